From an optimization exercise on the open Yosys and OpenROAD flow, aimed at small area and a short achievable clock period; shortcuts taken in it are not production practice.
RTL that was checked went through simulation tests only; none was proved equivalent to the original.
Runs are listed by start time; runs that overlapped did not see each other's results, and the first one shown may already differ from the original design.
The series may have gaps, and a smaller design here may also do less where the tests do not look.
For runs 1 and 2, only the layout was checked, not whether the RTL still works.
No driver is modelled on the clock port, so clocking that relies on it looks cheaper here than on a real chip.

**flow/config.mk**
```make
export PLATFORM = sky130hd
export DESIGN_NAME = win_matcher
export DESIGN_NICKNAME = win_matcher
export VERILOG_FILES = /design/flow/design.v
export SDC_FILE = /design/flow/constraint.sdc
export NUM_CORES = 8
export LEC_CHECK = 0
export CAP_MARGIN = 20
export CORE_MARGIN = 2
export CORE_UTILIZATION = 40
export SLEW_MARGIN = 20
```
**flow/constraint.sdc**
```tcl
create_clock -name core_clock -period 18.0 [get_ports {clk}]
set_input_delay 3.6000 -clock core_clock [delete_from_list [all_inputs] [get_ports {clk}]]
set_output_delay 3.6000 -clock core_clock [all_outputs]
set_load 0.01 [all_outputs]
```
**flow/design.v**
```verilog
module win_matcher (
    input              clk,
    input              rst,
    input              cfg_we,
    input      [5:0]   cfg_addr,
    input      [13:0]  cfg_data,
    input              maj_we,
    input      [3:0]   maj_grp,
    input      [8:0]   maj_data,
    input              bnd,
    input              bnd_open,
    input      [13:0]  bnd_slot,
    input      [13:0]  bnd_sweep,
    input      [5:0]   bnd_info,
    input      [1:0]   hit_valid,
    input      [27:0]  hit_tile,
    input      [27:0]  hit_out,
    input      [5:0]   hit_flags,
    output reg         rec_valid,
    output reg [2:0]   rec_beat,
    output     [111:0] rec_data
);
    localparam NWIN  = 16;
    localparam NGRP  = 16;
    localparam NLIST = 4;
    localparam NREC  = 40;
    localparam [13:0] CMAX = 14'h3FFF;
    localparam [27:0] SMAX = 28'hFFFFFFF;
    localparam [19:0] EMAX = 20'hFFFFF;
    reg [6:0] d_u0   [0:NWIN-1];
    reg [6:0] d_u1   [0:NWIN-1];
    reg [6:0] d_v0   [0:NWIN-1];
    reg [6:0] d_v1   [0:NWIN-1];
    reg       d_en   [0:NWIN-1];
    reg [3:0] d_grp  [0:NWIN-1];
    reg [2:0] d_um   [0:NWIN-1];
    reg       d_neg  [0:NWIN-1];
    reg [4:0] d_mse  [0:NWIN-1];
    reg [5:0] d_minc [0:NWIN-1];
    reg [7:0] d_msm  [0:NWIN-1];
    reg [8:0] maj    [0:NGRP-1];
    always @(posedge clk) begin
        if (cfg_we) begin
            case (cfg_addr[1:0])
                2'd0: begin
                    d_u0[cfg_addr[5:2]] <= cfg_data[13:7];
                    d_u1[cfg_addr[5:2]] <= cfg_data[6:0];
                end
                2'd1: begin
                    d_v0[cfg_addr[5:2]] <= cfg_data[13:7];
                    d_v1[cfg_addr[5:2]] <= cfg_data[6:0];
                end
                2'd2: begin
                    d_en [cfg_addr[5:2]] <= cfg_data[13];
                    d_grp[cfg_addr[5:2]] <= cfg_data[12:9];
                    d_um [cfg_addr[5:2]] <= cfg_data[8:6];
                    d_neg[cfg_addr[5:2]] <= cfg_data[5];
                    d_mse[cfg_addr[5:2]] <= cfg_data[4:0];
                end
                default: begin
                    d_minc[cfg_addr[5:2]] <= cfg_data[13:8];
                    d_msm [cfg_addr[5:2]] <= cfg_data[7:0];
                end
            endcase
        end
        if (maj_we)
            maj[maj_grp] <= (maj_data > 9'd256) ? 9'd256 : maj_data;
    end
    reg        open;           
    reg        cur;            
    reg        cbank;          
    reg        cl1, cl2;       
    reg [3:0]  ridx_cnt;       
    reg [13:0] h_slot  [0:1];
    reg [13:0] h_sweep [0:1];
    reg [5:0]  h_info  [0:1];
    reg [3:0]  h_ridx  [0:1];
    reg [13:0] h_hits  [0:1];
    wire opening = bnd && bnd_open;
    wire nbank   = ~cur;
    always @(posedge clk) begin
        if (rst) begin
            open     <= 1'b0;
            cur      <= 1'b0;
            cbank    <= 1'b0;
            cl1      <= 1'b0;
            cl2      <= 1'b0;
            ridx_cnt <= 4'd0;
        end else begin
            cl1 <= bnd && open;
            cl2 <= cl1;
            if (bnd) begin
                if (open)
                    cbank <= cur;
                open <= bnd_open;
                if (bnd_open) begin
                    cur      <= nbank;
                    ridx_cnt <= open ? ridx_cnt + 4'd1 : 4'd0;
                end
            end
        end
    end
    always @(posedge clk) begin
        if (opening) begin
            h_slot [nbank] <= bnd_slot;
            h_sweep[nbank] <= bnd_sweep;
            h_info [nbank] <= bnd_info;
            h_ridx [nbank] <= open ? ridx_cnt + 4'd1 : 4'd0;
        end
    end
    wire [1:0] nhits = {1'b0, hit_valid[0]} + {1'b0, hit_valid[1]};
    wire [14:0] hits_add = {1'b0, h_hits[cur]} + {13'd0, nhits};
    always @(posedge clk) begin
        if (opening)
            h_hits[nbank] <= 14'd0;
        if (open && !rst)
            h_hits[cur] <= (hits_add > {1'b0, CMAX}) ? CMAX : hits_add[13:0];
    end
    wire [6:0]  hu0 = hit_tile[6:0];
    wire [6:0]  hv0 = hit_tile[13:7];
    wire [6:0]  hu1 = hit_tile[20:14];
    wire [6:0]  hv1 = hit_tile[27:21];
    wire [12:0] pos0 = hit_out[13]  ? 13'd0 : hit_out[12:0];
    wire [12:0] pos1 = hit_out[27]  ? 13'd0 : hit_out[26:14];
    wire [14*NWIN-1:0] c_cnt;
    wire [28*NWIN-1:0] c_sum;
    genvar w;
    generate
        for (w = 0; w < NWIN; w = w + 1) begin : g_win
            reg [13:0] cnt0, cnt1;
            reg [27:0] sum0, sum1;
            wire q0 = hit_valid[0] && d_en[w] &&
                      d_u0[w] <= hu0 && hu0 <= d_u1[w] &&
                      d_v0[w] <= hv0 && hv0 <= d_v1[w] &&
                      ((hit_flags[2:0] & d_um[w]) == d_um[w]);
            wire q1 = hit_valid[1] && d_en[w] &&
                      d_u0[w] <= hu1 && hu1 <= d_u1[w] &&
                      d_v0[w] <= hv1 && hv1 <= d_v1[w] &&
                      ((hit_flags[5:3] & d_um[w]) == d_um[w]);
            wire [1:0]  cadd = {1'b0, q0} + {1'b0, q1};
            wire [13:0] sadd = (q0 ? {1'b0, pos0} : 14'd0) + (q1 ? {1'b0, pos1} : 14'd0);
            wire [13:0] cold = cur ? cnt1 : cnt0;
            wire [27:0] sold = cur ? sum1 : sum0;
            wire [14:0] cnew = {1'b0, cold} + {13'd0, cadd};
            wire [28:0] snew = {1'b0, sold} + {15'd0, sadd};
            wire [13:0] csat_new = cnew[14] ? CMAX : cnew[13:0];
            wire [27:0] ssat_new = snew[28] ? SMAX : snew[27:0];
            always @(posedge clk) begin
                if (opening && nbank == 1'b0) begin
                    cnt0 <= 14'd0;
                    sum0 <= 28'd0;
                end else if (open && cur == 1'b0) begin
                    cnt0 <= csat_new;
                    sum0 <= ssat_new;
                end
                if (opening && nbank == 1'b1) begin
                    cnt1 <= 14'd0;
                    sum1 <= 28'd0;
                end else if (open && cur == 1'b1) begin
                    cnt1 <= csat_new;
                    sum1 <= ssat_new;
                end
            end
            assign c_cnt[14*w +: 14] = cbank ? cnt1 : cnt0;
            assign c_sum[28*w +: 28] = cbank ? sum1 : sum0;
        end
    endgenerate
    reg [14*NREC-1:0] ev;
    reg [NWIN-1:0]    mbit;
    reg [NWIN-1:0]    wsat;
    reg [4:0]         gcnt;
    reg               gsat;
    reg [4:0]         nmatch;
    reg [38:0]        thr;
    reg [13:0]        c_w;
    reg [27:0]        s_w;
    reg [19:0]        e_w;
    reg               m;
    integer           k, j, g;
    always @* begin
        ev     = {14*NREC{1'b0}};
        mbit   = {NWIN{1'b0}};
        wsat   = {NWIN{1'b0}};
        nmatch = 5'd0;
        for (k = 0; k < NWIN; k = k + 1) begin
            c_w = c_cnt[14*k +: 14];
            s_w = c_sum[28*k +: 28];
            thr = {31'd0, d_msm[k]} << d_mse[k];
            e_w = (s_w > {8'd0, EMAX}) ? EMAX : s_w[19:0];
            m = (c_w >= ((d_minc[k] == 6'd0) ? 14'd1 : {8'd0, d_minc[k]})) &&
                ({11'd0, s_w} >= thr);
            if (d_neg[k])
                m = !m;
            if (!d_en[k])
                m = 1'b0;
            mbit[k] = m;
            wsat[k] = d_en[k] && (c_w == CMAX || s_w == SMAX);
            if (m) begin
                for (j = 0; j < NLIST; j = j + 1) begin
                    if (nmatch == j[4:0]) begin
                        ev[14*(22 + 3*j) +: 14] = {e_w[19:14], 4'd0, k[3:0]};
                        ev[14*(23 + 3*j) +: 14] = c_w;
                        ev[14*(24 + 3*j) +: 14] = e_w[13:0];
                    end
                end
                nmatch = nmatch + 5'd1;
            end
        end
        ev[14*0 +: 14] = h_slot[cbank];
        ev[14*1 +: 14] = h_sweep[cbank];
        ev[14*2 +: 14] = {h_info[cbank], 4'd0, h_ridx[cbank]};
        ev[14*3 +: 14] = h_hits[cbank];
        ev[14*4 +: 14] = mbit[13:0];
        ev[14*5 +: 14] = {12'd0, mbit[15:14]};
        for (g = 0; g < NGRP; g = g + 1) begin
            gcnt = 5'd0;
            gsat = 1'b0;
            for (k = 0; k < NWIN; k = k + 1) begin
                if (d_grp[k] == g[3:0]) begin
                    gcnt = gcnt + {4'd0, mbit[k]};
                    gsat = gsat | wsat[k];
                end
            end
            ev[14*(6 + g) +: 14] = {(maj[g] != 9'd0) && ({4'd0, gcnt} >= maj[g]), gsat, 3'd0, 4'd0, gcnt};
        end
        ev[14*34 +: 14] = {(nmatch > NLIST), 1'b0, 1'b0, 2'd0, 4'd0, nmatch};
        for (k = 0; k < NWIN; k = k + 1) begin
            if (d_en[k] && c_cnt[14*k +: 14] == CMAX) ev[14*34 + 12] = 1'b1;
            if (d_en[k] && c_sum[28*k +: 28] == SMAX) ev[14*34 + 11] = 1'b1;
        end
    end
    reg [14*NREC-1:0] rec;
    always @(posedge clk) begin
        if (cl2)
            rec <= ev;
    end
    always @(posedge clk) begin
        if (rst) begin
            rec_valid <= 1'b0;
            rec_beat  <= 3'd0;
        end else if (cl2) begin
            rec_valid <= 1'b1;
            rec_beat  <= 3'd0;
        end else if (rec_valid) begin
            if (rec_beat == 3'd4)
                rec_valid <= 1'b0;
            else
                rec_beat <= rec_beat + 3'd1;
        end
    end
    assign rec_data = rec[112*rec_beat +: 112];
endmodule
```
**flow/run.sh**
```bash
#!/bin/bash
# synth_recipe.tcl (not shown) runs the flow's synth.tcl, then flattens the netlist and writes it again
# the make line also repeats each setting of config.mk as NAME=value (left out here)
make -C /OpenROAD-flow-scripts/flow DESIGN_CONFIG=/design/flow/config.mk WORK_HOME=/design/flow/orfs CLKGATE_MAP_FILE= SYNTH_SCRIPT=/design/flow/synth_recipe.tcl finish
```
==> reports/metrics.yaml, run 1 <==
outcome: "finished clean"
final-max-slew-violation-count: 0
wire_per_inst_um: 29.7
hold_violations: 0
layout_min_cycle_time_ns: 15.88
cpPeakStageDelay_ns: 0.78
cts_tree: "done"
finish.instance_area_mm2: 0.257
use_met3: 0.0775
firstDrtPassIters: 7
grt_pass1_vias: 200000
crit_path_end_kind: "register"
cts_setup_buffers: 0
vias_per_cell: 6.24
critPathArrivalTime_ns: 16.65
root_buffer: "clkbuf_16"
synth_seq_area_share: 0.309
syn_to_final_growth_pct: 10.5
fillers: 56200
maxCapViolations: 0
clkSinkCount: 2842
cts_inserted_buffers: 350
yosys_warnings: 1
synth_nets: 29600
h-tree-depth: 5
timing.fmax_ghz: 0.0630
synth.avg_cell_area_um2: 8.61
min_path_type: "register to register"
clk_path_buf_depth: 4
rows: 279
gp_congestion: 1.04
vias: 217000
crit_required_ns: 18.77
setup_viol: 0
cp-start-kind: "register"
dpl.hpwl_um: 767000
io_pins: 253
grt_start_max_net_pins: 168
ant_nets: 0
tightest_slew_ns: 1.25
gr-usage-met1: 0.454
rsz0062_at_grt: "no"
crit_slowest_cell: "edfxtp_1"
die_h_um: 766
synthCells: 27000
core_mm2: 0.578
synth_edf_count: 1484
cts_resized: 0
yosysUniqueCellTypes: 112
wl_um: 1030000
synth_seq_cells: 2842
grt-ovfl-total: 0
drive_gt1_frac: 0.0924
portBuffers: 252
nets: 29300
start_util: 0.402
clkLatencyLatePin_ns: 1.06
skew_ns: 0.107
slew_headroom: 0.160
grt_pass1_wl_um: 1450000
setup-tns-final_ns: 0
grt-busiest-layer: "met2"
path_clk_slew_ns: 0.07
antenna_found_initial: 106
die_x_um: 766
cts_hold_buffers: 0
cpMostUsedCell: "ha_1"
critPathKind: "register to register"
ys.flop_type: "edfxtp_1"
drc: 0
initialDrtViolationCount: 27200
syn-cell-area_mm2: 0.232
period_share: 0.882
grt_use_met2: 0.495
cp_max_fo: 20
dieArea_mm2: 0.587
synth-async-reset-ratio: 0
place_area_mm2: 0.244
grt_usage: 0.336
==> critical path: cells and delay by family (launching register included) <==
| family | cells | cell delay, ns |
|---|---|---|
| adder cells (fa/ha/maj) | 18 | 5.11 |
| AO/OA/AOI/OAI | 14 | 3.35 |
| flip-flops | 1 | 0.78 |
| AND/OR/NAND/NOR | 17 | 2.71 |
| buffers and inverters | 5 | 0.33 |
| multiplexers | 10 | 3.30 |
==> sequential cells by signal, summed over array words and instances (netlist names), 3 cells and up, named ones only <==
register,count
d_msm,128
d_u0,112
d_um,48
h_info,12
maj,144
rec_beat,3
g_win.cnt0,224
h_sweep,28
h_slot,28
d_minc,96
d_en,16
d_u1,112
h_ridx,8
ridx_cnt,4
h_hits,28
d_grp,64
g_win.sum1,448
g_win.cnt1,224
d_v1,112
d_v0,112
rec,340
g_win.sum0,448
d_mse,80
d_neg,16
==> placed cells by master, fill, tap and decap left out, types with 422 or more instances in the layout <==
cell / instances
a311oi_1: 529
nand2b_1: 469
nor2_1: 2464
nor3_1: 422
mux2i_1: 1028
nor2b_1: 535
ha_1: 2243
nand2_1: 2845
mux2_2: 852
o21ai_0: 1105
edfxtp_1: 1484
dfxtp_1: 1352
xnor2_1: 498
inv_1: 1483
nand3_1: 785
a21oi_1: 1864
a211oi_1: 851
buf_4: 577
==> per-stage QoR <==
stage / util / instances / hold slack [ns] / setup slack, ns
floorplan: - / 27000 / 0.414 / 0.974
global placement: 0.423 / 34000 / 0.422 / 2.02
detailed placement: 0.423 / 34000 / 0.426 / 2.19
CTS: 0.443 / 34700 / 0.439 / 2.12
global route: 0.444 / 34700 / 0.456 / 1.01
finish: 0.444 / 34800 / 0.438 / 2.12
==> worst paths after layout <==
kind | start | endpoint | slack, ns | depth (start not counted)
setup / recovery | d_mse[0][0] | rec[167] | 2.12 | 64
hold / removal | cl1 | cl2 | 0.44 | 1
hold reg to reg | cl1 | cl2 | 0.44 | 1
setup reg to reg | d_mse[0][0] | rec[167] | 2.12 | 64
==> logic make-up (layout without fill, tap and decap cells) <==
group / after synthesis / count (layout) / share of synthesized area
and+or+nand+nor: 9097 / 9097 / 0.184
AOI/OAI and AO/OA: 6872 / 6872 / 0.195
buffers and inverters: 2994 / 2987 / 0.0494
DFF: 2842 / 2842 / 0.309
adders and majority gates: 2499 / 2499 / 0.142
muxes: 1943 / 1943 / 0.0913
xor gates and xnor gates: 734 / 734 / 0.0286
other: 0 / 75 / 0
==> synth_stat cells (217+ instances only) <==
library cell  number  area share
nand2_1         2849       0.046
nor2_1          2509       0.041
ha_1            2245        0.12
a21oi_1         1865       0.040
edfxtp_1        1484        0.19
inv_1           1484       0.024
dfxtp_1         1358        0.12
clkbuf_1        1201       0.019
o21ai_0         1107       0.024
mux2i_1         1032       0.044
a211oi_1         852       0.028
mux2_2           852       0.041
nand3_1          787       0.017
nor2b_1          564       0.015
a311oi_1         529       0.020
xnor2_1          501       0.019
nand2b_1         472       0.013
nor3_1           431      0.0093
nand4_1          411       0.011
o211ai_1         348       0.011
o21a_1           341       0.011
o22ai_1          306      0.0082
fa_1             242       0.021
nor4_1           224      0.0060
xor2_1           217      0.0082
==> layout make-up <==
type	count	area [um^2]	share of cell area
diodes	75	188	0.000732
clock buffers	443	9460	0.0369
clock inverters	206	2450	0.00956
inverters	1500	5640	0.0220
multi-input cells	21100	150000	0.586
flip-flops and latches	2842	71800	0.280
well taps	7727	9670	0.0377
repair buffers	838	7150	0.0279
==> per-layer routing <==
metal	vias to the layer above	part of all wire
li1	98800	-
met1	105000	0.42
met2	11000	0.41
met3	2089	0.10
met4	44	0.065
met5	-	0.00029
Power of run 1 is not shown: the default activity estimate is doubtful for this run.
==> inputs of run 2 (changes only) <==
==> flow/design.v (replaced) <==
module win_matcher (
    input              clk,
    input              rst,
    input              cfg_we,
    input      [5:0]   cfg_addr,
    input      [13:0]  cfg_data,
    input              maj_we,
    input      [3:0]   maj_grp,
    input      [8:0]   maj_data,
    input              bnd,
    input              bnd_open,
    input      [13:0]  bnd_slot,
    input      [13:0]  bnd_sweep,
    input      [5:0]   bnd_info,
    input      [1:0]   hit_valid,
    input      [27:0]  hit_tile,
    input      [27:0]  hit_out,
    input      [5:0]   hit_flags,
    output reg         rec_valid,
    output reg [2:0]   rec_beat,
    output     [111:0] rec_data
);
    localparam NWIN = 16;
    function ge7;
        input [6:0] x;
        input [6:0] y;
        integer i;
        reg r;
        begin
            r = 1'b1;
            for (i = 0; i < 7; i = i + 1)
                r = (x[i] & ~y[i]) | (x[i] & r) | (~y[i] & r);
            ge7 = r;
        end
    endfunction
    function [14:0] add14;
        input [13:0] a;
        input [13:0] b;
        reg [13:0] p, g, p0;
        integer i, j;
        begin
            p  = a ^ b;
            g  = a & b;
            p0 = p;
            for (i = 1; i <= 4; i = i + 1)
                for (j = 2**i - 1; j < 14; j = j + 2**i) begin
                    g[j] = g[j] | p[j] & g[j - 2**(i-1)];
                    p[j] = p[j] & p[j - 2**(i-1)];
                end
            for (i = 4; i > 0; i = i - 1)
                for (j = 2**i + 2**(i-1) - 1; j < 14; j = j + 2**i) begin
                    g[j] = g[j] | p[j] & g[j - 2**(i-1)];
                    p[j] = p[j] & p[j - 2**(i-1)];
                end
            add14 = {g[13], p0 ^ {g[12:0], 1'b0}};
        end
    endfunction
    function [27:0] ssum;
        input [27:0] s;
        input [13:0] a;
        reg [14:0] lo;
        reg [13:0] hp;
        reg [27:0] n;
        integer i;
        begin
            lo = add14(s[13:0], a);
            hp[0] = 1'b1;
            for (i = 1; i < 14; i = i + 1)
                hp[i] = hp[i-1] & s[13+i];
            for (i = 0; i < 14; i = i + 1)
                n[14+i] = s[14+i] ^ (lo[14] & hp[i]);
            n[13:0] = lo[13:0];
            ssum = (lo[14] & hp[13] & s[27]) ? 28'hFFFFFFF : n;
        end
    endfunction
    function [13:0] scnt;
        input [13:0] c;
        input        one;
        input        two;
        reg          t;
        reg [13:0]   hp;
        reg [13:0]   n;
        integer i;
        begin
            n[0] = c[0] ^ one;
            t    = two | (one & c[0]);
            hp[1] = 1'b1;
            for (i = 2; i < 14; i = i + 1)
                hp[i] = hp[i-1] & c[i-1];
            for (i = 1; i < 14; i = i + 1)
                n[i] = c[i] ^ (t & hp[i]);
            scnt = (t & hp[13] & c[13]) ? 14'h3FFF : n;
        end
    endfunction
    function [1:0] fa;
        input a, b, c;
        fa = {(a & b) | (a & c) | (b & c), a ^ b ^ c};
    endfunction
    function [1:0] ha;
        input a, b;
        ha = {a & b, a ^ b};
    endfunction
    function [4:0] pop16;
        input [15:0] x;
        reg [1:0] f0, f1, f2, f3, f4, f5, f6, f7, f8, f9, f10, f11, h0;
        begin
            f0  = fa(x[0],  x[1],  x[2]);
            f1  = fa(x[3],  x[4],  x[5]);
            f2  = fa(x[6],  x[7],  x[8]);
            f3  = fa(x[9],  x[10], x[11]);
            f4  = fa(x[12], x[13], x[14]);
            f5  = fa(f0[0], f1[0], f2[0]);
            f6  = fa(f3[0], f4[0], x[15]);
            h0  = ha(f5[0], f6[0]);
            f7  = fa(f0[1], f1[1], f2[1]);
            f8  = fa(f3[1], f4[1], f5[1]);
            f9  = ha(f6[1], h0[1]);
            f10 = fa(f7[0], f8[0], f9[0]);
            f11 = fa(f7[1], f8[1], f9[1]);
            pop16 = {f11[1], 3'd0} + {f11[0], 2'd0} + {f10[1], 2'd0} + {f10[0], 1'b0} + {4'd0, h0[0]};
        end
    endfunction
    reg [6:0] d_u0   [0:NWIN-1];
    reg [6:0] d_u1   [0:NWIN-1];
    reg [6:0] d_v0   [0:NWIN-1];
    reg [6:0] d_v1   [0:NWIN-1];
    reg       d_en   [0:NWIN-1];
    reg [3:0] d_grp  [0:NWIN-1];
    reg [2:0] d_um   [0:NWIN-1];
    reg       d_neg  [0:NWIN-1];
    reg [4:0] d_mse  [0:NWIN-1];
    reg [5:0] d_minc [0:NWIN-1];
    reg [7:0] d_msm  [0:NWIN-1];
    reg [4:0] d_maj  [0:15];
    always @(posedge clk) begin
        if (cfg_we) begin
            case (cfg_addr[1:0])
                2'd0: begin
                    d_u0[cfg_addr[5:2]] <= cfg_data[13:7];
                    d_u1[cfg_addr[5:2]] <= cfg_data[6:0];
                end
                2'd1: begin
                    d_v0[cfg_addr[5:2]] <= cfg_data[13:7];
                    d_v1[cfg_addr[5:2]] <= cfg_data[6:0];
                end
                2'd2: begin
                    d_en [cfg_addr[5:2]] <= cfg_data[13];
                    d_grp[cfg_addr[5:2]] <= cfg_data[12:9];
                    d_um [cfg_addr[5:2]] <= cfg_data[8:6];
                    d_neg[cfg_addr[5:2]] <= cfg_data[5];
                    d_mse[cfg_addr[5:2]] <= cfg_data[4:0];
                end
                default: begin
                    d_minc[cfg_addr[5:2]] <= cfg_data[13:8];
                    d_msm [cfg_addr[5:2]] <= cfg_data[7:0];
                end
            endcase
        end
        if (maj_we)
            d_maj[maj_grp] <= (maj_data > 9'd16) ? 5'd0 : maj_data[4:0];
    end
    reg        open;
    reg [3:0]  ridx;
    reg [6:1]  cl;         
    reg        opnd;       
    reg [13:0] h_slot, h_sweep;
    reg [5:0]  h_info;
    wire closing = bnd && open;
    always @(posedge clk) begin
        if (rst) begin
            open <= 1'b0;
            cl   <= 6'd0;
        end else begin
            cl <= {cl[5:1], closing};
            if (bnd)
                open <= bnd_open;
        end
    end
    always @(posedge clk) begin
        opnd <= bnd && bnd_open;
        if (bnd && bnd_open) begin
            ridx    <= open ? ridx + 4'd1 : 4'd0;
            h_slot  <= bnd_slot;
            h_sweep <= bnd_sweep;
            h_info  <= bnd_info;
        end
    end
    wire [6:0]  hu0 = hit_tile[6:0];
    wire [6:0]  hv0 = hit_tile[13:7];
    wire [6:0]  hu1 = hit_tile[20:14];
    wire [6:0]  hv1 = hit_tile[27:21];
    wire [12:0] pos0 = hit_out[12:0]  & {13{~hit_out[13]}};
    wire [12:0] pos1 = hit_out[26:14] & {13{~hit_out[27]}};
    reg [NWIN-1:0] qa0, qa1;
    reg [12:0]     pa0, pa1;
    reg [13:0]     pa01;
    reg [1:0]      hva;
    reg            firsta;
    integer w;
    always @(posedge clk) begin
        for (w = 0; w < NWIN; w = w + 1) begin
            qa0[w] <= hit_valid[0] & open & d_en[w] &
                      ge7(hu0, d_u0[w]) & ge7(d_u1[w], hu0) &
                      ge7(hv0, d_v0[w]) & ge7(d_v1[w], hv0) &
                      ~|(d_um[w] & ~hit_flags[2:0]);
            qa1[w] <= hit_valid[1] & open & d_en[w] &
                      ge7(hu1, d_u0[w]) & ge7(d_u1[w], hu1) &
                      ge7(hv1, d_v0[w]) & ge7(d_v1[w], hv1) &
                      ~|(d_um[w] & ~hit_flags[5:3]);
        end
        pa0    <= pos0;
        pa1    <= pos1;
        pa01   <= {1'b0, pos0} + {1'b0, pos1};
        hva    <= hit_valid & {2{open}};
        firsta <= opnd;
    end
    reg [13:0] hits;
    always @(posedge clk)
        hits <= scnt(hits & {14{~firsta}}, hva[0] ^ hva[1], hva[0] & hva[1]);
    reg [13:0] cnt [0:NWIN-1];
    reg [27:0] sum [0:NWIN-1];
    always @(posedge clk) begin : accum
        reg [13:0] sadd;
        for (w = 0; w < NWIN; w = w + 1) begin
            case ({qa1[w], qa0[w]})
                2'b00:   sadd = 14'd0;
                2'b01:   sadd = {1'b0, pa0};
                2'b10:   sadd = {1'b0, pa1};
                default: sadd = pa01;
            endcase
            cnt[w] <= scnt(cnt[w] & {14{~firsta}}, qa0[w] ^ qa1[w], qa0[w] & qa1[w]);
            sum[w] <= ssum(sum[w] & {28{~firsta}}, sadd);
        end
    end
    reg [NWIN-1:0] mb, ws, big, cs_w, cc_w;
    reg            csat_c, ssat_c;
    reg [14:0]     xw, sw;
    reg            hnz, ge;
    reg [5:0]      mc;
    integer k, i;
    always @* begin
        csat_c = 1'b0;
        ssat_c = 1'b0;
        for (k = 0; k < NWIN; k = k + 1) begin
            mc = {d_minc[k][5:1], d_minc[k][0] | (d_minc[k] == 6'd0)};
            ge = 1'b1;
            for (i = 0; i < 6; i = i + 1)
                ge = (cnt[k][i] & ~mc[i]) | (cnt[k][i] & ge) | (~mc[i] & ge);
            cc_w[k] = (|cnt[k][13:6]) | ge;
            xw = {7'd0, d_msm[k]} << d_mse[k][2:0];
            case (d_mse[k][4:3])
                2'd0:    begin sw = sum[k][14:0];             hnz = |sum[k][27:15]; end
                2'd1:    begin sw = sum[k][22:8];             hnz = |sum[k][27:23]; end
                2'd2:    begin sw = {3'd0, sum[k][27:16]};    hnz = 1'b0; end
                default: begin sw = {11'd0, sum[k][27:24]};   hnz = 1'b0; end
            endcase
            ge = 1'b1;
            for (i = 0; i < 15; i = i + 1)
                ge = (sw[i] & ~xw[i]) | (sw[i] & ge) | (~xw[i] & ge);
            cs_w[k] = hnz | ge;
            mb[k]  = d_en[k] & (d_neg[k] ^ (cc_w[k] & cs_w[k]));
            ws[k]  = d_en[k] & ((&cnt[k]) | (&sum[k]));
            if (d_en[k] & (&cnt[k])) csat_c = 1'b1;
            if (d_en[k] & (&sum[k])) ssat_c = 1'b1;
            big[k] = |sum[k][27:20];
        end
    end
    reg [4:0]  rk;         
    reg [15:0] sel [0:3];
    reg [38:0] ent_c [0:3];    
    integer j;
    always @* begin
        rk = 5'b00001;
        for (k = 0; k < NWIN; k = k + 1) begin
            for (j = 0; j < 4; j = j + 1)
                sel[j][k] = mb[k] & rk[j];
            if (mb[k])
                rk = {rk[4] | rk[3], rk[2:0], 1'b0};
        end
        for (j = 0; j < 4; j = j + 1) begin
            ent_c[j] = 39'd0;
            for (k = 0; k < NWIN; k = k + 1)
                ent_c[j] = ent_c[j] | ({39{sel[j][k]}} & {big[k], sum[k][19:0], cnt[k], k[3:0]});
        end
    end
    reg [NWIN-1:0] mbr, wsr;
    reg            csat_r, ssat_r;
    reg [38:0]     ent [0:3];
    always @(posedge clk) begin
        if (cl[2]) begin
            mbr    <= mb;
            wsr    <= ws;
            csat_r <= csat_c;
            ssat_r <= ssat_c;
            for (j = 0; j < 4; j = j + 1)
                ent[j] <= ent_c[j];
        end
    end
    function [13:0] lc0;
        input [38:0] e;
        lc0 = {e[38] ? 6'h3F : e[37:32], 4'd0, e[3:0]};
    endfunction
    function [13:0] lc2;
        input [38:0] e;
        lc2 = e[38] ? 14'h3FFF : e[31:18];
    endfunction
    reg [NWIN-1:0] gmemb [0:15];
    always @* begin
        for (i = 0; i < 16; i = i + 1)
            for (k = 0; k < NWIN; k = k + 1)
                gmemb[i][k] = (d_grp[k] == i);
    end
    wire [NWIN-1:0] m_in = cl[2] ? mb : mbr;
    wire [NWIN-1:0] s_in = cl[2] ? ws : wsr;
    reg [13:0] gunit [0:7];
    reg [4:0]  nmatch;
    reg [NWIN-1:0] mm;
    reg [4:0]  gm, gn;
    integer u;
    always @* begin
        for (u = 0; u < 8; u = u + 1) begin
            mm = {NWIN{1'b0}};
            gm = 5'd0;
            if (cl[2] && u < 2) begin
                mm = gmemb[u];
                gm = d_maj[u];
            end
            if (cl[3]) begin
                mm = gmemb[2 + u];
                gm = d_maj[2 + u];
            end
            if (cl[4] && u < 6) begin
                mm = gmemb[10 + u];
                gm = d_maj[10 + u];
            end
            if (cl[6] && u == 0)
                mm = {NWIN{1'b1}};
            gn = pop16(m_in & mm);
            gunit[u] = {(gm != 5'd0) && (gn >= gm), |(s_in & mm), 7'd0, gn};
        end
        nmatch = gunit[0][4:0];
    end
    reg [13:0] oc [0:7];
    assign rec_data = {oc[7], oc[6], oc[5], oc[4], oc[3], oc[2], oc[1], oc[0]};
    integer p;
    always @(posedge clk) begin
        if (closing) begin
            oc[0] <= h_slot;
            oc[1] <= h_sweep;
            oc[2] <= {h_info, 4'd0, ridx};
        end
        if (cl[2]) begin
            oc[3] <= hits;
            oc[4] <= mb[13:0];
            oc[5] <= {12'd0, mb[15:14]};
            oc[6] <= gunit[0];
            oc[7] <= gunit[1];
        end
        if (cl[3]) begin
            for (p = 0; p < 8; p = p + 1)
                oc[p] <= gunit[p];
        end
        if (cl[4]) begin
            for (p = 0; p < 6; p = p + 1)
                oc[p] <= gunit[p];
            oc[6] <= lc0(ent[0]);
            oc[7] <= ent[0][17:4];
        end
        if (cl[5]) begin
            oc[0] <= lc2(ent[0]);
            oc[1] <= lc0(ent[1]);
            oc[2] <= ent[1][17:4];
            oc[3] <= lc2(ent[1]);
            oc[4] <= lc0(ent[2]);
            oc[5] <= ent[2][17:4];
            oc[6] <= lc2(ent[2]);
            oc[7] <= lc0(ent[3]);
        end
        if (cl[6]) begin
            oc[0] <= ent[3][17:4];
            oc[1] <= lc2(ent[3]);
            oc[2] <= {(nmatch > 5'd4), csat_r, ssat_r, 6'd0, nmatch};
            oc[3] <= 14'd0;
            oc[4] <= 14'd0;
            oc[5] <= 14'd0;
            oc[6] <= 14'd0;
            oc[7] <= 14'd0;
        end
    end
    always @(posedge clk) begin
        if (rst) begin
            rec_valid <= 1'b0;
            rec_beat  <= 3'd0;
        end else begin
            rec_valid <= |cl[6:2];
            rec_beat  <= {cl[6], cl[5] | cl[4], cl[5] | cl[3]};
        end
    end
endmodule
==> run 2 against run 1 <==
Effect of this change:
- still clean
- setup slack improved by 4.9 ns
- via count decreased by 44%
- first-iteration DRC count decreased by 30%
- cell count decreased by 46%
- sequential share of layout area increased by 7.8 points
- fmax increased by 44%
- non-clock buffer count decreased by 179
- clock skew decreased by 0.018 ns
- critical path type unchanged
- highest routed layer unchanged
==> reports/metrics.yaml, run 2 <==
outcome: "finished clean"
crit_required_ns: 18.82
h-tree-depth: 4
skew_ns: 0.0889
setup_viol: 0
yosys-top-cells-area: "edfxtp_1 27%, dfxtp_1 13%, maj3_1 4.0%"
max_flop_register: "sum"
cts_hold_buffers: 0
synth_edf_count: 1208
synth_top_area_cell: "edfxtp_1"
drc: 0
ys.flop_type: "edfxtp_1"
final_util: 0.447
yosys_warnings: 9
maxCapViolations: 0
yosysUniqueCellTypes: 116
ant_nets: 0
cts_setup_buffers: 0
final-max-slew-violation-count: 0
die_h_um: 586
vias: 121000
clkSinkCount: 2089
synthCells: 14400
crit_slowest_cell: "a2bb2oi_1"
critPathKind: "register to register"
synth_top_cell_area_share: 0.268
grt_pass1_wl_um: 860000
min_path_type: "register to register"
antenna_found_initial: 44
portBuffers: 252
wl_um: 620000
period_share: 0.610
cts_inserted_buffers: 242
clkLatencyLatePin_ns: 1.02
grt_pass1_vias: 111000
tightest_slew_ns: 1.33
nets: 14800
cts_tree: "done"
finalHoldWorstSlack_ns: 0.326
cts_resized: 0
setup-tns-final_ns: 0
wire_per_inst_um: 33.0
drive_gt1_frac: 0.0903
vias_per_cell: 6.45
path_clk_slew_ns: 0.07
initialDrtViolationCount: 19100
synth-async-reset-ratio: 0
crit_cells: 33
largest_reg_flops: 448
final_cell_mix: "1373 x nand2_1, 1208 x edfxtp_1, 873 x dfxtp_1, 815 x o21ai_0, 759 x inv_1"
rows: 213
crit_family: "compound AO/OA/AOI/OAI gates"
cpPeakStageDelay_ns: 0.95
whs_path_depth: 0
syn-cell-area_mm2: 0.136
synth.most_common_cell: "nand2_1"
root_buffer: "clkbuf_16"
critPathArrivalTime_ns: 11.81
crit_path_end_kind: "register"
cp_max_fo: 40
synth_commonest_cells: "1373 x nand2_1, 1208 x edfxtp_1, 1086 x clkbuf_1"
cp-start-kind: "register"
synth_nets: 15200
grt_usage: 0.349
grt-ovfl-total: 0
layout_min_cycle_time_ns: 10.99
slew_headroom: 0.113
dpl.hpwl_um: 455000
clk_path_buf_depth: 4
start_util: 0.402
syn_to_final_growth_pct: 11.2
die_x_um: 586
worst-path-buf-inv: 6
gp_congestion: 1.04
io_pins: 253
dieArea_mm2: 0.344
reg2regPathDepth: 33
firstDrtPassIters: 17
synth_seq_cells: 2089
timing.fmax_ghz: 0.0910
synth.avg_cell_area_um2: 9.39
layout_top_registers: "sum (448), cnt (224), ent (156)"
grt_start_max_net_pins: 103
synth_seq_area_share: 0.398
core_mm2: 0.337
hold_violations: 0
mostFrequentLayoutCell: "nand2_1"
rsz0062_at_grt: "no"
## run 2: final timing paths
kind,to,slack [ns],startpoint
setup reg to reg,ent[3][19],7.01,d_mse[1][3]
hold reg to reg,firsta,0.33,opnd
hold / removal,firsta,0.33,opnd
setup / recovery,ent[3][19],7.01,d_mse[1][3]
## run 2: routing by layer
| layer | wire (um) | GRT usage | up-vias |
|---|---|---|---|
| li1 | - | - | 52600 |
| met1 | 250000 | 0.468 | 59600 |
| met2 | 254000 | 0.502 | 7534 |
| met3 | 73800 | 0.103 | 1554 |
| met4 | 41400 | 0.188 | 45 |
| met5 | 696 | 0.00322 | - |
## run 2: logic make-up (layout without fill, tap and decap cells)
kind of cell,Yosys count,after routing,share of synthesized area
xor gates and xnor gates,463,463,0.0299
DFF,2089,2089,0.398
and+or+nand+nor,4379,4379,0.160
AOI/OAI and AO/OA,3755,3755,0.196
adders and majority gates,1173,1173,0.110
buffers and inverters,2063,1889,0.0584
other,0,19,0
muxes,522,522,0.0483
## run 2: metrics by stage
step | cells | worst slack (ns) | area (um^2)
after floorplan | 14400 | 8.79 | 136000
after global placement | 18300 | 7.13 | 142000
after detailed placement | 18300 | 7.38 | 142000
after CTS | 18800 | 7.41 | 151000
after global routing | 18800 | 6.72 | 151000
final | 18800 | 7.01 | 151000
## run 2: worst register-to-register path, delay by kind of cell, from the launching register on
family | cells | cell delay [ns]
AO/OA/AOI/OAI | 15 | 3.17
XOR/XNOR | 1 | 0.19
adder cells (fa/ha/maj) | 4 | 1.24
buffers and inverters | 6 | 2.20
flip-flops | 1 | 0.91
multiplexers | 1 | 0.64
AND/OR/NAND/NOR | 6 | 2.51
## run 2: cell type report
| type | instances | area, um^2 |
|---|---|---|
| flip-flops and latches | 2089 | 53900 |
| clock buffers | 320 | 6800 |
| clock inverters | 135 | 1540 |
| inverters | 775 | 2920 |
| fillers | 32200 | 186000 |
| multi-input cells | 10300 | 74200 |
| diodes | 19 | 47.5 |
| well taps | 4515 | 5650 |
| repair buffers | 659 | 5580 |
Power of run 2 is not shown: the default activity estimate is doubtful for this run.
==> inputs of run 3 (changes only) <==
--- a/flow/design.v
+++ b/flow/design.v
@@ -26,10 +26,16 @@
         input [6:0] y;
         integer i;
-        reg r;
+        reg r, h0, h1;
         begin
             r = 1'b1;
-            for (i = 0; i < 7; i = i + 1)
+            for (i = 0; i < 4; i = i + 1)
                 r = (x[i] & ~y[i]) | (x[i] & r) | (~y[i] & r);
-            ge7 = r;
+            h0 = 1'b0;
+            h1 = 1'b1;
+            for (i = 4; i < 7; i = i + 1) begin
+                h0 = (x[i] & ~y[i]) | (x[i] & h0) | (~y[i] & h0);
+                h1 = (x[i] & ~y[i]) | (x[i] & h1) | (~y[i] & h1);
+            end
+            ge7 = r ? h1 : h0;
         end
     endfunction
@@ -56,5 +62,5 @@
         end
     endfunction
-    function [27:0] ssum;
+    function [28:0] ssum;
         input [27:0] s;
         input [13:0] a;
@@ -71,8 +77,8 @@
                 n[14+i] = s[14+i] ^ (lo[14] & hp[i]);
             n[13:0] = lo[13:0];
-            ssum = (lo[14] & hp[13] & s[27]) ? 28'hFFFFFFF : n;
+            ssum = {lo[14] & hp[13] & s[27], n};
         end
     endfunction
-    function [13:0] scnt;
+    function [14:0] scnt;
         input [13:0] c;
         input        one;
@@ -90,5 +96,5 @@
             for (i = 1; i < 14; i = i + 1)
                 n[i] = c[i] ^ (t & hp[i]);
-            scnt = (t & hp[13] & c[13]) ? 14'h3FFF : n;
+            scnt = {t & hp[13] & c[13], n};
         end
     endfunction
@@ -130,5 +136,5 @@
     reg       d_neg  [0:NWIN-1];
     reg [4:0] d_mse  [0:NWIN-1];
-    reg [5:0] d_minc [0:NWIN-1];
+    reg [5:0] d_minc [0:NWIN-1];    
     reg [7:0] d_msm  [0:NWIN-1];
     reg [4:0] d_maj  [0:15];
@@ -152,5 +158,5 @@
                 end
                 default: begin
-                    d_minc[cfg_addr[5:2]] <= cfg_data[13:8];
+                    d_minc[cfg_addr[5:2]] <= {cfg_data[13:9], cfg_data[8] | (cfg_data[13:8] == 6'd0)};
                     d_msm [cfg_addr[5:2]] <= cfg_data[7:0];
                 end
@@ -192,5 +198,5 @@
     wire [12:0] pos0 = hit_out[12:0]  & {13{~hit_out[13]}};
     wire [12:0] pos1 = hit_out[26:14] & {13{~hit_out[27]}};
-    reg [NWIN-1:0] qa0, qa1;
+    reg [NWIN-1:0] qa0, qa1, qa2;    
     reg [12:0]     pa0, pa1;
     reg [13:0]     pa01;
@@ -198,14 +204,18 @@
     reg            firsta;
     integer w;
-    always @(posedge clk) begin
+    always @(posedge clk) begin : qual
+        reg q0, q1;
         for (w = 0; w < NWIN; w = w + 1) begin
-            qa0[w] <= hit_valid[0] & open & d_en[w] &
+            q0      = hit_valid[0] & open & d_en[w] &
                       ge7(hu0, d_u0[w]) & ge7(d_u1[w], hu0) &
                       ge7(hv0, d_v0[w]) & ge7(d_v1[w], hv0) &
                       ~|(d_um[w] & ~hit_flags[2:0]);
-            qa1[w] <= hit_valid[1] & open & d_en[w] &
+            q1      = hit_valid[1] & open & d_en[w] &
                       ge7(hu1, d_u0[w]) & ge7(d_u1[w], hu1) &
                       ge7(hv1, d_v0[w]) & ge7(d_v1[w], hv1) &
                       ~|(d_um[w] & ~hit_flags[5:3]);
+            qa0[w] <= q0 & ~q1;
+            qa1[w] <= q1 & ~q0;
+            qa2[w] <= q0 & q1;
         end
         pa0    <= pos0;
@@ -216,26 +226,76 @@
     end
     reg [13:0] hits;
-    always @(posedge clk)
-        hits <= scnt(hits & {14{~firsta}}, hva[0] ^ hva[1], hva[0] & hva[1]);
-    reg [13:0] cnt [0:NWIN-1];
-    reg [27:0] sum [0:NWIN-1];
+    reg        hits_f;
+    always @(posedge clk) begin : hitcount
+        reg [14:0] hn;
+        hn     = scnt(hits & {14{~firsta}}, hva[0] ^ hva[1], hva[0] & hva[1]);
+        hits   <= hn[13:0];
+        hits_f <= ~firsta & (hits_f | hn[14]);
+    end
+    reg [13:0]     cnt [0:NWIN-1];
+    reg [27:0]     sum [0:NWIN-1];
+    reg [NWIN-1:0] cf, sf;
+    reg [NWIN-1:0] ccl, csl;   
+    function ctest;
+        input [3:0]  k;
+        input [13:0] c;
+        input        csat;
+        reg          ge;
+        integer      i;
+        begin
+            ge = 1'b1;
+            for (i = 0; i < 6; i = i + 1)
+                ge = (c[i] & ~d_minc[k][i]) | (c[i] & ge) | (~d_minc[k][i] & ge);
+            ctest = csat | (|c[13:6]) | ge;
+        end
+    endfunction
+    function stest;
+        input [3:0]  k;
+        input [27:0] s;
+        input        ssat;
+        reg   [14:0] xw, sw;
+        reg          hnz, ge, g0, g1;
+        integer      i;
+        begin
+            xw = {7'd0, d_msm[k]} << d_mse[k][2:0];
+            case (d_mse[k][4:3])
+                2'd0:    begin sw = s[14:0];                       hnz = ssat | (|s[27:15]); end
+                2'd1:    begin sw = s[22:8];                       hnz = ssat | (|s[27:23]); end
+                2'd2:    begin sw = {3'd0, s[27:16] | {12{ssat}}}; hnz = 1'b0; end
+                default: begin sw = {11'd0, s[27:24] | {4{ssat}}}; hnz = 1'b0; end
+            endcase
+            ge = 1'b1;
+            for (i = 0; i < 7; i = i + 1)
+                ge = (sw[i] & ~xw[i]) | (sw[i] & ge) | (~xw[i] & ge);
+            g1 = 1'b1;
+            g0 = 1'b0;
+            for (i = 7; i < 15; i = i + 1) begin
+                g1 = (sw[i] & ~xw[i]) | (sw[i] & g1) | (~xw[i] & g1);
+                g0 = (sw[i] & ~xw[i]) | (sw[i] & g0) | (~xw[i] & g0);
+            end
+            stest = hnz | (ge ? g1 : g0);
+        end
+    endfunction
     always @(posedge clk) begin : accum
         reg [13:0] sadd;
+        reg [14:0] cn;
+        reg [28:0] sn;
+        reg        cfn, sfn;
         for (w = 0; w < NWIN; w = w + 1) begin
-            case ({qa1[w], qa0[w]})
-                2'b00:   sadd = 14'd0;
-                2'b01:   sadd = {1'b0, pa0};
-                2'b10:   sadd = {1'b0, pa1};
-                default: sadd = pa01;
-            endcase
-            cnt[w] <= scnt(cnt[w] & {14{~firsta}}, qa0[w] ^ qa1[w], qa0[w] & qa1[w]);
-            sum[w] <= ssum(sum[w] & {28{~firsta}}, sadd);
+            sadd = ({14{qa0[w]}} & {1'b0, pa0}) | ({14{qa1[w]}} & {1'b0, pa1}) | ({14{qa2[w]}} & pa01);
+            cn = scnt(cnt[w] & {14{~firsta}}, qa0[w] | qa1[w], qa2[w]);
+            sn = ssum(sum[w] & {28{~firsta}}, sadd);
+            cfn = ~firsta & (cf[w] | cn[14]);
+            sfn = ~firsta & (sf[w] | sn[28]);
+            cnt[w] <= cn[13:0];
+            sum[w] <= sn[27:0];
+            cf[w]  <= cfn;
+            sf[w]  <= sfn;
+            ccl[w] <= ctest(w, cn[13:0], cfn);
+            csl[w] <= stest(w, sn[27:0], sfn);
         end
     end
-    reg [NWIN-1:0] mb, ws, big, cs_w, cc_w;
+    reg [NWIN-1:0] mb, ws, big;
     reg            csat_c, ssat_c;
-    reg [14:0]     xw, sw;
-    reg            hnz, ge;
-    reg [5:0]      mc;
     integer k, i;
     always @* begin
@@ -243,48 +303,56 @@
         ssat_c = 1'b0;
         for (k = 0; k < NWIN; k = k + 1) begin
-            mc = {d_minc[k][5:1], d_minc[k][0] | (d_minc[k] == 6'd0)};
-            ge = 1'b1;
-            for (i = 0; i < 6; i = i + 1)
-                ge = (cnt[k][i] & ~mc[i]) | (cnt[k][i] & ge) | (~mc[i] & ge);
-            cc_w[k] = (|cnt[k][13:6]) | ge;
-            xw = {7'd0, d_msm[k]} << d_mse[k][2:0];
-            case (d_mse[k][4:3])
-                2'd0:    begin sw = sum[k][14:0];             hnz = |sum[k][27:15]; end
-                2'd1:    begin sw = sum[k][22:8];             hnz = |sum[k][27:23]; end
-                2'd2:    begin sw = {3'd0, sum[k][27:16]};    hnz = 1'b0; end
-                default: begin sw = {11'd0, sum[k][27:24]};   hnz = 1'b0; end
-            endcase
-            ge = 1'b1;
-            for (i = 0; i < 15; i = i + 1)
-                ge = (sw[i] & ~xw[i]) | (sw[i] & ge) | (~xw[i] & ge);
-            cs_w[k] = hnz | ge;
-            mb[k]  = d_en[k] & (d_neg[k] ^ (cc_w[k] & cs_w[k]));
-            ws[k]  = d_en[k] & ((&cnt[k]) | (&sum[k]));
-            if (d_en[k] & (&cnt[k])) csat_c = 1'b1;
-            if (d_en[k] & (&sum[k])) ssat_c = 1'b1;
-            big[k] = |sum[k][27:20];
+            mb[k] = d_en[k] & (d_neg[k] ^ (ccl[k] & csl[k]));
+            ws[k]  = d_en[k] & (cf[k] | (&cnt[k]) | sf[k] | (&sum[k]));
+            if (d_en[k] & (cf[k] | (&cnt[k]))) csat_c = 1'b1;
+            if (d_en[k] & (sf[k] | (&sum[k]))) ssat_c = 1'b1;
+            big[k] = sf[k] | (|sum[k][27:20]);
         end
     end
-    reg [4:0]  rk;         
+    function [3:0] tadd;
+        input [3:0] a;
+        input [3:0] b;
+        begin
+            tadd[0] = a[0] | b[0];
+            tadd[1] = a[1] | (a[0] & b[0]) | b[1];
+            tadd[2] = a[2] | (a[1] & b[0]) | (a[0] & b[1]) | b[2];
+            tadd[3] = a[3] | (a[2] & b[0]) | (a[1] & b[1]) | (a[0] & b[2]) | b[3];
+        end
+    endfunction
+    reg [3:0]  qt [0:3];       
+    reg [3:0]  qb [0:3];       
+    reg [3:0]  lt [0:NWIN-1];  
+    reg [3:0]  rt;             
     reg [15:0] sel [0:3];
-    reg [38:0] ent_c [0:3];    
-    integer j;
+    reg [39:0] ent_c [0:3];    
+    integer j, q;
     always @* begin
-        rk = 5'b00001;
+        for (q = 0; q < 4; q = q + 1) begin
+            lt[4*q]   = 4'b0000;
+            lt[4*q+1] = {3'b000, mb[4*q]};
+            lt[4*q+2] = tadd({3'b000, mb[4*q]}, {3'b000, mb[4*q+1]});
+            lt[4*q+3] = tadd(lt[4*q+2], {3'b000, mb[4*q+2]});
+            qt[q]     = tadd(lt[4*q+3], {3'b000, mb[4*q+3]});
+        end
+        qb[0] = 4'b0000;
+        qb[1] = qt[0];
+        qb[2] = tadd(qt[0], qt[1]);
+        qb[3] = tadd(qb[2], qt[2]);
         for (k = 0; k < NWIN; k = k + 1) begin
-            for (j = 0; j < 4; j = j + 1)
-                sel[j][k] = mb[k] & rk[j];
-            if (mb[k])
-                rk = {rk[4] | rk[3], rk[2:0], 1'b0};
+            rt = tadd(qb[k/4], lt[k]);
+            sel[0][k] = mb[k] & ~rt[0];
+            sel[1][k] = mb[k] & rt[0] & ~rt[1];
+            sel[2][k] = mb[k] & rt[1] & ~rt[2];
+            sel[3][k] = mb[k] & rt[2] & ~rt[3];
         end
         for (j = 0; j < 4; j = j + 1) begin
-            ent_c[j] = 39'd0;
-            for (k = 0; k < NWIN; k = k + 1)
-                ent_c[j] = ent_c[j] | ({39{sel[j][k]}} & {big[k], sum[k][19:0], cnt[k], k[3:0]});
+            ent_c[j] = 40'd0;
+            for (k = j; k < NWIN; k = k + 1)
+                ent_c[j] = ent_c[j] | ({40{sel[j][k]}} & {cf[k], big[k], sum[k][19:0], cnt[k], k[3:0]});
         end
     end
     reg [NWIN-1:0] mbr, wsr;
     reg            csat_r, ssat_r;
-    reg [38:0]     ent [0:3];
+    reg [39:0]     ent [0:3];
     always @(posedge clk) begin
         if (cl[2]) begin
@@ -298,9 +366,13 @@
     end
     function [13:0] lc0;
-        input [38:0] e;
+        input [39:0] e;
         lc0 = {e[38] ? 6'h3F : e[37:32], 4'd0, e[3:0]};
     endfunction
+    function [13:0] lc1;
+        input [39:0] e;
+        lc1 = e[39] ? 14'h3FFF : e[17:4];
+    endfunction
     function [13:0] lc2;
-        input [38:0] e;
+        input [39:0] e;
         lc2 = e[38] ? 14'h3FFF : e[31:18];
     endfunction
@@ -311,6 +383,4 @@
                 gmemb[i][k] = (d_grp[k] == i);
     end
-    wire [NWIN-1:0] m_in = cl[2] ? mb : mbr;
-    wire [NWIN-1:0] s_in = cl[2] ? ws : wsr;
     reg [13:0] gunit [0:7];
     reg [4:0]  nmatch;
@@ -322,7 +392,7 @@
             mm = {NWIN{1'b0}};
             gm = 5'd0;
-            if (cl[2] && u < 2) begin
-                mm = gmemb[u];
-                gm = d_maj[u];
+            if (cl[2] && u >= 6) begin
+                mm = gmemb[u - 6];
+                gm = d_maj[u - 6];
             end
             if (cl[3]) begin
@@ -336,6 +406,11 @@
             if (cl[6] && u == 0)
                 mm = {NWIN{1'b1}};
-            gn = pop16(m_in & mm);
-            gunit[u] = {(gm != 5'd0) && (gn >= gm), |(s_in & mm), 7'd0, gn};
+            if (u >= 6) begin
+                gn = pop16((cl[2] ? mb : mbr) & mm);
+                gunit[u] = {(gm != 5'd0) && (gn >= gm), |((cl[2] ? ws : wsr) & mm), 7'd0, gn};
+            end else begin
+                gn = pop16(mbr & mm);
+                gunit[u] = {(gm != 5'd0) && (gn >= gm), |(wsr & mm), 7'd0, gn};
+            end
         end
         nmatch = gunit[0][4:0];
@@ -351,9 +426,9 @@
         end
         if (cl[2]) begin
-            oc[3] <= hits;
+            oc[3] <= hits | {14{hits_f}};
             oc[4] <= mb[13:0];
             oc[5] <= {12'd0, mb[15:14]};
-            oc[6] <= gunit[0];
-            oc[7] <= gunit[1];
+            oc[6] <= gunit[6];
+            oc[7] <= gunit[7];
         end
         if (cl[3]) begin
@@ -365,18 +440,18 @@
                 oc[p] <= gunit[p];
             oc[6] <= lc0(ent[0]);
-            oc[7] <= ent[0][17:4];
+            oc[7] <= lc1(ent[0]);
         end
         if (cl[5]) begin
             oc[0] <= lc2(ent[0]);
             oc[1] <= lc0(ent[1]);
-            oc[2] <= ent[1][17:4];
+            oc[2] <= lc1(ent[1]);
             oc[3] <= lc2(ent[1]);
             oc[4] <= lc0(ent[2]);
-            oc[5] <= ent[2][17:4];
+            oc[5] <= lc1(ent[2]);
             oc[6] <= lc2(ent[2]);
             oc[7] <= lc0(ent[3]);
         end
         if (cl[6]) begin
-            oc[0] <= ent[3][17:4];
+            oc[0] <= lc1(ent[3]);
             oc[1] <= lc2(ent[3]);
             oc[2] <= {(nmatch > 5'd4), csat_r, ssat_r, 6'd0, nmatch};
==> flow/flow/run.sh (new file) <==
#!/bin/bash
set -euo pipefail
SETUP_MARGIN=$(cat flow/setup_margin)
bash standard.sh SETUP_SLACK_MARGIN="$SETUP_MARGIN" finish > flow_make.log 2>&1
==> flow/flow/setup_margin (new file) <==
12.8
==> flow/standard.sh (new file) <==
#!/bin/bash
# synth_recipe.tcl (not shown) runs the flow's synth.tcl, then flattens the netlist and writes it again
# the make line also repeats each setting of config.mk as NAME=value (left out here)
make -C /OpenROAD-flow-scripts/flow DESIGN_CONFIG=/design/flow/config.mk WORK_HOME=/design/flow/orfs CLKGATE_MAP_FILE= SYNTH_SCRIPT=/design/flow/synth_recipe.tcl "${@:-finish}"
--- a/flow/config.mk
+++ b/flow/config.mk
@@ -9,3 +9,7 @@
 export CORE_MARGIN = 2
 export CORE_UTILIZATION = 40
+export CTS_BUF_LIST = sky130_fd_sc_hd__clkbuf_16 sky130_fd_sc_hd__clkbuf_8
+export CTS_CLUSTER_DIAMETER = 60
+export CTS_CLUSTER_SIZE = 30
+export PLACE_DENSITY = 0.55
 export SLEW_MARGIN = 20
removed: flow/run.sh
==> run 3 against run 2 <==
Effect of this change:
- clock-buffer cell count is 80 lower
- design area is 8.2% higher
- flip-flop and latch count is 85 higher
- global-route usage rose by 4.4 points
- critical path depth shrank 8
- sequential share of layout area decreased by 1.5 points
- setup slack better by 5.1 ns
- utilization is 3.8 points higher
- synthesized cell count up 0.60%
- critical path type unchanged
- critical endpoint is now csl[3]
==> reports/metrics.yaml, run 3 <==
grt-busiest-layer: "met2"
nets: 15700
largest_reg_flops: 448
max_flop_register: "sum"
outcome: "finished clean"
cts_tree: "done"
synth_nets: 15200
setup_viol: 0
skew_ns: 0.0829
rsz0062_at_grt: "yes"
layout_top_registers: "sum (448), cnt (224), ent (160)"
yosys_warnings: 12
yosys-top-cells-area: "edfxtp_1 27%, dfxtp_1 14%, maj3_1 4.9%"
maxCapViolations: 0
rows: 213
io_pins: 253
layout_min_cycle_time_ns: 5.85
yosysUniqueCellTypes: 99
clk_path_buf_depth: 4
grt_usage: 0.392
synth_seq_cells: 2174
reg2regPathDepth: 25
vias_per_cell: 6.58
h-tree-depth: 4
dieArea_mm2: 0.342
grt_pass1_wl_um: 949000
min_path_type: "register to register"
firstDrtPassIters: 15
clkLatencyLatePin_ns: 1.01
critPathKind: "register to register"
vias: 130000
syn_to_final_growth_pct: 20.9
grt_use_met2: 0.565
cp-start-kind: "register"
portBuffers: 252
synth_edf_count: 1212
wl_um: 702000
cp_max_fo: 5
period_share: 0.325
fin_ws_ns: 12.15
drive_gt1_frac: 0.195
final-max-slew-violation-count: 0
antenna_found_initial: 87
setup-tns-final_ns: 0
whs_path_depth: 0
die_h_um: 585
slew_headroom: 0.137
cpMostUsedCell: "buf_4"
crit_slowest_cell: "a222oi_1"
gr-usage-met1: 0.511
synth_top_cell_area_share: 0.270
dpl.hpwl_um: 498000
grt_start_max_net_pins: 158
synth_top_area_cell: "edfxtp_1"
syn-cell-area_mm2: 0.135
synth_commonest_cells: "1271 x nand2_1, 1212 x edfxtp_1, 1192 x nor2_1"
critPathArrivalTime_ns: 6.64
synth_seq_area_share: 0.413
start_util: 0.401
crit_path_end_kind: "register"
synthCells: 14500
place_ws_ns: 10.22
clkSinkCount: 2174
grt-ovfl-total: 0
hold_violations: 0
synth.most_common_cell: "nand2_1"
path_clk_slew_ns: 0.09
cts_hold_buffers: 0
synth.avg_cell_area_um2: 9.28
wire_per_inst_um: 35.6
cts_inserted_buffers: 225
ys.flop_type: "edfxtp_1"
gp_congestion: 1.05
final_util: 0.485
use_met3: 0.126
initialDrtViolationCount: 20900
crit_required_ns: 18.79
ant_nets: 0
synth-async-reset-ratio: 0
core_mm2: 0.336
timing.fmax_ghz: 0.171
mostFrequentLayoutCell: "nand2_1"
final_cell_mix: "1237 x nand2_1, 1212 x edfxtp_1, 1067 x nor2_1, 862 x dfxtp_1, 818 x inv_1"
die_x_um: 585
root_buffer: "clkbuf_16"
drc: 0
cpPeakStageDelay_ns: 0.81
grt_pass1_vias: 119000
tightest_slew_ns: 1.29
[run 3: cells by family after synthesis]
kind of cell | after synthesis | share of synthesized area
adder cells (fa/ha/maj) | 1239 | 0.114
multiplexers | 278 | 0.0216
XOR/XNOR | 434 | 0.0282
flip-flops | 2174 | 0.413
AO/OA/AOI/OAI | 3710 | 0.195
AND/OR/NAND/NOR | 4894 | 0.178
buffers and inverters | 1801 | 0.0506
[run 3: final cells by class]
class	instances	area, um^2
Fill cell	31600	173000
Sequential cell	2174	55900
Timing Repair Buffer	1134	11400
Timing Repair inverter	4	55.1
Clock buffer	240	5940
Clock inverter	181	2280
Antenna cell	50	125
Multi-Input combinational cell	10600	78200
Inverter	867	3450
Tap cell	4515	5650
[run 3: layer usage]
metal / wire [um] / vias up
met5: 558 / -
met4: 51300 / 46
met3: 90100 / 1833
met2: 288000 / 8669
met1: 272000 / 63700
li1: - / 55400
[run 3: what timing repair did]
action,in CTS,in global routing
resized for setup,1347,614
pin swaps,346,406
setup buffers,319,191
gates cloned,38,13
endpoints found under the setup margin,501,369
[run 3: per-stage QoR]
| step | cells | hold slack (ns) | cell area (um^2) |
|---|---|---|---|
| floorplan | 14500 | 0.310 | 137000 |
| detailed placement | 18700 | 0.316 | 144000 |
| global route | 19700 | 0.353 | 163000 |
| finish | 19700 | 0.345 | 163000 |
| global placement | 18700 | 0.311 | 144000 |
| CTS | 19500 | 0.343 | 158000 |
[run 3: worst max-delay path: cells and delay by family, from the launching register on]
kind | cells | cell delay, ns
compound gates | 7 | 1.66
buf+inv | 12 | 1.57
fa+ha+maj | 3 | 1.15
simple gates | 2 | 0.73
flops | 1 | 0.43
mux | 1 | 0.09
[run 3: worst paths after layout]
| kind | to | from | slack (ns) |
|---|---|---|---|
| worst max-delay path | csl[3] | qa0[3] | 12.15 |
| worst max register to register | csl[3] | qa0[3] | 12.15 |
| worst min-delay path | firsta | opnd | 0.34 |
| worst min register to register | firsta | opnd | 0.34 |
Power of run 3 is not shown: the default activity estimate is doubtful for this run.
==> inputs of run 4 (changes only) <==
==> flow/flow/run.sh (replaced) <==
#!/bin/bash
set -euo pipefail
SETUP_MARGIN=$(cat flow/setup_margin)
bash standard.sh SETUP_SLACK_MARGIN="$SETUP_MARGIN" MATCH_CELL_FOOTPRINT=0 finish > flow_make.log 2>&1
==> run 4 against run 3 <==
Effect of this change:
- still clean on timing, DRC and antenna
- non-clock buffer count shrank 106
- via count shrank 0.38%
- utilization shrank 0.32 points
- wire length shrank 1.1%
==> reports/metrics.yaml, run 4 <==
outcome: "finished clean"
antenna_found_initial: 76
period_share: 0.324
critPathArrivalTime_ns: 6.70
final-max-slew-violation-count: 0
die_h_um: 585
rows: 213
clk_path_buf_depth: 4
synth-xor-area-share: 0.0282
h-tree-depth: 4
setup_viol: 0
synth_commonest_cells: "1271 x nand2_1, 1212 x edfxtp_1, 1192 x nor2_1"
hp-start: "opnd"
wl_um: 694000
crit_start: "pa0[10]"
synth.most_common_cell: "nand2_1"
yosys-top-cells-area: "edfxtp_1 27%, dfxtp_1 14%, maj3_1 4.9%"
yosys.area_share.simple: 0.178
grt_usage: 0.390
synth_nets: 15200
synth.avg_cell_area_um2: 9.28
finalHoldWorstSlack_ns: 0.376
place_ws_ns: 10.03
core_mm2: 0.336
firstDrtPassIters: 15
cts_hold_buffers: 0
syn_to_final_growth_pct: 20.1
synth_fa_ha_area_frac: 0.114
layout_top_registers: "sum (448), cnt (224), ent (160)"
grt_pass1_vias: 118000
place_area_mm2: 0.143
die_x_um: 585
wire_per_inst_um: 35.4
synth_top_area_cell: "edfxtp_1"
layout_min_cycle_time_ns: 5.84
ant_nets: 0
crit_required_ns: 18.86
grt_pass1_wl_um: 942000
vias: 129000
timing.rr.start: "pa0[10]"
synth_edf_count: 1212
portBuffers: 252
drc: 0
clkLatencyLatePin_ns: 1.01
synthMuxAreaShare: 0.0216
finish.instance_area_mm2: 0.162
largest_reg_flops: 448
dieArea_mm2: 0.342
tightest_slew_ns: 1.37
rsz0062_at_grt: "yes"
synth_compound_area_frac: 0.195
maxCapViolations: 0
synth-async-reset-ratio: 0
synth_seq_cells: 2174
yosysUniqueCellTypes: 99
mostFrequentLayoutCell: "nand2_1"
synth_seq_area_share: 0.413
syn-cell-area_mm2: 0.135
cp-start-kind: "register"
synth_top_cell_area_share: 0.270
grt_start_max_net_pins: 90
vias_per_cell: 6.59
fillers: 31500
path_clk_slew_ns: 0.08
cpMostUsedCell: "buf_4"
critPathKind: "register to register"
dpl.hpwl_um: 493000
io_pins: 253
hold_violations: 0
skew_ns: 0.0858
ys.flop_type: "edfxtp_1"
gp_congestion: 1.05
fin_ws_ns: 12.16
max_flop_register: "sum"
final_cell_mix: "1240 x nand2_1, 1212 x edfxtp_1, 1047 x nor2_1, 886 x dfxtp_1, 816 x inv_1"
yosys_warnings: 12
initialDrtViolationCount: 22700
grt-ovfl-total: 0
crit_slowest_cell: "a222oi_1"
cpPeakStageDelay_ns: 0.68
start_util: 0.401
min_path_type: "register to register"
root_buffer: "clkbuf_16"
slew_headroom: 0.0851
cp_max_fo: 7
setup-tns-final_ns: 0
cts_inserted_buffers: 229
cts_tree: "done"
drive_gt1_frac: 0.177
synthCells: 14500
nets: 15600
crit_path_end_kind: "register"
synth_comb_area_leader: "compound AO/OA/AOI/OAI gates"
timing.fmax_ghz: 0.171
clkSinkCount: 2174
## run 4: repair_timing
item	4_1_cts	5_1_grt
setup buffers	312	124
endpoints found under the hold margin	0	0
pin swaps	430	436
gates resized for setup	1163	518
setup endpoints to repair	680	304
cloned	31	4
## run 4: through the flow
stage	util	instances
after floorplan	-	14500
after global placement	0.426	18700
after detailed placement	0.426	18700
after CTS	0.472	19400
after global routing	0.482	19600
final	0.482	19600
## run 4: worst paths after layout
check                           endpoint  slack [ns]  cells past startpoint
worst max register to register   csl[15]       12.16                     29
worst max-delay path             csl[15]       12.16                     29
worst min register to register    firsta        0.38                      0
worst min-delay path              firsta        0.38                      0
## run 4: metal layers
layer | vias up | wire length (um) | global-route usage | part of all wire
met4 | 56 | 53900 | 0.238 | 0.078
met2 | 8635 | 280000 | 0.555 | 0.40
li1 | 55100 | - | - | -
met1 | 63500 | 270000 | 0.511 | 0.39
met5 | - | 676 | 0.00252 | 0.00097
met3 | 1898 | 89100 | 0.125 | 0.13
## run 4: kinds of logic after synthesis
logic type      count (synthesis)
flops                        2174
xor+xnor                      434
buf+inv                      1801
fa+ha+maj                    1239
compound gates               3710
mux                           278
simple gates                 4894
## run 4: worst max-delay path: cells and delay by family (launching register included)
kind | cells | cell delay [ns]
and+or+nand+nor | 4 | 0.71
adders and majority gates | 2 | 0.61
xor gates and xnor gates | 1 | 0.14
AOI/OAI and AO/OA | 6 | 1.65
muxes | 1 | 0.30
buffers and inverters | 15 | 1.96
DFF | 1 | 0.31
## run 4: area by class of cell
| cell class | count | area, um^2 | area share |
|---|---|---|---|
| Clock buffer | 239 | 5890 | 0.0364 |
| Inverter | 867 | 3370 | 0.0208 |
| Antenna cell | 35 | 87.6 | 0.000541 |
| Sequential cell | 2174 | 55800 | 0.345 |
| Tap cell | 4515 | 5650 | 0.0349 |
| Clock inverter | 193 | 2560 | 0.0158 |
| Multi-Input combinational cell | 10600 | 77900 | 0.481 |
| Timing Repair Buffer | 1028 | 10700 | 0.0658 |
| Timing Repair inverter | 3 | 23.8 | 0.000147 |
Power of run 4 is not shown: the default activity estimate is doubtful for this run.
==> inputs of run 5 (changes only) <==
--- a/flow/config.mk
+++ b/flow/config.mk
@@ -9,7 +9,8 @@
 export CORE_MARGIN = 2
 export CORE_UTILIZATION = 40
-export CTS_BUF_LIST = sky130_fd_sc_hd__clkbuf_16 sky130_fd_sc_hd__clkbuf_8
-export CTS_CLUSTER_DIAMETER = 60
-export CTS_CLUSTER_SIZE = 30
+export CTS_BUF_LIST = sky130_fd_sc_hd__clkbuf_8
+export CTS_CLUSTER_DIAMETER = 50
+export CTS_CLUSTER_SIZE = 20
 export PLACE_DENSITY = 0.55
 export SLEW_MARGIN = 20
+export TNS_END_PERCENT = 5
==> run 5 against run 4 <==
Effect of this change:
- still clean
- hold slack gained 0.0068 ns
- setup slack lost 0.16 ns
- design area shrank 2.0%
- wire length shrank 0.63%
- utilization shrank 0.99 points
- global-route usage shrank 0.23 points
- via count grew 0.26%
- die area is the same
- clock skew grew 0.0017 ns
- critical endpoint unchanged
- largest cell class unchanged
==> reports/metrics.yaml, run 5 <==
layout_top_registers: "sum (448), cnt (224), ent (160)"
synth_commonest_cells: "1271 x nand2_1, 1212 x edfxtp_1, 1192 x nor2_1"
cp-start-kind: "register"
crit_required_ns: 19.04
whs_path_depth: 0
crit_path_end_kind: "register"
portBuffers: 252
rows: 213
synth_nets: 15200
yosys-top-cells-area: "edfxtp_1 27%, dfxtp_1 14%, maj3_1 4.9%"
vias_per_cell: 6.56
mostFrequentLayoutCell: "nand2_1"
setup-tns-final_ns: 0
die_h_um: 585
synth_top_area_cell: "edfxtp_1"
slew_headroom: 0.152
layout_min_cycle_time_ns: 6.00
drc: 0
core_mm2: 0.336
skew_ns: 0.0875
cts_hold_buffers: 0
timing.rr.start: "qa0[15]"
io_pins: 253
synth_top_cell_area_share: 0.270
period_share: 0.333
min_to: "firsta"
vias: 130000
min_path_type: "register to register"
r2r_end: "csl[15]"
cts_inserted_buffers: 316
dieArea_mm2: 0.342
hp-start: "opnd"
clkSinkCount: 2174
rsz0062_at_grt: "yes"
ant_nets: 0
synth.avg_cell_area_um2: 9.28
maxCapViolations: 0
seq_area_mm2: 0.0558
grt_pass1_wl_um: 940000
path_cells: "a222oi_1 -> inv_1 -> ha_4 -> a21o_1 -> a21o_1 -> a22oi_2 -> o22ai_2 -> nand2_2 -> nor3_2 -> ha_2 -> o21ba_4 -> nor2_4 -> a21o_1 -> a21o_1 -> nor4_1 -> mux2i_1 -> o31ai_2 -> nor2b_1 -> o2111ai_1 -> and4b_1 -> maj3_2 -> maj3_2 -> mux2_4 -> a221oi_2"
grt-busiest-layer: "met2"
max_flop_register: "sum"
synth.most_common_cell: "nand2_1"
tightest_slew_ns: 1.27
dpl.hpwl_um: 490000
wire_per_inst_um: 34.9
wl_um: 690000
outcome: "finished clean"
drive_gt1_frac: 0.157
use_met3: 0.141
crit_start: "qa0[15]"
yosysUniqueCellTypes: 99
hold_violations: 0
path_clk_slew_ns: 0.10
firstDrtPassIters: 17
crit_slowest_cell: "a222oi_1"
critPathArrivalTime_ns: 7.03
grt_start_max_net_pins: 156
grt_usage: 0.387
syn_to_final_growth_pct: 17.6
syn-cell-area_mm2: 0.135
antenna_found_initial: 81
grt_use_met2: 0.545
cts_tree: "done"
synth_seq_cells: 2174
nets: 15600
h-tree-depth: 5
critPathKind: "register to register"
largest_reg_flops: 448
multi_input_area_mm2: 0.0762
timing.fmax_ghz: 0.167
cpPeakStageDelay_ns: 1.09
clkLatencyLatePin_ns: 1.17
final-max-slew-violation-count: 0
die_x_um: 585
synthCells: 14500
synth-async-reset-ratio: 0
clk_path_buf_depth: 4
initialDrtViolationCount: 22300
final_cell_mix: "1248 x nand2_1, 1212 x edfxtp_1, 1081 x nor2_1, 896 x dfxtp_1, 818 x inv_1"
yosys_warnings: 12
gr-usage-met1: 0.496
grt_pass1_vias: 119000
worst-path-buf-inv: 1
synth_seq_area_share: 0.413
grt-ovfl-total: 0
setup_viol: 0
crit_family: "compound AO/OA/AOI/OAI gates"
gp_congestion: 1.07
root_buffer: "clkbuf_8"
reg2reg_setup_slack_ns: 12.00
reg2regPathDepth: 24
ys.flop_type: "edfxtp_1"
fillers: 32000
start_util: 0.401
cpMostUsedCell: "a21o_1"
cp_max_fo: 7
synth_edf_count: 1212
run 5: cell counts after synthesis:
Identical to the previous run, type by type.
run 5: metrics by stage:
stage               instance area [um^2]  hold slack, ns  setup slack (ns)  std cells   util
global route                      159000           0.392             11.97      19700  0.472
global placement                  143000           0.358              9.95      18700  0.426
finish                            159000           0.383             12.00      19700  0.472
floorplan                         136000           0.310             11.58      14500      -
CTS                               156000           0.369             12.36      19600  0.463
detailed placement                143000           0.334              10.0      18700  0.426
run 5: timing repair:
action                                 CTS  global route
resized for setup                      817           408
setup buffers                          264           141
cloned                                  25             5
endpoints found under the hold margin    0             0
setup endpoints to repair              500           497
pin swaps                              245           189
run 5: cell families (layout without fill, tap and decap cells):
kind of cell / Yosys count / in the layout / synth area share
adder cells (fa/ha/maj): 1239 / 1239 / 0.114
flip-flops: 2174 / 2174 / 0.413
AND/OR/NAND/NOR: 4894 / 4894 / 0.178
buffers and inverters: 1801 / 2472 / 0.0506
multiplexers: 278 / 278 / 0.0216
XOR/XNOR: 434 / 434 / 0.0282
AO/OA/AOI/OAI: 3710 / 3711 / 0.195
other: 0 / 25 / 0
run 5: worst max path at each step:
| stage | endpoint | depth (start not counted) |
|---|---|---|
| after detailed placement | qa0[14] | 13 |
| final | csl[15] | 24 |
| after CTS | csl[15] | 24 |
| after global placement | qa0[14] | 13 |
| after global routing | csl[15] | 24 |
| after floorplan | csl[3] | 36 |
run 5: per-layer routing:
layer	share of wire	vias to the layer above
met4	0.082	40
met1	0.39	63300
met2	0.40	8812
li1	-	55300
met3	0.13	2097
met5	0.0013	-
run 5: area by class of cell:
class,count,share of cell area
multi-input cells,10600,0.480
flip-flops and latches,2174,0.352
repair buffers,1016,0.0644
well taps,4515,0.0356
clock buffers,331,0.0287
inverters,867,0.0213
clock inverters,257,0.0173
diodes,25,0.000394
repair inverters,1,0.0000710
Power of run 5 is not shown: the default activity estimate is doubtful for this run.
==> inputs of run 6 (changes only) <==
==> flow/flow/run.sh (replaced) <==
#!/bin/bash
set -euo pipefail
SETUP_MARGIN=$(cat flow/setup_margin)
bash standard.sh SETUP_SLACK_MARGIN="$SETUP_MARGIN" MATCH_CELL_FOOTPRINT=0 cts > flow_make_cts.log 2>&1
openroad -no_init -exit flow/dechain.tcl > flow_dechain.log 2>&1
touch orfs/results/sky130hd/win_matcher/base/4_cts.sdc
bash standard.sh SETUP_SLACK_MARGIN="$SETUP_MARGIN" MATCH_CELL_FOOTPRINT=0 finish > flow_make_finish.log 2>&1
==> flow/flow/dechain.tcl (new file) <==
# Collapse chains of plain buffers left by timing repair: a buffer whose input
# net comes from another buffer that drives nothing else adds delay and area
# without isolating any load, so its loads are moved to its input net and the
# buffer is removed.  The first buffer of each chain stays.
set plat $::env(FLOW_HOME)/platforms/sky130hd
read_liberty $plat/lib/sky130_fd_sc_hd__tt_025C_1v80.lib
set res orfs/results/sky130hd/win_matcher/base
read_db $res/4_cts.odb
set block [ord::get_db_block]
set removed 0
set changed 1
while {$changed} {
  set changed 0
  foreach inst [$block getInsts] {
    set m [[$inst getMaster] getName]
    if {![regexp {^sky130_fd_sc_hd__buf_[0-9]+$} $m]} continue
    set a [$inst findITerm A]
    set x [$inst findITerm X]
    set in [$a getNet]
    set out [$x getNet]
    if {$in == "NULL" || $out == "NULL"} continue
    if {[$out getSigType] != "SIGNAL" || [$in getSigType] != "SIGNAL"} continue
    if {[llength [$out getBTerms]] > 0 || [llength [$in getBTerms]] > 0} continue
    set drv ""
    set inloads 0
    foreach it [$in getITerms] {
      if {[$it isOutputSignal]} { set drv $it }
      if {[$it isInputSignal]} { incr inloads }
    }
    if {$drv == "" || $inloads != 1} continue
    if {![regexp {^sky130_fd_sc_hd__buf_[0-9]+$} [[[$drv getInst] getMaster] getName]]} continue
    set loads {}
    foreach it [$out getITerms] { if {[$it isInputSignal]} { lappend loads $it } }
    foreach it $loads { $it disconnect; $it connect $in }
    odb::dbInst_destroy $inst
    odb::dbNet_destroy $out
    incr removed
    set changed 1
  }
}
puts "dechain: removed $removed buffers"
write_db $res/4_cts.odb
--- a/flow/config.mk
+++ b/flow/config.mk
@@ -9,8 +9,7 @@
 export CORE_MARGIN = 2
 export CORE_UTILIZATION = 40
-export CTS_BUF_LIST = sky130_fd_sc_hd__clkbuf_8
-export CTS_CLUSTER_DIAMETER = 50
-export CTS_CLUSTER_SIZE = 20
+export CTS_BUF_LIST = sky130_fd_sc_hd__clkbuf_16 sky130_fd_sc_hd__clkbuf_8
+export CTS_CLUSTER_DIAMETER = 60
+export CTS_CLUSTER_SIZE = 30
 export PLACE_DENSITY = 0.55
 export SLEW_MARGIN = 20
-export TNS_END_PERCENT = 5
==> run 6 against run 5 <==
Effect of this change:
- via count shrank 0.11%
- utilization up 1.0 points
- global-route usage is 0.23 points higher
- hold slack worse by 0.0027 ns
- die area did not move
- design area up 2.1%
- sequential share of layout area shrank 0.74 points
- clock skew hardly changed
- critical path depth rose by 2
- highest routed layer unchanged
==> reports/metrics.yaml, run 6 <==
outcome: "finished clean"
grt_pass1_vias: 118000
layout_top_registers: "sum (448), cnt (224), ent (160)"
synth.avg_cell_area_um2: 9.28
skew_ns: 0.0876
seq_area_mm2: 0.0558
synth_edf_count: 1212
crit_start: "pa0[10]"
vias_per_cell: 6.60
hold_violations: 0
cts_tree: "done"
worst-path-buf-inv: 3
crit_required_ns: 18.87
slew_headroom: 0.0605
grt_usage: 0.390
path_clk_slew_ns: 0.08
yosys_warnings: 12
grt-ovfl-total: 0
critPathArrivalTime_ns: 6.61
syn-cell-area_mm2: 0.135
max_flop_register: "sum"
min_path_type: "register to register"
drc: 0
synth_top_area_cell: "edfxtp_1"
dpl.hpwl_um: 493000
core_mm2: 0.336
timing.fmax_ghz: 0.174
root_buffer: "clkbuf_16"
timing.rr.start: "pa0[10]"
crit_family: "compound AO/OA/AOI/OAI gates"
h-tree-depth: 4
wl_met1_um: 271000
cpPeakStageDelay_ns: 0.68
start_util: 0.401
syn_to_final_growth_pct: 20.1
wl_um: 694000
clk_path_buf_depth: 4
fillers: 31500
crit_slowest_cell: "a222oi_1"
clkLatencyLatePin_ns: 1.02
crit_path_end_kind: "register"
critPathKind: "register to register"
yosysUniqueCellTypes: 99
rsz0062_at_grt: "yes"
maxCapViolations: 0
io_pins: 253
yosys-top-cells-area: "edfxtp_1 27%, dfxtp_1 14%, maj3_1 4.9%"
ant_nets: 0
synth_seq_cells: 2174
grt_pass1_wl_um: 942000
mostFrequentLayoutCell: "nand2_1"
clkSinkCount: 2174
wire_per_inst_um: 35.4
setup_viol: 0
vias: 129000
setup-tns-final_ns: 0
rows: 213
tightest_slew_ns: 1.41
synth_commonest_cells: "1271 x nand2_1, 1212 x edfxtp_1, 1192 x nor2_1"
synthCells: 14500
portBuffers: 252
nets: 15600
initialDrtViolationCount: 22700
final-max-slew-violation-count: 0
dieArea_mm2: 0.342
synth.most_common_cell: "nand2_1"
die_h_um: 585
hp-start: "opnd"
grt_start_max_net_pins: 90
cp-start-kind: "register"
synth-async-reset-ratio: 0
route.met3.wl_um: 89700
synth_top_cell_area_share: 0.270
multi_input_area_mm2: 0.0780
cts_inserted_buffers: 229
largest_reg_flops: 448
cts_hold_buffers: 0
period_share: 0.319
final_cell_mix: "1242 x nand2_1, 1212 x edfxtp_1, 1047 x nor2_1, 886 x dfxtp_1, 813 x inv_1"
cp_max_fo: 7
antenna_found_initial: 75
drive_gt1_frac: 0.177
top_layer_used: "met5"
gp_congestion: 1.05
die_x_um: 585
synth_seq_area_share: 0.413
layout_min_cycle_time_ns: 5.73
synth_nets: 15200
ys.flop_type: "edfxtp_1"
dr_wl_met2_um: 281000
firstDrtPassIters: 15
==> run 6: changes by cell type in the layout (fill, tap and decap cells not counted), moves of 41 or more <==
cell       before  now
maj3_2        113  282
o21ai_0       583  522
clkbuf_8      333    9
clkbuf_16      26  258
a21oi_1       616  575
maj3_1        547  378
==> run 6: cells by family (layout without fill, tap and decap cells) <==
group,after synthesis,count (layout),share of synthesized area
and+or+nand+nor,4894,4895,0.178
AOI/OAI and AO/OA,3710,3710,0.195
DFF,2174,2174,0.413
buffers and inverters,1801,2320,0.0506
adders and majority gates,1239,1239,0.114
xor gates and xnor gates,434,434,0.0282
muxes,278,278,0.0216
other,0,47,0
==> run 6: worst paths after layout <==
check                                to  slack (ns)  cells past startpoint
worst max-delay path            csl[15]       12.27                     26
worst min-delay path             firsta        0.38                      0
worst max register to register  csl[15]       12.27                     26
worst min register to register   firsta        0.38                      0
==> run 6: area by class of cell <==
| class | instances | area share |
|---|---|---|
| multi-input combinational | 10600 | 0.481 |
| sequential | 2174 | 0.345 |
| timing repair buffer | 1018 | 0.0655 |
| clock buffer | 239 | 0.0364 |
| tap | 4515 | 0.0349 |
| inverter | 867 | 0.0208 |
| clock inverter | 193 | 0.0158 |
| antenna | 47 | 0.000726 |
| timing repair inverter | 3 | 0.000147 |
==> run 6: what timing repair did <==
item / CTS / global route
cloned: 31 / 3
pin swaps: 430 / 478
setup buffers: 312 / 145
gates resized for setup: 1163 / 542
hold endpoints to repair: 0 / 0
endpoints found under the setup margin: 680 / 310
==> run 6: per-layer routing <==
layer	global-route usage	up-vias
met2	0.554	8963
met3	0.122	1864
met1	0.513	63400
met4	0.237	40
li1	-	55100
met5	0.00518	-
==> run 6: per-stage QoR <==
stage / area [um^2] / utilization / hold WS [ns] / instances / worst slack, ns
after floorplan: 136000 / - / 0.310 / 14500 / 11.58
after global placement: 143000 / 0.426 / 0.377 / 18700 / 10.02
after detailed placement: 143000 / 0.426 / 0.359 / 18700 / 10.03
after CTS: 159000 / 0.472 / 0.368 / 19400 / 12.36
after global routing: 162000 / 0.482 / 0.377 / 19600 / 12.08
final: 162000 / 0.482 / 0.380 / 19600 / 12.27
Power of run 6 is not shown: the default activity estimate is doubtful for this run.
==> inputs of run 7 (changes only) <==
--- a/flow/design.v
+++ b/flow/design.v
@@ -198,5 +198,5 @@
     wire [12:0] pos0 = hit_out[12:0]  & {13{~hit_out[13]}};
     wire [12:0] pos1 = hit_out[26:14] & {13{~hit_out[27]}};
-    reg [NWIN-1:0] qa0, qa1, qa2;    
+    reg [NWIN-1:0] qa0, qa1;         
     reg [12:0]     pa0, pa1;
     reg [13:0]     pa01;
@@ -215,7 +215,6 @@
                       ge7(hv1, d_v0[w]) & ge7(d_v1[w], hv1) &
                       ~|(d_um[w] & ~hit_flags[5:3]);
-            qa0[w] <= q0 & ~q1;
-            qa1[w] <= q1 & ~q0;
-            qa2[w] <= q0 & q1;
+            qa0[w] <= q0;
+            qa1[w] <= q1;
         end
         pa0    <= pos0;
@@ -283,6 +282,6 @@
         reg        cfn, sfn;
         for (w = 0; w < NWIN; w = w + 1) begin
-            sadd = ({14{qa0[w]}} & {1'b0, pa0}) | ({14{qa1[w]}} & {1'b0, pa1}) | ({14{qa2[w]}} & pa01);
-            cn = scnt(cnt[w] & {14{~firsta}}, qa0[w] | qa1[w], qa2[w]);
+            sadd = qa1[w] ? (qa0[w] ? pa01 : {1'b0, pa1}) : ({14{qa0[w]}} & {1'b0, pa0});
+            cn = scnt(cnt[w] & {14{~firsta}}, qa0[w] ^ qa1[w], qa0[w] & qa1[w]);
             sn = ssum(sum[w] & {28{~firsta}}, sadd);
             cfn = ~firsta & (cf[w] | cn[14]);
==> run 7 against run 6 <==
Effect of this change:
- highest routed layer unchanged
- hold slack got worse by 0.014 ns
- register-to-register slack better by 0.19 ns
- non-clock buffer count grew 83
- via count decreased by 0.42%
- sequential share of layout area down 0.24 points
- clock skew is 0.024 ns higher
- fmax up 3.5%
- cell count increased by 0.19%
- largest cell class unchanged
==> reports/metrics.yaml, run 7 <==
synth_seq_area_share: 0.409
skew_ns: 0.111
portBuffers: 252
yosysUniqueCellTypes: 98
grt-ovfl-total: 0
drc: 0
ys.flop_type: "edfxtp_1"
synth_edf_count: 1212
synth.avg_cell_area_um2: 9.30
h-tree-depth: 4
cpPeakStageDelay_ns: 0.65
place_area_mm2: 0.144
syn_to_final_growth_pct: 20.0
critPathArrivalTime_ns: 6.38
yosys-top-cells-area: "edfxtp_1 27%, dfxtp_1 14%, maj3_1 5.0%"
wire_per_inst_um: 34.5
clkSinkCount: 2158
worst-path-buf-inv: 5
rows: 213
synthCells: 14500
nets: 15600
synth.most_common_cell: "nand2_1"
synth_top_area_cell: "edfxtp_1"
core_mm2: 0.337
largest_reg_flops: 448
layout_top_registers: "sum (448), cnt (224), ent (160)"
clkLatencyLatePin_ns: 1.00
hold_violations: 0
wl_um: 677000
die_x_um: 586
critPathKind: "register to register"
crit_family: "adder cells"
fillers: 31500
vias_per_cell: 6.56
max_flop_register: "sum"
layout_min_cycle_time_ns: 5.54
root_buffer: "clkbuf_16"
start_util: 0.402
ant_nets: 0
synth_commonest_cells: "1370 x nand2_1, 1217 x nor2_1, 1212 x edfxtp_1"
syn-cell-area_mm2: 0.135
clk_path_buf_depth: 4
synth-async-reset-ratio: 0
rsz0062_at_grt: "yes"
firstDrtPassIters: 23
grt_pass1_vias: 116000
final-max-slew-violation-count: 0
gp_congestion: 1.07
outcome: "finished clean"
synth_top_cell_area_share: 0.269
drive_gt1_frac: 0.191
crit_slowest_cell: "o211ai_1"
dieArea_mm2: 0.343
cts_tree: "done"
slew_headroom: 0.0843
finish.instance_area_mm2: 0.162
cp_max_fo: 10
setup_viol: 0
initialDrtViolationCount: 21600
tightest_slew_ns: 1.37
cts_inserted_buffers: 221
synth_seq_cells: 2158
cp-start-kind: "register"
maxCapViolations: 0
path_clk_slew_ns: 0.09
grt_usage: 0.377
die_h_um: 586
crit_required_ns: 18.84
grt_start_max_net_pins: 99
grt_pass1_wl_um: 919000
antenna_found_initial: 54
io_pins: 253
path_cells: "a21bo_2 -> a21oi_1 -> buf_4 -> mux2_4 -> and3_1 -> fa_1 -> inv_1 -> fa_1 -> inv_1 -> ha_2 -> ha_4 -> inv_2 -> fa_2 -> clkinvlp_4 -> ha_4 -> a21o_1 -> a21o_1 -> a21oi_1 -> nor2b_1 -> o211ai_1 -> a31oi_1"
period_share: 0.308
synth_nets: 15300
timing.fmax_ghz: 0.180
mostFrequentLayoutCell: "nand2_1"
setup-tns-final_ns: 0
crit_path_end_kind: "register"
vias: 129000
dpl.hpwl_um: 473000
min_path_type: "register to register"
final_cell_mix: "1342 x nand2_1, 1212 x edfxtp_1, 1067 x nor2_1, 850 x dfxtp_1"
yosys_warnings: 12
==> run 7: cell count changes after synthesis, moves of 28 or more <==
| cell | before | now |
|---|---|---|
| a21boi_0 | 49 | 20 |
| a21oi_1 | 685 | 612 |
| a221o_1 | 154 | 204 |
| a222oi_1 | 398 | 273 |
| a22oi_1 | 381 | 350 |
| inv_1 | 850 | 732 |
| mux2_2 | 86 | 150 |
| mux2i_1 | 189 | 341 |
| nand2_1 | 1271 | 1370 |
| nand3_1 | 463 | 493 |
| nand4_1 | 281 | 245 |
| nor2b_1 | 499 | 446 |
| nor3_1 | 290 | 262 |
| o21ai_0 | 680 | 806 |
==> run 7: worst paths after layout <==
check                                  to    from  cells after the start  slack [ns]
worst max-delay path            oc[6][13]  csl[7]                     21       12.46
worst min-delay path               firsta    opnd                      0        0.37
worst max register to register  oc[6][13]  csl[7]                     21       12.46
worst min register to register     firsta    opnd                      0        0.37
==> run 7: cell families (layout without fill, tap and decap cells) <==
kind of cell / after synthesis / after routing / synth area share
multiplexers: 497 / 497 / 0.0386
adder cells (fa/ha/maj): 1263 / 1263 / 0.116
buffers and inverters: 1726 / 2289 / 0.0483
XOR/XNOR: 433 / 433 / 0.0280
AND/OR/NAND/NOR: 4826 / 4830 / 0.171
flip-flops: 2158 / 2158 / 0.409
other: 0 / 21 / 0
AO/OA/AOI/OAI: 3644 / 3644 / 0.189
==> run 7: final cells by class <==
| cell class | count | area, um^2 | area share |
|---|---|---|---|
| diodes | 21 | 52.6 | 0.000324 |
| clock buffers | 230 | 5720 | 0.0352 |
| multi-input cells | 10700 | 78900 | 0.486 |
| repair buffers | 1101 | 10900 | 0.0673 |
| repair inverters | 5 | 51.3 | 0.000316 |
| inverters | 767 | 3120 | 0.0192 |
| flip-flops and latches | 2158 | 55600 | 0.342 |
| well taps | 4515 | 5650 | 0.0348 |
| clock inverters | 186 | 2370 | 0.0146 |
==> run 7: timing repair <==
item	CTS	global route
hold buffers	0	0
setup buffers	325	225
setup endpoints to repair	631	241
pin swaps	194	311
cloned	24	16
gates resized for setup	907	636
==> run 7: per-stage QoR <==
step / instances / utilization / setup slack, ns / hold slack, ns
6_report: 19700 / 0.482 / 12.46 / 0.367
5_1_grt: 19600 / 0.482 / 12.27 / 0.369
4_1_cts: 19400 / 0.469 / 12.37 / 0.366
3_5_place_dp: 18600 / 0.427 / 10.49 / 0.333
3_3_place_gp: 18600 / 0.427 / 10.54 / 0.340
2_1_floorplan: 14500 / - / 12.06 / 0.310
==> run 7: metal layers <==
metal	track usage	vias to the layer above	wire length, um
met5	0.0134	-	896
met4	0.212	38	52000
met3	0.130	1963	92300
met2	0.537	8769	271000
met1	0.494	63000	261000
li1	-	55100	-
Power of run 7 is not shown: the default activity estimate is doubtful for this run.
==> inputs of run 8 (changes only) <==
==> flow/flow/setup_margin (replaced) <==
13.0
==> run 8 against run 7 <==
Effect of this change:
- hold slack gained 0.0060 ns
- critical path type unchanged
- clock skew rose by 0.0040 ns
- fmax decreased by 1.3%
- sequential share of layout area is 0.66 points lower
- setup slack worse by 0.073 ns
- via count up 1.1%
==> reports/metrics.yaml, run 8 <==
outcome: "finished clean"
cts_inserted_buffers: 230
largest_reg_flops: 448
core_mm2: 0.337
synth_seq_cells: 2158
grt_start_max_net_pins: 80
clk_path_buf_depth: 4
dieArea_mm2: 0.343
synth-async-reset-ratio: 0
rows: 213
dr_wl_met2_um: 279000
setup-tns-final_ns: 0
synth_top_cell_area_share: 0.269
crit_start: "qa0[14]"
syn-cell-area_mm2: 0.135
crit_slowest_cell: "fa_1"
period_share: 0.312
wl_um: 692000
synth_commonest_cells: "1370 x nand2_1, 1217 x nor2_1, 1212 x edfxtp_1"
timing.fmax_ghz: 0.178
clkLatencyLatePin_ns: 1.04
grt_pass1_vias: 119000
multi_input_area_mm2: 0.0805
crit_path_end_kind: "register"
wl_met1_um: 265000
fin_ws_ns: 12.38
route.met3.wl_um: 92100
seq_area_mm2: 0.0557
yosys-top-cells-area: "edfxtp_1 27%, dfxtp_1 14%, maj3_1 5.0%"
firstDrtPassIters: 20
syn_to_final_growth_pct: 22.6
gp_congestion: 1.06
h-tree-depth: 4
final-max-slew-violation-count: 0
dpl.hpwl_um: 479000
critPathArrivalTime_ns: 6.47
max_flop_register: "sum"
synth_top_area_cell: "edfxtp_1"
hold_violations: 0
initialDrtViolationCount: 22100
grt_usage: 0.386
portBuffers: 252
yosys_warnings: 12
maxCapViolations: 0
start_util: 0.402
path_clk_slew_ns: 0.08
cts_tree: "done"
io_pins: 253
timing.rr.start: "qa0[14]"
synth.avg_cell_area_um2: 9.30
setup_viol: 0
tightest_slew_ns: 1.35
antenna_found_initial: 71
synth.most_common_cell: "nand2_1"
slew_headroom: 0.0993
synth_edf_count: 1212
grt-ovfl-total: 0
cp-start-kind: "register"
grt_pass1_wl_um: 939000
drive_gt1_frac: 0.227
synth_nets: 15300
fillers: 31200
rsz0062_at_grt: "yes"
hp-start: "opnd"
layout_top_registers: "sum (448), cnt (224), ent (160)"
final_cell_mix: "1325 x nand2_1, 1212 x edfxtp_1, 1033 x nor2_1, 809 x dfxtp_1, 693 x buf_4"
yosysUniqueCellTypes: 98
layout_min_cycle_time_ns: 5.62
crit_family: "compound AO/OA/AOI/OAI gates"
vias_per_cell: 6.58
drc: 0
die_x_um: 586
ant_nets: 0
die_h_um: 586
wire_per_inst_um: 35.0
cp_max_fo: 7
crit_required_ns: 18.85
synthCells: 14500
ys.flop_type: "edfxtp_1"
place_ws_ns: 10.53
nets: 15700
skew_ns: 0.115
vias: 130000
root_buffer: "clkbuf_16"
min_path_type: "register to register"
cpPeakStageDelay_ns: 0.58
path_cells: "buf_12 -> clkinvlp_4 -> buf_6 -> nor2_4 -> nand2_1 -> o21ai_2 -> ha_2 -> fa_2 -> a21o_1 -> a21o_1 -> a2111oi_4 -> nor3_4 -> or3_4 -> fa_1 -> nor2b_1 -> o32ai_2 -> nor3_2 -> a22o_1 -> a2111oi_4 -> a32o_2 -> or2_0 -> o311a_1 -> a221o_1"
mostFrequentLayoutCell: "nand2_1"
synth_seq_area_share: 0.409
clkSinkCount: 2158
worst-path-buf-inv: 3
critPathKind: "register to register"
top_layer_used: "met5"
-- run 8: what timing repair did --
| action | 4_1_cts | 5_1_grt |
|---|---|---|
| pin swaps | 355 | 504 |
| hold buffers | 0 | 0 |
| hold endpoints to repair | 0 | 0 |
| setup buffers | 447 | 185 |
| setup endpoints to repair | 913 | 715 |
| gates cloned | 39 | 14 |
| gates resized for setup | 1643 | 750 |
-- run 8: cell type report --
type | instances | area share
multi-input combinational | 10700 | 0.485
inverter | 767 | 0.0190
antenna | 39 | 0.000588
clock inverter | 194 | 0.0155
clock buffer | 240 | 0.0358
timing repair buffer | 1200 | 0.0740
tap | 4515 | 0.0340
timing repair inverter | 5 | 0.000324
sequential | 2158 | 0.335
-- run 8: per-layer routing --
metal | vias to the layer above | track usage
li1 | 55300 | -
met1 | 63900 | 0.495
met2 | 8954 | 0.547
met3 | 2081 | 0.141
met4 | 46 | 0.238
met5 | - | 0.0149
-- run 8: path summary, 6_finish.rpt --
kind | endpoint | slack [ns] | cells after the start
setup / recovery | csl[14] | 12.38 | 23
hold / removal | firsta | 0.37 | 0
setup reg to reg | csl[14] | 12.38 | 23
hold reg to reg | firsta | 0.37 | 0
-- run 8: stage by stage --
step / hold slack, ns / std cells / util / cell area (um^2)
after floorplan: 0.310 / 14500 / - / 138000
after global placement: 0.348 / 18600 / 0.428 / 144000
after detailed placement: 0.333 / 18600 / 0.428 / 144000
after CTS: 0.361 / 19600 / 0.479 / 161000
after global routing: 0.362 / 19800 / 0.493 / 166000
final: 0.373 / 19800 / 0.493 / 166000
-- run 8: kinds of logic after synthesis --
logic type,count (synthesis),share of synthesized area
simple gates,4826,0.171
xor+xnor,433,0.0280
fa+ha+maj,1263,0.116
compound gates,3644,0.189
buf+inv,1726,0.0483
mux,497,0.0386
flops,2158,0.409
Power of run 8 is not shown: the default activity estimate is doubtful for this run.
==> inputs of run 9 (changes only) <==
==> flow/flow/setup_margin (replaced) <==
12.6
==> run 9 against run 8 <==
Effect of this change:
- largest cell class unchanged
- non-clock buffer count decreased by 256
- flip-flop and latch count unchanged
- first-iteration DRC count is 1.4% lower
- critical endpoint unchanged
- die area unchanged
==> reports/metrics.yaml, run 9 <==
crit_cells: 20
timing.fmax_ghz: 0.176
synth_seq_cells: 2158
portBuffers: 252
dpl.hpwl_um: 479000
maxCapViolations: 0
synth-async-reset-ratio: 0
synth_seq_area_share: 0.409
clkSinkCount: 2158
yosys-top-cells-area: "edfxtp_1 27%, dfxtp_1 14%, maj3_1 5.0%"
final_util: 0.475
nets: 15500
final_cell_mix: "1342 x nand2_1, 1212 x edfxtp_1, 1092 x nor2_1, 877 x dfxtp_1, 689 x inv_1"
grt_start_max_net_pins: 97
synth_top_area_cell: "edfxtp_1"
vias_per_cell: 6.55
outcome: "finished clean"
worst-path-buf-inv: 1
path_cells: "buf_12 -> mux2i_2 -> o21ai_2 -> ha_2 -> fa_2 -> a21o_1 -> a21o_1 -> a2111oi_4 -> nor3_4 -> or3_4 -> fa_2 -> nor2b_4 -> o32ai_2 -> nor3_2 -> a22o_1 -> a2111oi_4 -> a32o_2 -> or2_0 -> o311a_1 -> a221o_1"
skew_ns: 0.113
hp-start: "opnd"
drc: 0
synth.avg_cell_area_um2: 9.30
crit_required_ns: 18.83
setup-tns-final_ns: 0
critPathKind: "register to register"
grt_pass1_wl_um: 914000
start_util: 0.402
synth_top_cell_area_share: 0.269
crit_family: "compound AO/OA/AOI/OAI gates"
critPathArrivalTime_ns: 6.52
cpPeakStageDelay_ns: 0.58
synthCells: 14500
reg2regPathDepth: 20
syn_to_final_growth_pct: 18.1
cts_hold_buffers: 0
synth_edf_count: 1212
die_h_um: 586
core_mm2: 0.337
yosysUniqueCellTypes: 98
max_flop_register: "sum"
clk_path_buf_depth: 4
min_path_type: "register to register"
gp_congestion: 1.06
tightest_slew_ns: 1.37
ant_nets: 0
crit_start: "qa0[14]"
crit_path_end_kind: "register"
slew_headroom: 0.0857
grt_usage: 0.375
cp-start-kind: "register"
path_clk_slew_ns: 0.09
synth.most_common_cell: "nand2_1"
h-tree-depth: 4
rows: 213
setup_viol: 0
grt-ovfl-total: 0
root_buffer: "clkbuf_16"
wire_per_inst_um: 34.6
io_pins: 253
rsz0062_at_grt: "yes"
syn-cell-area_mm2: 0.135
largest_reg_flops: 448
die_x_um: 586
r2r_end: "csl[14]"
synth_nets: 15300
clkLatencyLatePin_ns: 1.04
layout_min_cycle_time_ns: 5.69
yosys_warnings: 12
initialDrtViolationCount: 21800
layout_top_registers: "sum (448), cnt (224), ent (160)"
drive_gt1_frac: 0.165
grt_pass1_vias: 116000
vias: 128000
final-max-slew-violation-count: 0
fillers: 31700
cts_tree: "done"
timing.rr.start: "qa0[14]"
period_share: 0.316
wl_um: 674000
crit_slowest_cell: "fa_2"
mostFrequentLayoutCell: "nand2_1"
ys.flop_type: "edfxtp_1"
cp_max_fo: 5
antenna_found_initial: 71
dieArea_mm2: 0.343
endpoint: "csl[14]"
reg2reg_setup_slack_ns: 12.31
firstDrtPassIters: 15
cts_inserted_buffers: 221
hold_violations: 0
synth_commonest_cells: "1370 x nand2_1, 1217 x nor2_1, 1212 x edfxtp_1"
## run 9: cells by family after synthesis
family | after synthesis | synth area share
and+or+nand+nor | 4826 | 0.171
AOI/OAI and AO/OA | 3644 | 0.189
DFF | 2158 | 0.409
buffers and inverters | 1726 | 0.0483
adders and majority gates | 1263 | 0.116
muxes | 497 | 0.0386
xor gates and xnor gates | 433 | 0.0280
## run 9: cell type report
cell class / count / area [um^2] / area share
clock buffer: 230 / 5720 / 0.0358
inverter: 767 / 3070 / 0.0192
antenna: 38 / 95.1 / 0.000595
tap: 4515 / 5650 / 0.0354
multi-input combinational: 10700 / 77700 / 0.486
timing repair buffer: 944 / 9600 / 0.0601
clock inverter: 183 / 2390 / 0.0150
timing repair inverter: 2 / 22.5 / 0.000141
sequential: 2158 / 55500 / 0.347
## run 9: worst min path at each step
stage                        end  slack [ns]  cells after the start
after floorplan           firsta        0.31                      0
after global placement    firsta        0.32                      0
after detailed placement  firsta        0.32                      0
after CTS                 firsta        0.35                      0
after global routing      firsta        0.37                      0
final                     firsta        0.36                      0
## run 9: layer usage
layer,global-route usage,wire length [um],vias to the layer above
met5,0.0164,1010,-
met4,0.232,53000,52
met3,0.130,86700,1877
met2,0.528,269000,8335
met1,0.488,264000,62700
li1,-,-,54700
## run 9: through the flow
stage	instance area, um^2	cells	setup slack [ns]	hold WS [ns]
after floorplan	137000	14500	12.06	0.310
after global placement	144000	18600	10.47	0.315
after detailed placement	144000	18600	10.47	0.322
after CTS	156000	19300	12.31	0.355
after global routing	160000	19500	12.18	0.371
final	160000	19500	12.31	0.356
## run 9: repair_timing
| item | 4_1_cts | 5_1_grt |
|---|---|---|
| pin swaps | 87 | 200 |
| cloned | 23 | 15 |
| endpoints found under the hold margin | 0 | 0 |
| setup buffers | 218 | 162 |
| setup endpoints to repair | 360 | 162 |
| gates resized for setup | 621 | 478 |
## run 9: worst register-to-register path, stage by stage (launching register included)
cell and delay [ns]:
dfxtp_4 0.38, buf_12 0.20, mux2i_2 0.27, o21ai_2 0.11
ha_2 0.20, fa_2 0.34, a21o_1 0.18, a21o_1 0.22
a2111oi_4 0.46, nor3_4 0.08, or3_4 0.41, fa_2 0.58
nor2b_4 0.17, o32ai_2 0.09, nor3_2 0.33, a22o_1 0.31
a2111oi_4 0.11, a32o_2 0.30, or2_0 0.20, o311a_1 0.30
a221o_1 0.27
Power of run 9 is not shown: the default activity estimate is doubtful for this run.
==> inputs of run 10 (changes only) <==
==> flow/flow/setup_margin (replaced) <==
12.4
==> run 10 against run 9 <==
Effect of this change:
- still clean on timing, DRC and antenna
- non-clock buffer count down 117
- wire length down 1.1%
- sequential share of layout area up 0.64 points
- cell count down 0.55%
- area after synthesis unchanged
- first-iteration DRC count down 6.6%
==> reports/metrics.yaml, run 10 <==
cp-start-kind: "register"
die_x_um: 586
worst-path-buf-inv: 2
cts_tree: "done"
outcome: "finished clean"
synth_commonest_cells: "1370 x nand2_1, 1217 x nor2_1, 1212 x edfxtp_1"
root_buffer: "clkbuf_16"
rsz0062_at_grt: "yes"
grt-ovfl-total: 0
skew_ns: 0.0675
use_met3: 0.139
period_share: 0.314
io_pins: 253
die_h_um: 586
final-max-slew-violation-count: 0
antenna_found_initial: 69
cpPeakStageDelay_ns: 0.65
largest_reg_flops: 448
hold_violations: 0
cts_inserted_buffers: 223
layout_top_registers: "sum (448), cnt (224), ent (160)"
vias_per_cell: 6.51
grt-busiest-layer: "met2"
synth_fa_ha_area_frac: 0.116
cp_max_fo: 8
critPathKind: "register to register"
rows: 213
clkLatencyLatePin_ns: 1.00
min_to: "cl[2]"
synth_top_cell_area_share: 0.269
syn-cell-area_mm2: 0.135
grt_start_max_net_pins: 78
grt_use_met2: 0.527
crit_slowest_cell: "dfxtp_2"
clk_path_buf_depth: 4
grt_pass1_vias: 115000
synth_comb_area_leader: "compound AO/OA/AOI/OAI gates"
setup-tns-final_ns: 0
clkSinkCount: 2158
wire_per_inst_um: 34.3
synthCells: 14500
yosys.area_share.simple: 0.171
syn_to_final_growth_pct: 15.9
synthMuxAreaShare: 0.0386
ant_nets: 0
synth_seq_cells: 2158
critPathArrivalTime_ns: 6.48
start_util: 0.402
drc: 0
gp_congestion: 1.05
slew_headroom: 0.138
dpl.hpwl_um: 476000
path_clk_slew_ns: 0.08
wl_um: 666000
max_flop_register: "sum"
vias: 126000
final_util: 0.466
min_path_type: "register to register"
cpMostUsedCell: "a21o_1"
ys.flop_type: "edfxtp_1"
nets: 15400
synth-async-reset-ratio: 0
synth_edf_count: 1212
yosys_warnings: 12
h-tree-depth: 4
initialDrtViolationCount: 20400
maxCapViolations: 0
drive_gt1_frac: 0.143
tightest_slew_ns: 1.29
mostFrequentLayoutCell: "nand2_1"
setup_viol: 0
final_cell_mix: "1354 x nand2_1, 1212 x edfxtp_1, 1108 x nor2_1, 887 x dfxtp_1, 700 x inv_1"
whs_path_depth: 1
path_cells: "clkinvlp_4 -> o21ai_0 -> ha_1 -> a21o_1 -> a21o_1 -> a21o_1 -> or3_4 -> a311oi_4 -> inv_2 -> and4_1 -> or2_1 -> or4_1 -> or4_1 -> o21ai_1 -> a41oi_2 -> a211oi_2 -> a2111o_1 -> o221ai_1"
grt_pass1_wl_um: 910000
core_mm2: 0.337
gr-usage-met1: 0.483
yosys-top-cells-area: "edfxtp_1 27%, dfxtp_1 14%, maj3_1 5.0%"
layout_min_cycle_time_ns: 5.66
dieArea_mm2: 0.343
hp-start: "cl[1]"
synth_seq_area_share: 0.409
synth_compound_area_frac: 0.189
crit_required_ns: 18.82
reg2reg_setup_slack_ns: 12.34
synth.avg_cell_area_um2: 9.30
synth_nets: 15300
firstDrtPassIters: 15
portBuffers: 252
timing.fmax_ghz: 0.177
r2r_end: "csl[4]"
synth_top_area_cell: "edfxtp_1"
grt_usage: 0.374
synth-xor-area-share: 0.0280
timing.rr.start: "qa0[4]"
crit_path_end_kind: "register"
cts_hold_buffers: 0
reg2regPathDepth: 18
synth.most_common_cell: "nand2_1"
yosysUniqueCellTypes: 98
crit_family: "compound AO/OA/AOI/OAI gates"
-- run 10: cell types whose count changed in the layout (fill, tap and decap cells not counted), sizes merged, moves of 4 or more --
cell,delta
buf,-106
clkbuf,-11
clkdlybuf4s50,+115
dlymetal6s2s,-114
clkinvlp,+5
bufinv,-6
inv,-4
clkinv,+15
-- run 10: final cells by class --
cell class,count,area (um^2)
antenna,36,90.1
sequential,2158,55500
clock inverter,190,2480
fill,32000,180000
tap,4515,5650
clock buffer,231,5740
timing repair buffer,827,7800
timing repair inverter,5,41.3
inverter,767,3060
multi-input combinational,10700,76500
-- run 10: worst max-delay path by stage --
stage	startpoint	end	slack, ns	cells after the start
after floorplan	firsta	csl[14]	12.06	31
after global placement	hit_tile[1]	qa0[2]	10.19	11
after detailed placement	hit_tile[1]	qa0[2]	10.22	11
after CTS	qa1[13]	csl[13]	12.21	23
after global routing	qa1[4]	csl[4]	12.23	22
final	qa0[4]	csl[4]	12.34	18
-- run 10: per-stage QoR --
step	hold WS [ns]	std cells	setup slack [ns]	cell area [um^2]
finish	0.447	19400	12.34	157000
CTS	0.430	19200	12.21	154000
global placement	0.437	18600	10.19	144000
global route	0.452	19400	12.23	157000
detailed placement	0.417	18600	10.22	144000
floorplan	0.310	14500	12.06	137000
-- run 10: cell families (layout without fill, tap and decap cells) --
kind of cell               Yosys count  in the layout
xor gates and xnor gates           433            433
DFF                               2158           2158
AOI/OAI and AO/OA                 3644           3644
other                                0             36
buffers and inverters             1726           2020
muxes                              497            497
adders and majority gates         1263           1263
and+or+nand+nor                   4826           4830
-- run 10: timing repair --
action,CTS,global route
endpoints found under the hold margin,0,0
setup buffers,115,148
pin swaps,28,90
gates resized for setup,298,304
gates cloned,15,13
setup endpoints to repair,224,94
-- run 10: routing by layer --
metal | part of all wire | routed length [um]
met4 | 0.074 | 49300
met3 | 0.13 | 88400
met5 | 0.0013 | 857
met2 | 0.40 | 268000
met1 | 0.39 | 259000
Power of run 10 is not shown: the default activity estimate is doubtful for this run.
==> inputs of run 11 (changes only) <==
==> flow/flow/setup_margin (replaced) <==
12.8
--- a/flow/config.mk
+++ b/flow/config.mk
@@ -14,2 +14,3 @@
 export PLACE_DENSITY = 0.55
 export SLEW_MARGIN = 20
+export TNS_END_PERCENT = 50
==> run 11 against run 10 <==
Effect of this change:
- flip-flop and latch count unchanged
- wire length increased by 4.5%
- register-to-register slack better by 0.03 ns
- fmax grew 0.60%
- global-route usage up 1.6 points
- largest cell class unchanged
==> reports/metrics.yaml, run 11 <==
synth_seq_area_share: 0.409
syn_to_final_growth_pct: 19.5
io_pins: 253
nets: 15600
worst-path-buf-inv: 2
maxCapViolations: 0
grt-ovfl-total: 0
clk_path_buf_depth: 4
cts_tree: "done"
cts_hold_buffers: 0
cp_max_fo: 10
synth-async-reset-ratio: 0
critPathArrivalTime_ns: 6.46
start_util: 0.402
dpl.hpwl_um: 491000
grt_pass1_vias: 117000
drive_gt1_frac: 0.184
gp_congestion: 1.05
root_buffer: "clkbuf_16"
ys.flop_type: "edfxtp_1"
rows: 213
crit_slowest_cell: "fa_2"
synth_top_cell_area_share: 0.269
synth_nets: 15300
synth_seq_cells: 2158
rsz0062_at_grt: "yes"
synth.most_common_cell: "nand2_1"
crit_family: "compound AO/OA/AOI/OAI gates"
wl_um: 696000
path_clk_slew_ns: 0.08
crit_required_ns: 18.84
synth_commonest_cells: "1370 x nand2_1, 1217 x nor2_1, 1212 x edfxtp_1"
yosysUniqueCellTypes: 98
setup_viol: 0
final_cell_mix: "1338 x nand2_1, 1212 x edfxtp_1, 1078 x nor2_1, 868 x dfxtp_1, 681 x inv_1"
yosys_warnings: 12
grt_start_max_net_pins: 151
outcome: "finished clean"
ant_nets: 0
clkSinkCount: 2158
syn-cell-area_mm2: 0.135
synthCells: 14500
h-tree-depth: 4
timing.fmax_ghz: 0.178
tightest_slew_ns: 1.35
grt_pass1_wl_um: 943000
crit_path_end_kind: "register"
min_path_type: "register to register"
max_flop_register: "sum"
firstDrtPassIters: 14
period_share: 0.312
critPathKind: "register to register"
skew_ns: 0.0709
largest_reg_flops: 448
synth.avg_cell_area_um2: 9.30
clkLatencyLatePin_ns: 1.00
slew_headroom: 0.102
synth_edf_count: 1212
die_x_um: 586
vias_per_cell: 6.56
path_cells: "clkinvlp_4 -> buf_12 -> o21ai_2 -> ha_2 -> fa_2 -> a21o_1 -> a21o_1 -> a2111oi_4 -> nor3_4 -> or3_4 -> a21o_1 -> a21o_1 -> fa_2 -> a32o_2 -> a21oi_2 -> a211oi_2 -> a2111oi_4 -> a32o_2 -> or2_0 -> o311a_1 -> a221o_1"
final-max-slew-violation-count: 0
drc: 0
wire_per_inst_um: 35.5
grt_usage: 0.389
dieArea_mm2: 0.343
cpPeakStageDelay_ns: 0.64
antenna_found_initial: 71
cpMostUsedCell: "a21o_1"
synth_top_area_cell: "edfxtp_1"
core_mm2: 0.337
cp-start-kind: "register"
layout_min_cycle_time_ns: 5.62
hold_violations: 0
yosys-top-cells-area: "edfxtp_1 27%, dfxtp_1 14%, maj3_1 5.0%"
mostFrequentLayoutCell: "nand2_1"
die_h_um: 586
initialDrtViolationCount: 21100
cts_inserted_buffers: 223
setup-tns-final_ns: 0
portBuffers: 252
layout_top_registers: "sum (448), cnt (224), ent (160)"
vias: 129000
## run 11: changes by cell type in the layout (fill, tap and decap cells not counted), sizes merged, moves of 3 or more
| cell | previous run | this run |
|---|---|---|
| clkdlybuf4s50 | 214 | 93 |
| clkbuf | 268 | 284 |
| clkinvlp | 56 | 60 |
| inv | 811 | 806 |
| bufinv | 6 | 9 |
| buf | 561 | 796 |
| clkinv | 89 | 84 |
| dlymetal6s2s | 15 | 117 |
## run 11: per-layer routing
layer  wire length, um  up-vias  GRT usage
met4             52100       24      0.228
li1                  -    55000          -
met3             91100     1787      0.132
met1            273000    63300      0.513
met5               365        -    0.00448
met2            280000     8683      0.550
## run 11: area by class of cell
type / count / area (um^2)
Clock inverter: 189 / 2200
Timing Repair Buffer: 1060 / 10700
Timing Repair inverter: 3 / 38.8
Fill cell: 31700 / 175000
Clock buffer: 230 / 5740
Antenna cell: 36 / 90.1
Multi-Input combinational cell: 10700 / 78700
Inverter: 767 / 3100
Tap cell: 4515 / 5650
Sequential cell: 2158 / 55500
## run 11: path summary, 6_finish.rpt
path | from | endpoint | slack [ns] | cells past startpoint
min | opnd | firsta | 0.44 | 0
max | qa1[14] | csl[14] | 12.38 | 21
max reg2reg | qa1[14] | csl[14] | 12.38 | 21
min reg2reg | opnd | firsta | 0.44 | 0
## run 11: logic make-up after synthesis
group           share of synthesized area
mux                                0.0386
compound gates                      0.189
simple gates                        0.171
fa+ha+maj                           0.116
flops                               0.409
xor+xnor                           0.0280
buf+inv                            0.0483
## run 11: worst register-to-register path, stage by stage (launching register included)
cell and delay, ns:
dfxtp_4 0.47, clkinvlp_4 0.14, buf_12 0.15, o21ai_2 0.13
ha_2 0.19, fa_2 0.34, a21o_1 0.19, a21o_1 0.21
a2111oi_4 0.41, nor3_4 0.11, or3_4 0.40, a21o_1 0.16
a21o_1 0.17, fa_2 0.64, a32o_2 0.17, a21oi_2 0.06
a211oi_2 0.35, a2111oi_4 0.10, a32o_2 0.30, or2_0 0.21
o311a_1 0.29, a221o_1 0.26
## run 11: per-stage QoR
| stage | hold WS [ns] | area, um^2 | worst slack [ns] | utilization | std cells |
|---|---|---|---|---|---|
| 2_1_floorplan | 0.310 | 137000 | 12.06 | - | 14500 |
| 3_3_place_gp | 0.426 | 144000 | 10.76 | 0.428 | 18700 |
| 3_5_place_dp | 0.406 | 144000 | 10.73 | 0.428 | 18700 |
| 4_1_cts | 0.422 | 157000 | 12.37 | 0.468 | 19400 |
| 5_1_grt | 0.438 | 162000 | 12.23 | 0.480 | 19600 |
| 6_report | 0.444 | 162000 | 12.38 | 0.481 | 19600 |
## run 11: repair_timing
action,in CTS,in global routing
pin swaps,158,348
setup buffers,288,183
cloned,28,12
setup endpoints to repair,576,504
gates resized for setup,855,611
Power of run 11 is not shown: the default activity estimate is doubtful for this run.
==> inputs of run 12 (changes only) <==
==> flow/flow/setup_margin (replaced) <==
12.1
--- a/flow/config.mk
+++ b/flow/config.mk
@@ -14,3 +14,2 @@
 export PLACE_DENSITY = 0.55
 export SLEW_MARGIN = 20
-export TNS_END_PERCENT = 50
==> run 12 against run 11 <==
Effect of this change:
- still clean on timing, DRC and antenna
- non-clock buffer count is 353 lower
- cell count is 1.9% lower
- hold slack better by 0.0085 ns
- highest routed layer unchanged
==> reports/metrics.yaml, run 12 <==
drive_gt1_frac: 0.106
core_mm2: 0.337
path_clk_slew_ns: 0.08
synth.avg_cell_area_um2: 9.30
die_x_um: 586
layout_min_cycle_time_ns: 5.83
fin_ws_ns: 12.17
crit_required_ns: 18.95
path_cells: "clkdlybuf4s50_1 -> clkinv_1 -> a2111oi_0 -> o21ai_0 -> nor3_1 -> buf_4"
ant_nets: 0
grt_usage: 0.373
synth_seq_cells: 2158
crit_cells: 6
clkSinkCount: 2158
cts_inserted_buffers: 223
grt_pass1_vias: 115000
dpl.hpwl_um: 481000
grt-ovfl-total: 0
vias: 126000
yosysUniqueCellTypes: 98
reg2regPathDepth: 18
synth_top_cell_area_share: 0.269
setup_viol: 0
synth_seq_area_share: 0.409
synth.most_common_cell: "nand2_1"
syn_to_final_growth_pct: 13.7
timing.fmax_ghz: 0.172
synthCells: 14500
clk_path_buf_depth: 4
tightest_slew_ns: 1.29
grt_start_max_net_pins: 78
portBuffers: 252
grt-busiest-layer: "met2"
final_cell_mix: "1362 x nand2_1, 1212 x edfxtp_1, 1119 x nor2_1, 894 x dfxtp_1, 761 x o21ai_0"
cp-start-kind: "primary input"
min_to: "firsta"
final-max-slew-violation-count: 0
timing.rr.start: "cl[3]"
antenna_found_initial: 64
hp-start: "opnd"
synth_nets: 15300
setup-tns-final_ns: 0
critPathKind: "primary input to register"
cp_max_fo: 10
grt_pass1_wl_um: 909000
crit_family: "buffers and inverters"
io_pins: 253
crit_path_end_kind: "register"
vias_per_cell: 6.55
yosys_warnings: 12
use_met3: 0.131
start_util: 0.402
gr-usage-met1: 0.484
critPathArrivalTime_ns: 6.78
worst-path-buf-inv: 3
period_share: 0.324
gp_congestion: 1.08
drc: 0
cts_tree: "done"
layout_top_registers: "sum (448), cnt (224), ent (160)"
cts_hold_buffers: 0
wire_per_inst_um: 34.5
rows: 213
grt_use_met2: 0.531
synth_edf_count: 1212
crit_slowest_cell: "clkdlybuf4s50_1"
wl_um: 664000
whs_path_depth: 0
ys.flop_type: "edfxtp_1"
nets: 15200
clkLatencyLatePin_ns: 1.03
cpPeakStageDelay_ns: 0.95
outcome: "finished clean"
largest_reg_flops: 448
max_flop_register: "sum"
synth_top_area_cell: "edfxtp_1"
min_path_type: "register to register"
mostFrequentLayoutCell: "nand2_1"
skew_ns: 0.107
initialDrtViolationCount: 20400
hold_violations: 0
slew_headroom: 0.135
rsz0062_at_grt: "yes"
firstDrtPassIters: 17
maxCapViolations: 0
yosys-top-cells-area: "edfxtp_1 27%, dfxtp_1 14%, maj3_1 5.0%"
place_ws_ns: 10.18
reg2reg_setup_slack_ns: 12.19
place_area_mm2: 0.143
r2r_end: "oc[1][3]"
die_h_um: 586
h-tree-depth: 4
dieArea_mm2: 0.343
synth-async-reset-ratio: 0
root_buffer: "clkbuf_16"
syn-cell-area_mm2: 0.135
final_util: 0.457
finish.instance_area_mm2: 0.154
synth_commonest_cells: "1370 x nand2_1, 1217 x nor2_1, 1212 x edfxtp_1"
[run 12: cells by family (layout without fill, tap and decap cells)]
group	count (synthesis)	in the layout	synth area share
compound gates	3644	3644	0.189
xor+xnor	433	433	0.0280
fa+ha+maj	1263	1263	0.116
buf+inv	1726	1895	0.0483
flops	2158	2158	0.409
mux	497	497	0.0386
other cells	0	28	0
simple gates	4826	4827	0.171
[run 12: worst register-to-register path, stage by stage, from the launching register on]
cell	delay, ns
dfxtp_2	0.41
buf_12	0.20
nand2b_1	0.10
buf_6	0.21
o21a_1	0.24
nor3_1	0.53
nand2_1	0.19
fa_1	0.55
fa_1	0.56
inv_1	0.05
ha_1	0.17
ha_1	0.27
inv_1	0.05
fa_1	0.42
inv_1	0.07
ha_1	0.29
ha_1	0.31
a221oi_1	0.61
a21oi_1	0.25
[run 12: area by class of cell]
cell class / count / area, um^2
Tap cell: 4515 / 5650
Sequential cell: 2158 / 55400
Multi-Input combinational cell: 10700 / 75000
Antenna cell: 28 / 70.1
Inverter: 767 / 3010
Clock buffer: 236 / 5830
Timing Repair Buffer: 707 / 6590
Fill cell: 32200 / 183000
Timing Repair inverter: 2 / 15.0
Clock inverter: 183 / 2300
[run 12: stage by stage]
| step | std cells | hold WS, ns |
|---|---|---|
| final | 19300 | 0.453 |
| after global routing | 19200 | 0.438 |
| after CTS | 19100 | 0.429 |
| after detailed placement | 18700 | 0.400 |
| after global placement | 18700 | 0.420 |
| after floorplan | 14500 | 0.310 |
[run 12: what timing repair did]
action,in CTS,in global routing
gates cloned,7,6
setup buffers,59,76
resized for setup,173,207
endpoints found under the hold margin,0,0
pin swaps,9,25
endpoints found under the setup margin,154,79
[run 12: routing by layer]
layer  share of wire  wire [um]
met1            0.39     260000
met2            0.40     267000
met3            0.13      85600
met4           0.074      49300
met5          0.0019       1260
[run 12: worst max path at each step]
stage	startpoint	endpoint	slack, ns
3_3_place_gp	hit_tile[1]	qa0[13]	10.15
2_1_floorplan	cl[2]	oc[6][13]	12.01
4_1_cts	qa1[11]	csl[11]	11.91
6_report	hit_flags[5]	qa1[11]	12.17
5_1_grt	qa0[11]	csl[11]	11.96
3_5_place_dp	hit_tile[1]	qa0[13]	10.18
Power of run 12 is not shown: the default activity estimate is doubtful for this run.

afterwards: timing with drivers on the ports:
Ports are ideal in the flow. The routed layouts listed here were re-timed in OpenROAD.
Step 1 assumes that a clkbuf_16 drives the clock port and a buf_2 every other input.
Step 2 adds t to the input delays and takes it off the output delays; t is the mean of the earliest and latest rising clock arrival at the registers after step 1. Input paths then give back, and output paths get back, about the clock's delay inside the block.
Slacks: ideal / step 1 / step 2; pairs: ideal / step 1.
| run | t, ns | slack for setup (ns) | hold slack, ns | slew at the worst register clock pin (ns) | pins driven straight from the clock port |
|---|---|---|---|---|---|
| run 1 | 1.147 | 2.124 / 2.124 / 2.124 | 0.438 / 0.438 / 0.438 | 0.07 / 0.07 | 1 |
| run 2 | 1.075 | 7.012 / 7.012 / 7.012 | 0.326 / 0.326 / 0.326 | 0.07 / 0.07 | 1 |
| run 3 | 1.082 | 12.153 / 12.153 / 11.506 | 0.345 / 0.345 / 0.345 | 0.10 / 0.10 | 1 |
| run 4 | 1.083 | 12.165 / 12.165 / 11.382 | 0.376 / 0.376 / 0.376 | 0.10 / 0.10 | 1 |
| run 5 | 1.220 | 12.003 / 12.003 / 11.179 | 0.383 / 0.383 / 0.383 | 0.11 / 0.11 | 1 |
| run 6 | 1.083 | 12.266 / 12.266 / 11.378 | 0.380 / 0.380 / 0.380 | 0.10 / 0.10 | 1 |
| run 7 | 1.065 | 12.458 / 12.457 / 11.728 | 0.367 / 0.367 / 0.367 | 0.10 / 0.10 | 1 |
| run 8 | 1.081 | 12.385 / 12.385 / 11.804 | 0.373 / 0.373 / 0.373 | 0.11 / 0.11 | 1 |
| run 9 | 1.083 | 12.314 / 12.314 / 11.564 | 0.356 / 0.356 / 0.356 | 0.10 / 0.10 | 1 |
| run 10 | 1.070 | 12.342 / 12.315 / 11.368 | 0.447 / 0.447 / 0.447 | 0.09 / 0.09 | 1 |
| run 11 | 1.073 | 12.376 / 12.376 / 11.551 | 0.444 / 0.444 / 0.444 | 0.09 / 0.09 | 1 |
| run 12 | 1.088 | 12.172 / 12.131 / 11.178 | 0.453 / 0.453 / 0.453 | 0.10 / 0.10 | 1 |
After both steps every run listed still meets setup and hold. For run 12, which loses most, drivers alone change the setup slack by -0.041 ns; drivers and shift together by -0.994 ns.
